What follows belongs to an exercise in optimizing a design on an open flow for small area, a short achievable clock period and few clock cycles per item; a production flow would make more cautious choices. In this exercise RTL edits were held to simulation tests only and were not proved equivalent to the original. Runs are listed by start time; runs that overlapped did not see each other's results, and the first one shown may already differ from the original design. Not every run is shown, and edits may drop behaviour that the tests do not exercise.

## design/flow/config.mk

```make
export PLATFORM = sky130hd
export DESIGN_NAME = lz_frame_auth
export DESIGN_NICKNAME = lz_frame_auth
export VERILOG_FILES = /design/flow/design.v
export SDC_FILE = /design/flow/constraint.sdc
export NUM_CORES = 8
export LEC_CHECK = 0
export CAP_MARGIN = 20
export CORE_MARGIN = 2
export CORE_UTILIZATION = 40
export PLACE_DENSITY = 0.6
export SLEW_MARGIN = 20
```

## design/flow/constraint.sdc

```tcl
create_clock -name core_clock -period 10.0 [get_ports {clk}]
set_input_delay 2.0000 -clock core_clock [delete_from_list [all_inputs] [get_ports {clk}]]
set_output_delay 2.0000 -clock core_clock [all_outputs]
set_load 0.01 [all_outputs]
```

## design/flow/design.v

```verilog
module lz_sbox (
    input  wire [7:0] a,
    output reg  [7:0] y
);
    always @(*) begin
        case (a)
            8'h00: y = 8'h63;
            8'h01: y = 8'h7c;
            8'h02: y = 8'h77;
            8'h03: y = 8'h7b;
            8'h04: y = 8'hf2;
            8'h05: y = 8'h6b;
            8'h06: y = 8'h6f;
            8'h07: y = 8'hc5;
            8'h08: y = 8'h30;
            8'h09: y = 8'h01;
            8'h0a: y = 8'h67;
            8'h0b: y = 8'h2b;
            8'h0c: y = 8'hfe;
            8'h0d: y = 8'hd7;
            8'h0e: y = 8'hab;
            8'h0f: y = 8'h76;
            8'h10: y = 8'hca;
            8'h11: y = 8'h82;
            8'h12: y = 8'hc9;
            8'h13: y = 8'h7d;
            8'h14: y = 8'hfa;
            8'h15: y = 8'h59;
            8'h16: y = 8'h47;
            8'h17: y = 8'hf0;
            8'h18: y = 8'had;
            8'h19: y = 8'hd4;
            8'h1a: y = 8'ha2;
            8'h1b: y = 8'haf;
            8'h1c: y = 8'h9c;
            8'h1d: y = 8'ha4;
            8'h1e: y = 8'h72;
            8'h1f: y = 8'hc0;
            8'h20: y = 8'hb7;
            8'h21: y = 8'hfd;
            8'h22: y = 8'h93;
            8'h23: y = 8'h26;
            8'h24: y = 8'h36;
            8'h25: y = 8'h3f;
            8'h26: y = 8'hf7;
            8'h27: y = 8'hcc;
            8'h28: y = 8'h34;
            8'h29: y = 8'ha5;
            8'h2a: y = 8'he5;
            8'h2b: y = 8'hf1;
            8'h2c: y = 8'h71;
            8'h2d: y = 8'hd8;
            8'h2e: y = 8'h31;
            8'h2f: y = 8'h15;
            8'h30: y = 8'h04;
            8'h31: y = 8'hc7;
            8'h32: y = 8'h23;
            8'h33: y = 8'hc3;
            8'h34: y = 8'h18;
            8'h35: y = 8'h96;
            8'h36: y = 8'h05;
            8'h37: y = 8'h9a;
            8'h38: y = 8'h07;
            8'h39: y = 8'h12;
            8'h3a: y = 8'h80;
            8'h3b: y = 8'he2;
            8'h3c: y = 8'heb;
            8'h3d: y = 8'h27;
            8'h3e: y = 8'hb2;
            8'h3f: y = 8'h75;
            8'h40: y = 8'h09;
            8'h41: y = 8'h83;
            8'h42: y = 8'h2c;
            8'h43: y = 8'h1a;
            8'h44: y = 8'h1b;
            8'h45: y = 8'h6e;
            8'h46: y = 8'h5a;
            8'h47: y = 8'ha0;
            8'h48: y = 8'h52;
            8'h49: y = 8'h3b;
            8'h4a: y = 8'hd6;
            8'h4b: y = 8'hb3;
            8'h4c: y = 8'h29;
            8'h4d: y = 8'he3;
            8'h4e: y = 8'h2f;
            8'h4f: y = 8'h84;
            8'h50: y = 8'h53;
            8'h51: y = 8'hd1;
            8'h52: y = 8'h00;
            8'h53: y = 8'hed;
            8'h54: y = 8'h20;
            8'h55: y = 8'hfc;
            8'h56: y = 8'hb1;
            8'h57: y = 8'h5b;
            8'h58: y = 8'h6a;
            8'h59: y = 8'hcb;
            8'h5a: y = 8'hbe;
            8'h5b: y = 8'h39;
            8'h5c: y = 8'h4a;
            8'h5d: y = 8'h4c;
            8'h5e: y = 8'h58;
            8'h5f: y = 8'hcf;
            8'h60: y = 8'hd0;
            8'h61: y = 8'hef;
            8'h62: y = 8'haa;
            8'h63: y = 8'hfb;
            8'h64: y = 8'h43;
            8'h65: y = 8'h4d;
            8'h66: y = 8'h33;
            8'h67: y = 8'h85;
            8'h68: y = 8'h45;
            8'h69: y = 8'hf9;
            8'h6a: y = 8'h02;
            8'h6b: y = 8'h7f;
            8'h6c: y = 8'h50;
            8'h6d: y = 8'h3c;
            8'h6e: y = 8'h9f;
            8'h6f: y = 8'ha8;
            8'h70: y = 8'h51;
            8'h71: y = 8'ha3;
            8'h72: y = 8'h40;
            8'h73: y = 8'h8f;
            8'h74: y = 8'h92;
            8'h75: y = 8'h9d;
            8'h76: y = 8'h38;
            8'h77: y = 8'hf5;
            8'h78: y = 8'hbc;
            8'h79: y = 8'hb6;
            8'h7a: y = 8'hda;
            8'h7b: y = 8'h21;
            8'h7c: y = 8'h10;
            8'h7d: y = 8'hff;
            8'h7e: y = 8'hf3;
            8'h7f: y = 8'hd2;
            8'h80: y = 8'hcd;
            8'h81: y = 8'h0c;
            8'h82: y = 8'h13;
            8'h83: y = 8'hec;
            8'h84: y = 8'h5f;
            8'h85: y = 8'h97;
            8'h86: y = 8'h44;
            8'h87: y = 8'h17;
            8'h88: y = 8'hc4;
            8'h89: y = 8'ha7;
            8'h8a: y = 8'h7e;
            8'h8b: y = 8'h3d;
            8'h8c: y = 8'h64;
            8'h8d: y = 8'h5d;
            8'h8e: y = 8'h19;
            8'h8f: y = 8'h73;
            8'h90: y = 8'h60;
            8'h91: y = 8'h81;
            8'h92: y = 8'h4f;
            8'h93: y = 8'hdc;
            8'h94: y = 8'h22;
            8'h95: y = 8'h2a;
            8'h96: y = 8'h90;
            8'h97: y = 8'h88;
            8'h98: y = 8'h46;
            8'h99: y = 8'hee;
            8'h9a: y = 8'hb8;
            8'h9b: y = 8'h14;
            8'h9c: y = 8'hde;
            8'h9d: y = 8'h5e;
            8'h9e: y = 8'h0b;
            8'h9f: y = 8'hdb;
            8'ha0: y = 8'he0;
            8'ha1: y = 8'h32;
            8'ha2: y = 8'h3a;
            8'ha3: y = 8'h0a;
            8'ha4: y = 8'h49;
            8'ha5: y = 8'h06;
            8'ha6: y = 8'h24;
            8'ha7: y = 8'h5c;
            8'ha8: y = 8'hc2;
            8'ha9: y = 8'hd3;
            8'haa: y = 8'hac;
            8'hab: y = 8'h62;
            8'hac: y = 8'h91;
            8'had: y = 8'h95;
            8'hae: y = 8'he4;
            8'haf: y = 8'h79;
            8'hb0: y = 8'he7;
            8'hb1: y = 8'hc8;
            8'hb2: y = 8'h37;
            8'hb3: y = 8'h6d;
            8'hb4: y = 8'h8d;
            8'hb5: y = 8'hd5;
            8'hb6: y = 8'h4e;
            8'hb7: y = 8'ha9;
            8'hb8: y = 8'h6c;
            8'hb9: y = 8'h56;
            8'hba: y = 8'hf4;
            8'hbb: y = 8'hea;
            8'hbc: y = 8'h65;
            8'hbd: y = 8'h7a;
            8'hbe: y = 8'hae;
            8'hbf: y = 8'h08;
            8'hc0: y = 8'hba;
            8'hc1: y = 8'h78;
            8'hc2: y = 8'h25;
            8'hc3: y = 8'h2e;
            8'hc4: y = 8'h1c;
            8'hc5: y = 8'ha6;
            8'hc6: y = 8'hb4;
            8'hc7: y = 8'hc6;
            8'hc8: y = 8'he8;
            8'hc9: y = 8'hdd;
            8'hca: y = 8'h74;
            8'hcb: y = 8'h1f;
            8'hcc: y = 8'h4b;
            8'hcd: y = 8'hbd;
            8'hce: y = 8'h8b;
            8'hcf: y = 8'h8a;
            8'hd0: y = 8'h70;
            8'hd1: y = 8'h3e;
            8'hd2: y = 8'hb5;
            8'hd3: y = 8'h66;
            8'hd4: y = 8'h48;
            8'hd5: y = 8'h03;
            8'hd6: y = 8'hf6;
            8'hd7: y = 8'h0e;
            8'hd8: y = 8'h61;
            8'hd9: y = 8'h35;
            8'hda: y = 8'h57;
            8'hdb: y = 8'hb9;
            8'hdc: y = 8'h86;
            8'hdd: y = 8'hc1;
            8'hde: y = 8'h1d;
            8'hdf: y = 8'h9e;
            8'he0: y = 8'he1;
            8'he1: y = 8'hf8;
            8'he2: y = 8'h98;
            8'he3: y = 8'h11;
            8'he4: y = 8'h69;
            8'he5: y = 8'hd9;
            8'he6: y = 8'h8e;
            8'he7: y = 8'h94;
            8'he8: y = 8'h9b;
            8'he9: y = 8'h1e;
            8'hea: y = 8'h87;
            8'heb: y = 8'he9;
            8'hec: y = 8'hce;
            8'hed: y = 8'h55;
            8'hee: y = 8'h28;
            8'hef: y = 8'hdf;
            8'hf0: y = 8'h8c;
            8'hf1: y = 8'ha1;
            8'hf2: y = 8'h89;
            8'hf3: y = 8'h0d;
            8'hf4: y = 8'hbf;
            8'hf5: y = 8'he6;
            8'hf6: y = 8'h42;
            8'hf7: y = 8'h68;
            8'hf8: y = 8'h41;
            8'hf9: y = 8'h99;
            8'hfa: y = 8'h2d;
            8'hfb: y = 8'h0f;
            8'hfc: y = 8'hb0;
            8'hfd: y = 8'h54;
            8'hfe: y = 8'hbb;
            8'hff: y = 8'h16;
            default: y = 8'h00;
        endcase
    end
endmodule
module lz_aes_round (
    input  wire [127:0] state_in,
    input  wire [127:0] rkey_in,     
    input  wire [7:0]   rcon,        
    input  wire         last,        
    output wire [127:0] state_out,
    output wire [127:0] rkey_out     
);
    wire [31:0] w0 = rkey_in[127:96];
    wire [31:0] w1 = rkey_in[95:64];
    wire [31:0] w2 = rkey_in[63:32];
    wire [31:0] w3 = rkey_in[31:0];
    wire [31:0] rot = {w3[23:0], w3[31:24]};
    wire [31:0] sub;
    lz_sbox ks0 (.a(rot[31:24]), .y(sub[31:24]));
    lz_sbox ks1 (.a(rot[23:16]), .y(sub[23:16]));
    lz_sbox ks2 (.a(rot[15:8]),  .y(sub[15:8]));
    lz_sbox ks3 (.a(rot[7:0]),   .y(sub[7:0]));
    wire [31:0] n0 = w0 ^ sub ^ {rcon, 24'h0};
    wire [31:0] n1 = w1 ^ n0;
    wire [31:0] n2 = w2 ^ n1;
    wire [31:0] n3 = w3 ^ n2;
    assign rkey_out = {n0, n1, n2, n3};
    wire [7:0] sb [0:15];
    genvar i;
    generate
        for (i = 0; i < 16; i = i + 1) begin : g_sub
            lz_sbox s (.a(state_in[127-8*i -: 8]), .y(sb[i]));
        end
    endgenerate
    wire [7:0] sr [0:15];
    genvar c, r;
    generate
        for (c = 0; c < 4; c = c + 1) begin : g_col
            for (r = 0; r < 4; r = r + 1) begin : g_row
                assign sr[4*c+r] = sb[4*((c+r)%4)+r];
            end
        end
    endgenerate
    function [7:0] xt;   
        input [7:0] v;
        xt = {v[6:0], 1'b0} ^ (v[7] ? 8'h1b : 8'h00);
    endfunction
    wire [127:0] mixed;
    wire [127:0] shifted;
    generate
        for (c = 0; c < 4; c = c + 1) begin : g_mix
            wire [7:0] a0 = sr[4*c];
            wire [7:0] a1 = sr[4*c+1];
            wire [7:0] a2 = sr[4*c+2];
            wire [7:0] a3 = sr[4*c+3];
            assign mixed[127-32*c -: 8]    = xt(a0) ^ xt(a1) ^ a1 ^ a2 ^ a3;
            assign mixed[119-32*c -: 8]    = a0 ^ xt(a1) ^ xt(a2) ^ a2 ^ a3;
            assign mixed[111-32*c -: 8]    = a0 ^ a1 ^ xt(a2) ^ xt(a3) ^ a3;
            assign mixed[103-32*c -: 8]    = xt(a0) ^ a0 ^ a1 ^ a2 ^ xt(a3);
            assign shifted[127-32*c -: 32] = {a0, a1, a2, a3};
        end
    endgenerate
    assign state_out = (last ? shifted : mixed) ^ rkey_out;
endmodule
module lz_frame_auth (
    input  wire         clk,
    input  wire         rst,           
    input  wire [127:0] key,           
    input  wire         crc_mode,      
    input  wire         in_valid,
    output wire         in_ready,
    input  wire [35:0]  in_word,
    input  wire         in_last,
    output wire         tag_valid,
    input  wire         tag_ready,
    output wire [35:0]  auth0,         
    output wire [35:0]  auth1          
);
    localparam [2:0] S_IDLE   = 3'd0,   
                     S_SUBKEY = 3'd1,   
                     S_WAIT   = 3'd2,   
                     S_AES    = 3'd3,   
                     S_CRC    = 3'd4,   
                     S_DONE   = 3'd5;   
    reg  [2:0]   st;
    reg  [167:0] buf_q;
    reg  [7:0]   cnt;         
    reg          last_seen;   
    reg  [11:0]  nwords;      
    wire take = in_valid && in_ready;
    assign in_ready = (st != S_DONE) && !last_seen && (cnt <= 8'd128);
    wire blk_full  = cnt > 8'd128;
    wire blk_final = last_seen && !blk_full;
    reg  [127:0] aes_st;
    reg  [127:0] rkey;
    reg  [3:0]   round;
    reg  [7:0]   rcon;
    reg  [127:0] mac;         
    reg  [127:0] lsub;        
    reg          final_blk;   
    wire [127:0] rnd_state;
    wire [127:0] rnd_key;
    lz_aes_round u_round (
        .state_in  (aes_st),
        .rkey_in   (rkey),
        .rcon      (rcon),
        .last      (round == 4'd10),
        .state_out (rnd_state),
        .rkey_out  (rnd_key)
    );
    function [127:0] dbl;   
        input [127:0] v;
        dbl = {v[126:0], 1'b0} ^ (v[127] ? 128'h87 : 128'h0);
    endfunction
    wire [127:0] k1 = dbl(lsub);
    wire [127:0] k2 = dbl(k1);
    wire [127:0] blk_bits = buf_q[167:40];
    reg  [127:0] pad_blk;
    integer j;
    always @(*) begin
        pad_blk = blk_bits;
        for (j = 0; j < 128; j = j + 1)
            if (j == cnt) pad_blk[127-j] = 1'b1;
    end
    wire [127:0] m_blk = blk_full     ? blk_bits :
                         (cnt == 8'd128) ? (blk_bits ^ k1) : (pad_blk ^ k2);
    reg  [31:0]  crc;
    reg  [127:0] crc_blk;
    reg  [4:0]   crc_left;    
    function [31:0] crc_byte;   
        input [31:0] c;
        input [7:0]  b;
        integer k;
        begin
            crc_byte = c ^ {24'h0, b};
            for (k = 0; k < 8; k = k + 1)
                crc_byte = crc_byte[0] ? ((crc_byte >> 1) ^ 32'hEDB8_8320)
                                       : (crc_byte >> 1);
        end
    endfunction
    always @(posedge clk) begin
        if (rst) begin
            st        <= S_IDLE;
            buf_q     <= 168'h0;
            cnt       <= 8'd0;
            last_seen <= 1'b0;
            nwords    <= 12'd0;
            aes_st    <= 128'h0;
            rkey      <= 128'h0;
            round     <= 4'd0;
            rcon      <= 8'h00;
            mac       <= 128'h0;
            lsub      <= 128'h0;
            final_blk <= 1'b0;
            crc       <= 32'hFFFF_FFFF;
            crc_blk   <= 128'h0;
            crc_left  <= 5'd0;
        end else begin
            if (take) begin
                buf_q  <= buf_q | ({in_word, 132'h0} >> cnt);
                nwords <= nwords + 12'd1;
                cnt    <= cnt + ((in_last && !nwords[0]) ? 8'd40 : 8'd36);
                if (in_last)
                    last_seen <= 1'b1;
            end
            case (st)
                S_IDLE: begin
                    mac <= 128'h0;
                    crc <= 32'hFFFF_FFFF;
                    if (take) begin
                        if (crc_mode) begin
                            st <= S_WAIT;
                        end else begin
                            aes_st <= key;
                            rkey   <= key;
                            round  <= 4'd1;
                            rcon   <= 8'h01;
                            st     <= S_SUBKEY;
                        end
                    end
                end
                S_SUBKEY, S_AES: begin
                    aes_st <= rnd_state;
                    rkey   <= rnd_key;
                    round  <= round + 4'd1;
                    rcon   <= {rcon[6:0], 1'b0} ^ (rcon[7] ? 8'h1b : 8'h00);
                    if (round == 4'd10) begin
                        if (st == S_SUBKEY) begin
                            lsub <= rnd_state;
                            st   <= S_WAIT;
                        end else begin
                            mac <= rnd_state;
                            st  <= final_blk ? S_DONE : S_WAIT;
                        end
                    end
                end
                S_WAIT: begin
                    if (blk_full || blk_final) begin
                        final_blk <= !blk_full;
                        buf_q <= buf_q << 128;
                        cnt   <= blk_full ? (cnt - 8'd128) : 8'd0;
                        if (crc_mode) begin
                            crc_blk  <= blk_bits;
                            crc_left <= blk_full ? 5'd16 : cnt[7:3];
                            st       <= S_CRC;
                        end else begin
                            aes_st <= mac ^ m_blk ^ key;
                            rkey   <= key;
                            round  <= 4'd1;
                            rcon   <= 8'h01;
                            st     <= S_AES;
                        end
                    end
                end
                S_CRC: begin
                    crc      <= crc_byte(crc, crc_blk[127:120]);
                    crc_blk  <= crc_blk << 8;
                    crc_left <= crc_left - 5'd1;
                    if (crc_left == 5'd1)
                        st <= final_blk ? S_DONE : S_WAIT;
                end
                S_DONE: begin
                    if (tag_ready) begin
                        st        <= S_IDLE;
                        buf_q     <= 168'h0;
                        cnt       <= 8'd0;
                        last_seen <= 1'b0;
                        nwords    <= 12'd0;
                    end
                end
                default: st <= S_IDLE;
            endcase
        end
    end
    wire [31:0] crc_out = ~crc;
    wire [27:0] d0 = crc_mode ? {12'h0, crc_out[31:16]} : mac[127:100];
    wire [27:0] d1 = crc_mode ? {12'h0, crc_out[15:0]}  : mac[99:72];
    function [7:0] chk8;   
        input [11:0] addr;
        input [27:0] data;
        reg   [39:0] v;
        integer k;
        begin
            v    = {addr, data};
            chk8 = 8'hFF;
            for (k = 39; k >= 0; k = k - 1)
                chk8 = (chk8[7] ^ v[k]) ? ({chk8[6:0], 1'b0} ^ 8'h2F)
                                        : {chk8[6:0], 1'b0};
        end
    endfunction
    assign tag_valid = (st == S_DONE);
    assign auth0 = {chk8(nwords, d0), d0};
    assign auth1 = {chk8(nwords + 12'd1, d1), d1};
endmodule
```

## design/flow/run.sh

```bash
#!/bin/bash
# synth_recipe.tcl (not shown) runs the flow's synth.tcl, then flattens the netlist and writes it again
# the make line also repeats each setting of config.mk as NAME=value (left out here)
make -C /OpenROAD-flow-scripts/flow DESIGN_CONFIG=/design/flow/config.mk WORK_HOME=/design/flow/orfs CLKGATE_MAP_FILE= SYNTH_SCRIPT=/design/flow/synth_recipe.tcl finish
```

==> summary.md, run 1 <==
| Metric | Value |
|---|---|
| # IOs | `244` |
| Chip height | `570 um` |
| Crit-path slowest cell | `buf_4` |
| CP startpoint kind | `input port` |
| CP required | `8.00 ns` |
| CTS tree | `done` |
| Port Buffers | `243` |
| Final setup viols | `0` |
| RSZ-0062 raised after global routing | `no` |
| Post-DP HPWL | `531 mm` |
| Fraction of the cycle the final worst path needs | `0.882` |
| Worst min-delay path category | `reg2reg` |
| Outcome | `no timing/DRC/antenna violations` |
| WP buf/inv | `3` |
| Total GRT Usage | `0.439` |
| CTS resizes | `0` |
| Syn Std Cell Area | `128000 um^2` |
| Netlist cell types | `101` |
| Final setup TNS | `0 ns` |
| DR vias/cell | `7.34` |
| Syn_nets | `19693` |
| Setup Crit Path Kind | `in2out` |
| Post-Route WL | `759 mm` |
| Fill count | `33637` |
| Max_cap viols | `0` |
| CP Max Fanout | `74` |
| Post-synth EDFFs | `0` |
| Gr ovfl total | `0` |
| Critical-path cell list | `buf_4 > buf_4 > nor2b_1 > xnor2_1 > xnor2_1 > xnor2_1 > xor2_2 > xnor2_2 > xnor2_2 > xnor3_1 > xor2_2 > xor2_2 > xor2_1 > clkdlybuf4s50_1` |
| Endpoints failing hold | `0` |
| Clock Sinks | `1040` |
| Largest net degree at the start of global routing | `185` |
| Period minus WS final | `8.82 ns` |
| Rel. slew slack | `0.114` |
| Starting Density | `0.402` |
| Die area | `325000 um^2` |
| Htree depth | `4` |
| Clock Pin Slew Worst Setup and Hold Paths | `0.06 ns` |
| Hold_buf cts | `0` |
| Ys Warns | `3` |
| Mapped Avg Cell Area | `6.67 um^2` |
| Fin cells | `22454` |
| CP delay by family, top | `XOR/XNOR gates` |
| Least-Margin Pin Slew | `1.33 ns` |
| Dpl cells | `22176` |
| Drt initial violations | `34975` |
| Layout area overhead | `8.02%` |
| Initial antenna violation count | `59` |
| Fraction of layout cells with a size suffix above 1 | `0.0687` |
| Worst skew pair latency | `0.89 ns` |
| CTS root buf | `clkbuf_16` |
| Drt drc | `0` |
| First-pass GRT wire length | `1080 mm` |
| CP Data Arrival Time | `6.82 ns` |
| Per-cell routed wire length | `33.8 um` |
| Final max-slew violation count | `0` |
| Die W | `570 um` |
| Final nets | `18618` |
| Row count | `207` |
| Post-layout util | `0.435` |
| Via count | `164878` |
| Detailed-router iteration count before antenna repair | `13` |
| Final ANT Viol Nets | `0` |
| Async SR Flop Fraction | `0` |
| Flops & latches, synth | `1040` |
| Vias in the first global route | `144825` |
| CTS max path bufs | `4` |
| Gpl congestion | `1.07` |
| Synth Instances | `19217` |
| Worst Skew | `0.0845 ns` |
| CP Capture Type | `output pin` |
| Slowest stage delay, CP | `0.83 ns` |
| Fmax | `113 MHz` |
| Final instance area | `138000 um^2` |
| Num CTS Buffers | `142` |
| Setup Buffers After CTS | `0` |
| Ys flop type | `dfxtp_1` |
| Sequential area share after synthesis | `0.162` |
| Core area | `319000 um^2` |
| Placed Area | `134000 um^2` |
==> logic make-up after synthesis <==
family	count (synthesis)	synth area share
compound gates	7532	0.388
simple gates	6142	0.204
buf+inv	2488	0.0746
xor+xnor	1385	0.114
flops	1040	0.162
mux	324	0.0263
fa+ha+maj	306	0.0299
==> tightest hold or removal path, delay by kind of cell (launching register included) <==
kind	cells	cell delay, ns
AOI/OAI and AO/OA	1	0.05
DFF	1	0.32
and+or+nand+nor	1	0.05
==> layer usage <==
| metal | vias up | track usage | share of wire | wire [um] |
|---|---|---|---|---|
| met1 | 77236 | 0.579 | 0.37 | 280000 |
| met5 | - | 0 | 0.00036 | 274 |
| met2 | 15568 | 0.614 | 0.39 | 297000 |
| met3 | 3267 | 0.142 | 0.16 | 121000 |
| li1 | 68773 | - | - | - |
| met4 | 34 | 0.268 | 0.081 | 61100 |
==> worst paths after layout <==
| kind | startpoint | endpoint | slack [ns] | cells past startpoint |
|---|---|---|---|---|
| hold reg to reg | buf_q[23] | buf_q[151] | 0.43 | 2 |
| hold / removal | buf_q[23] | buf_q[151] | 0.43 | 2 |
| setup / recovery | crc_mode | auth1[29] | 1.18 | 14 |
| setup reg to reg | cnt[2] | u_round.ks2.y[6] | 1.76 | 17 |
==> metrics by stage <==
stage          worst slack (ns)  hold slack, ns
6_report                   1.18           0.431
3_5_place_dp               1.23           0.440
3_3_place_gp               1.26           0.434
4_1_cts                    1.22           0.427
5_1_grt                   0.962           0.471
2_1_floorplan              2.38           0.417
==> registers in the layout (all words and copies together), names as in the netlist, 4 cells and up <==
register,flops
aes_st,128
buf_q,168
cnt,6
crc,32
crc_blk,128
crc_left,5
lsub,128
mac,128
nwords,12
rcon,8
rkey,128
round,4
u_round.g_mix.a0,32
u_round.g_mix.a1,32
u_round.g_mix.a2,32
u_round.g_mix.a3,32
u_round.ks0.y,8
u_round.ks1.y,8
u_round.ks2.y,8
u_round.ks3.y,8
==> synth_stat cells (359+ instances only) <==
cell type	number	area, um^2
nor2_1	2091	7850
nand2_1	2351	8820
nor3_1	508	2540
a21oi_1	1920	9610
xnor2_1	841	7370
dfxtp_1	1040	20800
xor2_1	359	3140
nand3_1	527	2640
clkbuf_1	1731	6500
o211ai_1	494	3710
o21ai_0	1525	7630
a31oi_1	373	2330
a211oi_1	553	4150
==> layout by cell type (no fill, tap or decap), types with 180 or more instances in the layout <==
cell type | Yosys | layout
a211oi_1 | 553 | 551
a21oi_1 | 1920 | 1908
a221oi_1 | 220 | 220
a311oi_1 | 288 | 287
a31oi_1 | 373 | 370
buf_4 | 3 | 671
clkdlybuf4s50_1 | 0 | 241
dfxtp_1 | 1040 | 1038
ha_1 | 305 | 305
inv_1 | 270 | 263
mux2i_1 | 260 | 256
nand2_1 | 2351 | 2341
nand3_1 | 527 | 525
nor2_1 | 2091 | 2066
nor3_1 | 508 | 499
o211ai_1 | 494 | 494
o21ai_0 | 1525 | 1514
o22ai_1 | 238 | 236
o311ai_0 | 180 | 180
xnor2_1 | 841 | 838
xor2_1 | 359 | 357
==> final cells by class <==
cell class / instances / area, um^2 / share of cell area
inverters: 334 / 1270 / 0.00914
clock buffers: 196 / 4100 / 0.0296
multi-input cells: 15689 / 98600 / 0.712
diodes: 39 / 97.6 / 0.000705
flip-flops and latches: 1040 / 20800 / 0.150
clock inverters: 41 / 515 / 0.00372
repair buffers: 935 / 7910 / 0.0571
well taps: 4180 / 5230 / 0.0378
Testbench counts, summed over its fixed seeds: cycles 630,171, frames 12,000.
Power of run 1 is not shown: the default activity estimate is doubtful for this run.
==> run 2, diff against run 1 <==
==> design/flow/design.v (replaced) <==
module lz_sbox (
    input  wire [7:0] a,
    output wire [7:0] y
);
    wire U0 = a[7];
    wire U1 = a[6];
    wire U2 = a[5];
    wire U3 = a[4];
    wire U4 = a[3];
    wire U5 = a[2];
    wire U6 = a[1];
    wire U7 = a[0];
    wire T1, T2, T3, T4, T5, T6, T7, T8, T9, T10, T11, T12, T13, T14, T15, T16, T17, T18, T19, T20, T21, T22, T23, T24, T25, T26, T27, M1, M2, M3, M4, M5, M6, M7, M8, M9, M10, M11, M12, M13, M14, M15, M16, M17, M18, M19, M20, M21, M22, M23, M24, M25, M26, M27, M28, M29, M30, M31, M32, M33, M34, M35, M36, M37, M38, M39, M40, M41, M42, M43, M44, M45, M46, M47, M48, M49, M50, M51, M52, M53, M54, M55, M56, M57, M58, M59, M60, M61, M62, M63, L0, L1, L2, L3, L4, L5, L6, L7, L8, L9, L10, L11, L12, L13, L14, L15, L16, L17, L18, L19, L20, L21, L22, L23, L24, L25, L26, L27, L28, L29;
    wire S0, S1, S2, S3, S4, S5, S6, S7;
    assign T1 = U0 ^ U3;
    assign T2 = U0 ^ U5;
    assign T3 = U0 ^ U6;
    assign T4 = U3 ^ U5;
    assign T5 = U4 ^ U6;
    assign T6 = T1 ^ T5;
    assign T7 = U1 ^ U2;
    assign T8 = U7 ^ T6;
    assign T9 = U7 ^ T7;
    assign T10 = T6 ^ T7;
    assign T11 = U1 ^ U5;
    assign T12 = U2 ^ U5;
    assign T13 = T3 ^ T4;
    assign T14 = T6 ^ T11;
    assign T15 = T5 ^ T11;
    assign T16 = T5 ^ T12;
    assign T17 = T9 ^ T16;
    assign T18 = U3 ^ U7;
    assign T19 = T7 ^ T18;
    assign T20 = T1 ^ T19;
    assign T21 = U6 ^ U7;
    assign T22 = T7 ^ T21;
    assign T23 = T2 ^ T22;
    assign T24 = T2 ^ T10;
    assign T25 = T20 ^ T17;
    assign T26 = T3 ^ T16;
    assign T27 = T1 ^ T12;
    assign M1 = T13 & T6;
    assign M2 = T23 & T8;
    assign M3 = T14 ^ M1;
    assign M4 = T19 & U7;
    assign M5 = M4 ^ M1;
    assign M6 = T3 & T16;
    assign M7 = T22 & T9;
    assign M8 = T26 ^ M6;
    assign M9 = T20 & T17;
    assign M10 = M9 ^ M6;
    assign M11 = T1 & T15;
    assign M12 = T4 & T27;
    assign M13 = M12 ^ M11;
    assign M14 = T2 & T10;
    assign M15 = M14 ^ M11;
    assign M16 = M3 ^ M2;
    assign M17 = M5 ^ T24;
    assign M18 = M8 ^ M7;
    assign M19 = M10 ^ M15;
    assign M20 = M16 ^ M13;
    assign M21 = M17 ^ M15;
    assign M22 = M18 ^ M13;
    assign M23 = M19 ^ T25;
    assign M24 = M22 ^ M23;
    assign M25 = M22 & M20;
    assign M26 = M21 ^ M25;
    assign M27 = M20 ^ M21;
    assign M28 = M23 ^ M25;
    assign M29 = M28 & M27;
    assign M30 = M26 & M24;
    assign M31 = M20 & M23;
    assign M32 = M27 & M31;
    assign M33 = M27 ^ M25;
    assign M34 = M21 & M22;
    assign M35 = M24 & M34;
    assign M36 = M24 ^ M25;
    assign M37 = M21 ^ M29;
    assign M38 = M32 ^ M33;
    assign M39 = M23 ^ M30;
    assign M40 = M35 ^ M36;
    assign M41 = M38 ^ M40;
    assign M42 = M37 ^ M39;
    assign M43 = M37 ^ M38;
    assign M44 = M39 ^ M40;
    assign M45 = M42 ^ M41;
    assign M46 = M44 & T6;
    assign M47 = M40 & T8;
    assign M48 = M39 & U7;
    assign M49 = M43 & T16;
    assign M50 = M38 & T9;
    assign M51 = M37 & T17;
    assign M52 = M42 & T15;
    assign M53 = M45 & T27;
    assign M54 = M41 & T10;
    assign M55 = M44 & T13;
    assign M56 = M40 & T23;
    assign M57 = M39 & T19;
    assign M58 = M43 & T3;
    assign M59 = M38 & T22;
    assign M60 = M37 & T20;
    assign M61 = M42 & T1;
    assign M62 = M45 & T4;
    assign M63 = M41 & T2;
    assign L0 = M61 ^ M62;
    assign L1 = M50 ^ M56;
    assign L2 = M46 ^ M48;
    assign L3 = M47 ^ M55;
    assign L4 = M54 ^ M58;
    assign L5 = M49 ^ M61;
    assign L6 = M62 ^ L5;
    assign L7 = M46 ^ L3;
    assign L8 = M51 ^ M59;
    assign L9 = M52 ^ M53;
    assign L10 = M53 ^ L4;
    assign L11 = M60 ^ L2;
    assign L12 = M48 ^ M51;
    assign L13 = M50 ^ L0;
    assign L14 = M52 ^ M61;
    assign L15 = M55 ^ L1;
    assign L16 = M56 ^ L0;
    assign L17 = M57 ^ L1;
    assign L18 = M58 ^ L8;
    assign L19 = M63 ^ L4;
    assign L20 = L0 ^ L1;
    assign L21 = L1 ^ L7;
    assign L22 = L3 ^ L12;
    assign L23 = L18 ^ L2;
    assign L24 = L15 ^ L9;
    assign L25 = L6 ^ L10;
    assign L26 = L7 ^ L9;
    assign L27 = L8 ^ L10;
    assign L28 = L11 ^ L14;
    assign L29 = L11 ^ L17;
    assign S0 = L6 ^ L24;
    assign S1 = ~(L16 ^ L26);
    assign S2 = ~(L19 ^ L28);
    assign S3 = L6 ^ L21;
    assign S4 = L20 ^ L22;
    assign S5 = L25 ^ L29;
    assign S6 = ~(L13 ^ L27);
    assign S7 = ~(L6 ^ L23);
    assign y = {S0, S1, S2, S3, S4, S5, S6, S7};
endmodule
module lz_aes_round (
    input  wire [127:0] state_in,
    input  wire [127:0] rkey_in,     
    input  wire [7:0]   rcon,        
    input  wire         last,        
    output wire [127:0] state_out,
    output wire [127:0] rkey_out     
);
    wire [31:0] w0 = rkey_in[127:96];
    wire [31:0] w1 = rkey_in[95:64];
    wire [31:0] w2 = rkey_in[63:32];
    wire [31:0] w3 = rkey_in[31:0];
    wire [31:0] rot = {w3[23:0], w3[31:24]};
    wire [31:0] sub;
    lz_sbox ks0 (.a(rot[31:24]), .y(sub[31:24]));
    lz_sbox ks1 (.a(rot[23:16]), .y(sub[23:16]));
    lz_sbox ks2 (.a(rot[15:8]),  .y(sub[15:8]));
    lz_sbox ks3 (.a(rot[7:0]),   .y(sub[7:0]));
    wire [31:0] t  = sub ^ {rcon, 24'h0};
    wire [31:0] n0 = w0 ^ t;
    wire [31:0] n1 = (w0 ^ w1) ^ t;
    wire [31:0] n2 = (w0 ^ w1 ^ w2) ^ t;
    wire [31:0] n3 = (w0 ^ w1 ^ w2 ^ w3) ^ t;
    assign rkey_out = {n0, n1, n2, n3};
    wire [7:0] sb [0:15];
    genvar i;
    generate
        for (i = 0; i < 16; i = i + 1) begin : g_sub
            lz_sbox s (.a(state_in[127-8*i -: 8]), .y(sb[i]));
        end
    endgenerate
    wire [7:0] sr [0:15];
    genvar c, r;
    generate
        for (c = 0; c < 4; c = c + 1) begin : g_col
            for (r = 0; r < 4; r = r + 1) begin : g_row
                assign sr[4*c+r] = sb[4*((c+r)%4)+r];
            end
        end
    endgenerate
    function [7:0] xt;   
        input [7:0] v;
        xt = {v[6:0], 1'b0} ^ (v[7] ? 8'h1b : 8'h00);
    endfunction
    wire [127:0] mixed;
    wire [127:0] shifted;
    generate
        for (c = 0; c < 4; c = c + 1) begin : g_mix
            wire [7:0] a0 = sr[4*c];
            wire [7:0] a1 = sr[4*c+1];
            wire [7:0] a2 = sr[4*c+2];
            wire [7:0] a3 = sr[4*c+3];
            wire [7:0] s01 = a0 ^ a1;
            wire [7:0] s12 = a1 ^ a2;
            wire [7:0] s23 = a2 ^ a3;
            wire [7:0] s30 = a3 ^ a0;
            wire [7:0] all = s01 ^ s23;
            assign mixed[127-32*c -: 8]    = a0 ^ all ^ xt(s01);
            assign mixed[119-32*c -: 8]    = a1 ^ all ^ xt(s12);
            assign mixed[111-32*c -: 8]    = a2 ^ all ^ xt(s23);
            assign mixed[103-32*c -: 8]    = a3 ^ all ^ xt(s30);
            assign shifted[127-32*c -: 32] = {a0, a1, a2, a3};
        end
    endgenerate
    assign state_out = (last ? shifted : mixed) ^ rkey_out;
endmodule
module lz_frame_auth (
    input  wire         clk,
    input  wire         rst,           
    input  wire [127:0] key,           
    input  wire         crc_mode,      
    input  wire         in_valid,
    output wire         in_ready,
    input  wire [35:0]  in_word,
    input  wire         in_last,
    output wire         tag_valid,
    input  wire         tag_ready,
    output wire [35:0]  auth0,         
    output wire [35:0]  auth1          
);
    reg          act;         
    reg          mode;        
    reg          run;         
    reg          phl;         
    reg          fin;         
    reg          done;        
    reg          lseen;       
    reg  [3:0]   round;       
    reg  [7:0]   cnt;         
    reg  [11:0]  nwords;      
    reg  [163:0] buf_q;
    wire take = in_valid && in_ready;
    assign in_ready = !done && !lseen && (cnt <= 8'd128);
    reg  [127:0] aes_st;      
    reg  [127:0] rkey;        
    reg  [127:0] lsub;        
    reg  [7:0] rcon;
    always @(*) begin
        case (round)
            4'd1:    rcon = 8'h01;
            4'd2:    rcon = 8'h02;
            4'd3:    rcon = 8'h04;
            4'd4:    rcon = 8'h08;
            4'd5:    rcon = 8'h10;
            4'd6:    rcon = 8'h20;
            4'd7:    rcon = 8'h40;
            4'd8:    rcon = 8'h80;
            4'd9:    rcon = 8'h1b;
            default: rcon = 8'h36;
        endcase
    end
    wire         last_rnd = (round == 4'd10);
    wire [127:0] rnd_state;
    wire [127:0] rnd_key;
    lz_aes_round u_round (
        .state_in  (aes_st),
        .rkey_in   (rkey),
        .rcon      (rcon),
        .last      (last_rnd),
        .state_out (rnd_state),
        .rkey_out  (rnd_key)
    );
    function [127:0] dbl;   
        input [127:0] v;
        dbl = {v[126:0], 1'b0} ^ (v[127] ? 128'h87 : 128'h0);
    endfunction
    wire blk_full  = cnt > 8'd128;
    wire blk_ready = act && !mode && !fin && (blk_full || lseen);
    wire blk_last  = !blk_full;
    wire rnd_end  = run && last_rnd;
    wire [127:0] l_now = (rnd_end && phl) ? rnd_state : lsub;
    wire [127:0] k1 = dbl(l_now);
    wire [127:0] k2 = dbl(k1);
    wire [127:0] blk_bits = buf_q[163:36];
    reg  [127:0] pad_bit;
    integer j;
    always @(*) begin
        pad_bit = 128'h0;
        for (j = 0; j < 128; j = j + 1)
            if (j == cnt) pad_bit[127-j] = 1'b1;
    end
    wire [127:0] m_blk = !blk_last        ? blk_bits :
                         (cnt == 8'd128) ? (blk_bits ^ k1) : (blk_bits ^ pad_bit ^ k2);
    wire [127:0] inj = m_blk ^ key;
    reg  [31:0]  crc;
    function [31:0] crc_byte;   
        input [31:0] c;
        input [7:0]  b;
        integer k;
        begin
            crc_byte = c ^ {24'h0, b};
            for (k = 0; k < 8; k = k + 1)
                crc_byte = crc_byte[0] ? ((crc_byte >> 1) ^ 32'hEDB8_8320)
                                       : (crc_byte >> 1);
        end
    endfunction
    wire        crc_go  = act && mode && !done && (cnt >= 8'd16 || (lseen && cnt != 8'd0));
    wire [31:0] crc_b0  = crc_byte(crc, buf_q[163:156]);
    wire [31:0] crc_b1  = crc_byte(crc_b0, buf_q[155:148]);
    wire [7:0]   ins_at  = crc_go ? (cnt - 8'd16) : cnt;
    wire [163:0] buf_sh  = crc_go ? {buf_q[147:0], 16'h0} : buf_q;
    wire [163:0] ins     = take ? ({in_word, 128'h0} >> ins_at) : 164'h0;
    wire [7:0]   wbits   = (in_last && !nwords[0]) ? 8'd40 : 8'd36;
    always @(posedge clk) begin
        if (rst) begin
            act    <= 1'b0;
            mode   <= 1'b0;
            run    <= 1'b0;
            phl    <= 1'b0;
            fin    <= 1'b0;
            done   <= 1'b0;
            lseen  <= 1'b0;
            cnt    <= 8'd0;
            nwords <= 12'd0;
            buf_q  <= 164'h0;
        end else begin
            if (!act)
                crc <= 32'hFFFF_FFFF;
            if (take) begin
                nwords <= nwords + 12'd1;
                if (in_last)
                    lseen <= 1'b1;
                if (!act) begin
                    act  <= 1'b1;
                    mode <= crc_mode;
                    if (!crc_mode) begin
                        aes_st <= key;
                        rkey   <= key;
                        round  <= 4'd1;
                        run    <= 1'b1;
                        phl    <= 1'b1;
                    end
                end
            end
            if (crc_go) begin
                crc <= (cnt >= 8'd16) ? crc_b1 : crc_b0;
                if (lseen && cnt <= 8'd16)
                    done <= 1'b1;
            end
            if (run) begin
                rkey  <= rnd_key;
                round <= round + 4'd1;
                if (!last_rnd) begin
                    aes_st <= rnd_state;
                end else begin
                    if (phl)
                        lsub <= rnd_state;
                    phl <= 1'b0;
                    if (!phl && fin) begin
                        aes_st <= rnd_state;
                        run    <= 1'b0;
                        done   <= 1'b1;
                    end else if (blk_ready) begin
                        aes_st <= (phl ? 128'h0 : rnd_state) ^ inj;
                        rkey   <= key;
                        round  <= 4'd1;
                        fin    <= blk_last;
                    end else begin
                        aes_st <= phl ? 128'h0 : rnd_state;
                        run    <= 1'b0;
                    end
                end
            end else if (blk_ready) begin
                aes_st <= aes_st ^ inj;
                rkey   <= key;
                round  <= 4'd1;
                run    <= 1'b1;
                fin    <= blk_last;
            end
            if (blk_ready && (!run || rnd_end))
                buf_q <= {buf_q[35:0], 128'h0};
            else
                buf_q <= buf_sh | ins;
            if (blk_ready && (!run || rnd_end))
                cnt <= blk_full ? (cnt - 8'd128) : 8'd0;
            else
                cnt <= (crc_go ? ((cnt >= 8'd16) ? cnt - 8'd16 : 8'd0) : cnt)
                       + (take ? wbits : 8'd0);
            if (done && tag_ready) begin
                act    <= 1'b0;
                mode   <= 1'b0;
                fin    <= 1'b0;
                done   <= 1'b0;
                lseen  <= 1'b0;
                cnt    <= 8'd0;
                nwords <= 12'd0;
            end
        end
    end
    wire [31:0] crc_out = ~crc;
    wire [27:0] d0 = mode ? {12'h0, crc_out[31:16]} : aes_st[127:100];
    wire [27:0] d1 = mode ? {12'h0, crc_out[15:0]}  : aes_st[99:72];
    function [7:0] chk8;   
        input [11:0] addr;
        input [27:0] data;
        reg   [39:0] v;
        integer k;
        begin
            v    = {addr, data};
            chk8 = 8'hFF;
            for (k = 39; k >= 0; k = k - 1)
                chk8 = (chk8[7] ^ v[k]) ? ({chk8[6:0], 1'b0} ^ 8'h2F)
                                        : {chk8[6:0], 1'b0};
        end
    endfunction
    assign tag_valid = done;
    assign auth0 = {chk8(nwords, d0), d0};
    assign auth1 = {chk8(nwords + 12'd1, d1), d1};
endmodule
==> summary.md, run 2 <==
| Metric | Value |
|---|---|
| Drt initial violations | `15678 (-55%)` |
| Final setup TNS | `0 ns (unchanged)` |
| RSZ-0062 raised after global routing | `no` |
| Endpoints failing hold | `0 (unchanged)` |
| Period minus WS final | `9.55 ns (+0.729 ns)` |
| Commonest non-fill, non-tap cell in the layout | `xnor2_1` |
| Slowest stage delay, CP | `1.03 ns (+0.20 ns)` |
| CP Data Arrival Time | `10.03 ns (+3.21 ns)` |
| Detailed-router iteration count before antenna repair | `7 (-6)` |
| Setup Buffers After CTS | `0 (unchanged)` |
| Vias in the first global route | `85631 (-41%)` |
| Clock Sinks | `617 (-41%)` |
| Max_cap viols | `0 (unchanged)` |
| Ys flop type | `edfxtp_1` |
| Clock Pin Slew Worst Setup and Hold Paths | `0.07 ns (about the same)` |
| Setup Crit Path Kind | `reg2reg` |
| Outcome | `no timing/DRC/antenna violations` |
| Fmax | `105 MHz (-7.6%)` |
| Per-cell routed wire length | `31.3 um (-7.5%)` |
| Commonest cells after routing, fill and taps aside | `xnor2_1, nand2_1, nor2_1` |
| Commonest cells in the netlist | `xnor2_1, nand2_1, nor2_1` |
| First-pass GRT wire length | `633 mm (-41%)` |
| DR vias/cell | `6.56 (-11%)` |
| Synth area leaders | `xnor2_1, edfxtp_1, xor2_1` |
| Post-Route WL | `450 mm (-41%)` |
| CTS tree | `done` |
| Post-DP HPWL | `343 mm (-35%)` |
| Netlist cell types | `121 (+20%)` |
| Die area | `232000 um^2 (-29%)` |
| Dpl cells | `14204 (-36%)` |
| Top reg by flops | `buf_q` |
| CP required | `10.48 ns (+2.48 ns)` |
| M2 GR Usage | `0.526 (-0.0877)` |
| Largest net degree at the start of global routing | `166 (-10%)` |
| Row count | `175 (-15%)` |
| Core area | `227000 um^2 (-29%)` |
| Area leader, netlist | `xnor2_1` |
| Fill count | `22552 (-33%)` |
| Worst min-delay path category | `reg2reg` |
| Reg2reg start | `aes_st[111]` |
| Placed Area | `97000 um^2 (-27%)` |
| Final setup viols | `0 (unchanged)` |
| CP startpoint kind | `register` |
| Worst skew pair latency | `0.76 ns (-0.13 ns)` |
| Hold_buf cts | `0 (unchanged)` |
| Syn_nets | `11645 (-41%)` |
| CP Capture Type | `register` |
| Ys Warns | `2 (-1)` |
| Async SR Flop Fraction | `0 (unchanged)` |
| Num CTS Buffers | `81 (-43%)` |
| Critical-path cell list | `xnor2_1 > xor2_1 > xnor2_1 > ha_1 > xnor3_1 > xnor3_2 > xor3_2 > mux2_2 > a21oi_1 > or4_1 > xnor3_1 > xnor3_1 > xnor3_1 > mux2i_1 > or3_1 > o21ai_0 > xor2_1 > xor2_1 > a211o_1 > a21oi_1 > o21bai_1` |
| Drt drc | `0 (unchanged)` |
| Final instance area | `99800 um^2 (-28%)` |
| Die W | `481 um (-16%)` |
| Mapped Avg Cell Area | `7.98 um^2 (+20%)` |
| M1 GR Usage | `0.485 (-0.0934)` |
| CTS resizes | `0 (unchanged)` |
| Gr ovfl total | `0 (unchanged)` |
| # IOs | `244 (unchanged)` |
| Worst Setup SP | `aes_st[111]` |
| Total GRT Usage | `0.372 (-0.0674)` |
| Fraction of layout cells with a size suffix above 1 | `0.0765 (+0.00778)` |
| Syn Std Cell Area | `91100 um^2 (-29%)` |
| Via count | `94416 (-43%)` |
| CTS root buf | `clkbuf_16` |
| Most frequent cell after synthesis | `xnor2_1` |
| Post-synth EDFFs | `420 (+420)` |
| Max reg flops | `164 (-2.4%)` |
| Synth top area share | `0.181 (+0.0182)` |
| Fin cells | `14383 (-36%)` |
| Met3 Use GR | `0.126 (-0.0162)` |
| CP Max Fanout | `27 (-64%)` |
| Starting Density | `0.401 (-0.00110)` |
| Fraction of the cycle the final worst path needs | `0.955 (+0.0729)` |
| Synth Instances | `11418 (-41%)` |
| Final ANT Viol Nets | `0 (unchanged)` |
| Gr busiest metal | `met2` |
| Layout area overhead | `9.54%` |
| Rel. slew slack | `0.138 (+0.0245)` |
| Worst hold start | `buf_q[15]` |
| Initial antenna violation count | `41 (-31%)` |
| Sequential area share after synthesis | `0.182 (+0.0193)` |
| Chip height | `481 um (-16%)` |
| CTS max path bufs | `3 (-1)` |
| Flops & latches, synth | `617 (-41%)` |
| Flop2flop setup slack | `0.45 ns (-1.31 ns)` |
| Port Buffers | `243 (unchanged)` |
| Final max-slew violation count | `0 (unchanged)` |
| Gpl congestion | `1.08 (+1.1%)` |
| Crit path top cell by count | `xnor3_1` |
| Least-Margin Pin Slew | `1.29 ns (-0.0405 ns)` |
| Worst Skew | `0.0480 ns (-0.0365 ns)` |
| Final nets | `11507 (-38%)` |
| Htree depth | `3 (-1)` |
| Crit-path slowest cell | `xnor3_1` |
-- run 2: per-layer routing --
metal,wire (um),vias to the layer above
met1,173000,45513
met4,31700,26
met5,170,-
met2,182000,6973
met3,63300,1298
li1,-,40606
-- run 2: kinds of logic after synthesis --
kind of cell    count (synthesis)  synth area share
simple gates                 3327             0.162
xor+xnor                     3079             0.347
compound gates               3038             0.218
buf+inv                       937            0.0422
flops                         617             0.182
mux                           343            0.0392
fa+ha+maj                      77            0.0101
-- run 2: final timing paths --
kind / to / depth (start not counted)
setup reg to reg: aes_st[43] / 21
hold / removal: buf_q[31] / 2
hold reg to reg: buf_q[31] / 2
setup / recovery: aes_st[43] / 21
-- run 2: per-stage QoR --
| stage | worst slack, ns | hold slack, ns | util |
|---|---|---|---|
| 6_report | 0.449 | 0.473 | 0.440 |
| 2_1_floorplan | 1.63 | 0.465 | - |
| 3_3_place_gp | 1.00 | 0.477 | 0.427 |
| 4_1_cts | 0.885 | 0.484 | 0.439 |
| 3_5_place_dp | 0.919 | 0.486 | 0.427 |
| 5_1_grt | 0.135 | 0.507 | 0.439 |
-- run 2: critical path: cells and delay by family, from the launching register on --
kind	cells	cell delay (ns)
xor gates and xnor gates	11	6.11
and+or+nand+nor	2	0.83
DFF	1	0.70
muxes	2	0.67
AOI/OAI and AO/OA	5	0.56
adders and majority gates	1	0.39
-- run 2: final cells by class --
| type | instances | area [um^2] | area share |
|---|---|---|---|
| multi-input cells | 9864 | 71100 | 0.712 |
| flip-flops and latches | 617 | 16600 | 0.166 |
| repair buffers | 587 | 5170 | 0.0518 |
| well taps | 3009 | 3760 | 0.0377 |
| clock buffers | 110 | 2250 | 0.0225 |
| inverters | 129 | 493 | 0.00494 |
| clock inverters | 41 | 405 | 0.00406 |
| diodes | 26 | 65.1 | 0.000652 |
Testbench counts for the RTL of run 2, summed over its fixed seeds: cycles 551,160, frames 12,000.
Power of run 2 is not shown: default switching activity piles up to over one toggle a cycle in this logic, so the estimate is an artifact.
==> run 3, diff against run 2 <==
--- a/design/flow/design.v
+++ b/design/flow/design.v
@@ -147,6 +147,6 @@
     input  wire [127:0] rkey_in,     
     input  wire [7:0]   rcon,        
-    input  wire         last,        
-    output wire [127:0] state_out,
+    output wire [127:0] mixed,       
+    output wire [127:0] shifted,     
     output wire [127:0] rkey_out     
 );
@@ -187,6 +187,4 @@
         xt = {v[6:0], 1'b0} ^ (v[7] ? 8'h1b : 8'h00);
     endfunction
-    wire [127:0] mixed;
-    wire [127:0] shifted;
     generate
         for (c = 0; c < 4; c = c + 1) begin : g_mix
@@ -207,5 +205,4 @@
         end
     endgenerate
-    assign state_out = (last ? shifted : mixed) ^ rkey_out;
 endmodule
 module lz_frame_auth (
@@ -227,13 +224,25 @@
     reg          run;         
     reg          phl;         
+    reg          zs;          
     reg          fin;         
     reg          done;        
     reg          lseen;       
     reg  [3:0]   round;       
-    reg  [7:0]   cnt;         
+    reg  [5:0]   cnt;         
     reg  [11:0]  nwords;      
     reg  [163:0] buf_q;
-    wire take = in_valid && in_ready;
-    assign in_ready = !done && !lseen && (cnt <= 8'd128);
+    wire take  = in_valid && in_ready;
+    wire start = take && !act;
+    assign in_ready = !done && !lseen && (cnt <= 6'd32);
+    wire crc_go = act && mode && !done && (cnt >= 6'd4 || (lseen && cnt != 6'd0));
+    wire [5:0]   ins_at = crc_go ? (cnt - 6'd4) : cnt;
+    reg  [32:0]  at;
+    integer q;
+    always @(*) begin
+        for (q = 0; q < 33; q = q + 1)
+            at[q] = (ins_at == q);
+    end
+    wire [163:0] ins   = take ? ({in_word, 128'h0} >> {ins_at, 2'b00}) : 164'h0;
+    wire [5:0]   wbits = (in_last && !nwords[0]) ? 6'd10 : 6'd9;
     reg  [127:0] aes_st;      
     reg  [127:0] rkey;        
@@ -255,12 +264,11 @@
     end
     wire         last_rnd = (round == 4'd10);
-    wire [127:0] rnd_state;
-    wire [127:0] rnd_key;
+    wire [127:0] rnd_mix, rnd_shift, rnd_key;
     lz_aes_round u_round (
         .state_in  (aes_st),
         .rkey_in   (rkey),
         .rcon      (rcon),
-        .last      (last_rnd),
-        .state_out (rnd_state),
+        .mixed     (rnd_mix),
+        .shifted   (rnd_shift),
         .rkey_out  (rnd_key)
     );
@@ -269,10 +277,10 @@
         dbl = {v[126:0], 1'b0} ^ (v[127] ? 128'h87 : 128'h0);
     endfunction
-    wire blk_full  = cnt > 8'd128;
-    wire blk_ready = act && !mode && !fin && (blk_full || lseen);
+    wire blk_full  = cnt > 6'd32;
     wire blk_last  = !blk_full;
-    wire rnd_end  = run && last_rnd;
-    wire [127:0] l_now = (rnd_end && phl) ? rnd_state : lsub;
-    wire [127:0] k1 = dbl(l_now);
+    wire rnd_end   = run && last_rnd;
+    wire ship      = act && !mode && !fin && (blk_full || lseen) &&
+                     (!run || (rnd_end && !phl));
+    wire [127:0] k1 = dbl(lsub);
     wire [127:0] k2 = dbl(k1);
     wire [127:0] blk_bits = buf_q[163:36];
@@ -281,10 +289,22 @@
     always @(*) begin
         pad_bit = 128'h0;
-        for (j = 0; j < 128; j = j + 1)
-            if (j == cnt) pad_bit[127-j] = 1'b1;
+        for (j = 0; j < 32; j = j + 1)
+            pad_bit[127-4*j] = at[j];
     end
-    wire [127:0] m_blk = !blk_last        ? blk_bits :
-                         (cnt == 8'd128) ? (blk_bits ^ k1) : (blk_bits ^ pad_bit ^ k2);
-    wire [127:0] inj = m_blk ^ key;
+    wire         kx_on = ship && blk_last;
+    wire [127:0] kx    = !kx_on ? 128'h0 :
+                         (cnt == 6'd32) ? k1 : (pad_bit ^ k2);
+    wire [127:0] inj   = blk_bits ^ key ^ kx;
+    wire sel_mix   = run && !last_rnd;
+    wire sel_shift = rnd_end;
+    wire sel_hold  = !run && !start && !zs;
+    wire use_rk    = run;
+    wire use_inj   = start || ship;
+    wire [127:0] st_base = ({128{sel_mix}}   & rnd_mix)   |
+                           ({128{sel_shift}} & rnd_shift) |
+                           ({128{sel_hold}}  & aes_st);
+    wire [127:0] st_add  = ({128{use_rk}}  & rnd_key) ^
+                           ({128{use_inj}} & inj);
+    wire [127:0] st_next = st_base ^ st_add;
     reg  [31:0]  crc;
     function [31:0] crc_byte;   
@@ -299,12 +319,11 @@
         end
     endfunction
-    wire        crc_go  = act && mode && !done && (cnt >= 8'd16 || (lseen && cnt != 8'd0));
-    wire [31:0] crc_b0  = crc_byte(crc, buf_q[163:156]);
-    wire [31:0] crc_b1  = crc_byte(crc_b0, buf_q[155:148]);
-    wire [7:0]   ins_at  = crc_go ? (cnt - 8'd16) : cnt;
-    wire [163:0] buf_sh  = crc_go ? {buf_q[147:0], 16'h0} : buf_q;
-    wire [163:0] ins     = take ? ({in_word, 128'h0} >> ins_at) : 164'h0;
-    wire [7:0]   wbits   = (in_last && !nwords[0]) ? 8'd40 : 8'd36;
+    wire [31:0] crc_b0 = crc_byte(crc, buf_q[163:156]);
+    wire [31:0] crc_b1 = crc_byte(crc_b0, buf_q[155:148]);
     always @(posedge clk) begin
+        aes_st <= st_next;
+        rkey   <= use_inj ? key : rnd_key;
+        if (rnd_end && phl)
+            lsub <= st_next;
         if (rst) begin
             act    <= 1'b0;
@@ -312,8 +331,9 @@
             run    <= 1'b0;
             phl    <= 1'b0;
+            zs     <= 1'b0;
             fin    <= 1'b0;
             done   <= 1'b0;
             lseen  <= 1'b0;
-            cnt    <= 8'd0;
+            cnt    <= 6'd0;
             nwords <= 12'd0;
             buf_q  <= 164'h0;
@@ -325,60 +345,44 @@
                 if (in_last)
                     lseen <= 1'b1;
-                if (!act) begin
-                    act  <= 1'b1;
-                    mode <= crc_mode;
-                    if (!crc_mode) begin
-                        aes_st <= key;
-                        rkey   <= key;
-                        round  <= 4'd1;
-                        run    <= 1'b1;
-                        phl    <= 1'b1;
-                    end
+            end
+            if (start) begin
+                act  <= 1'b1;
+                mode <= crc_mode;
+                if (!crc_mode) begin
+                    round <= 4'd1;
+                    run   <= 1'b1;
+                    phl   <= 1'b1;
                 end
             end
             if (crc_go) begin
-                crc <= (cnt >= 8'd16) ? crc_b1 : crc_b0;
-                if (lseen && cnt <= 8'd16)
+                crc <= (cnt >= 6'd4) ? crc_b1 : crc_b0;
+                if (lseen && cnt <= 6'd4)
                     done <= 1'b1;
             end
             if (run) begin
-                rkey  <= rnd_key;
                 round <= round + 4'd1;
-                if (!last_rnd) begin
-                    aes_st <= rnd_state;
-                end else begin
-                    if (phl)
-                        lsub <= rnd_state;
+                if (last_rnd) begin
+                    run <= 1'b0;
                     phl <= 1'b0;
-                    if (!phl && fin) begin
-                        aes_st <= rnd_state;
-                        run    <= 1'b0;
-                        done   <= 1'b1;
-                    end else if (blk_ready) begin
-                        aes_st <= (phl ? 128'h0 : rnd_state) ^ inj;
-                        rkey   <= key;
-                        round  <= 4'd1;
-                        fin    <= blk_last;
-                    end else begin
-                        aes_st <= phl ? 128'h0 : rnd_state;
-                        run    <= 1'b0;
-                    end
+                    zs  <= phl;
+                    if (!phl && fin)
+                        done <= 1'b1;
                 end
-            end else if (blk_ready) begin
-                aes_st <= aes_st ^ inj;
-                rkey   <= key;
-                round  <= 4'd1;
-                run    <= 1'b1;
-                fin    <= blk_last;
             end
-            if (blk_ready && (!run || rnd_end))
+            if (ship) begin
+                round <= 4'd1;
+                run   <= 1'b1;
+                zs    <= 1'b0;
+                fin   <= blk_last;
+            end
+            if (ship)
                 buf_q <= {buf_q[35:0], 128'h0};
             else
-                buf_q <= buf_sh | ins;
-            if (blk_ready && (!run || rnd_end))
-                cnt <= blk_full ? (cnt - 8'd128) : 8'd0;
+                buf_q <= (crc_go ? {buf_q[147:0], 16'h0} : buf_q) | ins;
+            if (ship)
+                cnt <= blk_full ? (cnt - 6'd32) : 6'd0;
             else
-                cnt <= (crc_go ? ((cnt >= 8'd16) ? cnt - 8'd16 : 8'd0) : cnt)
-                       + (take ? wbits : 8'd0);
+                cnt <= (crc_go ? ((cnt >= 6'd4) ? cnt - 6'd4 : 6'd0) : cnt)
+                       + (take ? wbits : 6'd0);
             if (done && tag_ready) begin
                 act    <= 1'b0;
@@ -387,5 +391,5 @@
                 done   <= 1'b0;
                 lseen  <= 1'b0;
-                cnt    <= 8'd0;
+                cnt    <= 6'd0;
                 nwords <= 12'd0;
             end
==> summary.md, run 3 <==
| Metric | Value |
|---|---|
| Synth top area share | `0.209 (+0.0287)` |
| Period minus WS final | `8.36 ns (-1.19 ns)` |
| Clock Pin Slew Worst Setup and Hold Paths | `0.06 ns (about the same)` |
| Htree depth | `3 (unchanged)` |
| Flops & latches, synth | `618 (+0.16%)` |
| Worst Skew | `0.0695 ns (+0.0216 ns)` |
| Commonest cells after routing, fill and taps aside | `xnor2_1, nand2_1, nor2_1` |
| Commonest non-fill, non-tap cell in the layout | `xnor2_1` |
| Detailed-router iteration count before antenna repair | `10 (+3)` |
| RSZ-0062 raised after global routing | `no` |
| # IOs | `244 (unchanged)` |
| CP delay by family, top | `XOR/XNOR gates` |
| Outcome | `no timing/DRC/antenna violations` |
| Drt initial violations | `11258 (-28%)` |
| Num CTS Buffers | `74 (-8.6%)` |
| First-pass GRT wire length | `493 mm (-22%)` |
| CP Capture Type | `output pin` |
| Fraction of the cycle the final worst path needs | `0.836 (-0.119)` |
| Top reg by flops | `buf_q` |
| CTS resizes | `0 (unchanged)` |
| Final setup viols | `0 (unchanged)` |
| Reg2reg start | `aes_st[111]` |
| Reg2Reg Depth | `19 (-9.5%)` |
| Crit-path slowest cell | `dfxtp_1` |
| CP required | `8.00 ns (-2.48 ns)` |
| Largest net degree at the start of global routing | `176 (+6.0%)` |
| Gpl congestion | `1.05 (-3.5%)` |
| Die area | `199000 um^2 (-14%)` |
| Hold_buf cts | `0 (unchanged)` |
| Area leader, netlist | `xnor2_1` |
| Per-cell routed wire length | `28.3 um (-9.7%)` |
| Synth area leaders | `xnor2_1, dfxtp_1, xor2_1` |
| Die W | `446 um (-7.4%)` |
| Slowest stage delay, CP | `0.63 ns (-0.40 ns)` |
| Max_cap viols | `0 (unchanged)` |
| Setup Crit Path Kind | `reg2out` |
| Mapped Avg Cell Area | `8.01 um^2 (+0.41%)` |
| Rel. slew slack | `0.105 (-0.0334)` |
| Vias in the first global route | `69776 (-19%)` |
| CP Data Arrival Time | `6.36 ns (-3.67 ns)` |
| Final nets | `9824 (-15%)` |
| Endpoints failing hold | `0 (unchanged)` |
| Async SR Flop Fraction | `0 (unchanged)` |
| Final setup TNS | `0 ns (unchanged)` |
| Final max-slew violation count | `0 (unchanged)` |
| Post-synth EDFFs | `164 (-61%)` |
| Syn Std Cell Area | `78100 um^2 (-14%)` |
| Row count | `162 (-7.4%)` |
| Setup Buffers After CTS | `0 (unchanged)` |
| DR vias/cell | `6.21 (-5.4%)` |
| Syn_nets | `9971 (-14%)` |
| Total GRT Usage | `0.332 (-0.0393)` |
| Flop2flop setup slack | `1.74 ns (+1.29 ns)` |
| Most frequent cell after synthesis | `xnor2_1` |
| Ys flop type | `dfxtp_1` |
| Layout area overhead | `9.20%` |
| Least-Margin Pin Slew | `1.33 ns (+0.0468 ns)` |
| CTS tree | `done` |
| Initial antenna violation count | `16 (-61%)` |
| Hold Path Depth | `2 (unchanged)` |
| Port Buffers | `243 (unchanged)` |
| Post-DP HPWL | `271 mm (-21%)` |
| Netlist cell types | `122 (+0.83%)` |
| Commonest cells in the netlist | `xnor2_1, nand2_1, nor2_1` |
| Clock Sinks | `618 (+0.16%)` |
| Worst skew pair latency | `0.72 ns (-0.04 ns)` |
| Worst min-delay path category | `reg2reg` |
| Post-layout util | `0.438 (-0.00130)` |
| Core area | `195000 um^2 (-14%)` |
| Crit path top cell by count | `xnor2_1` |
| Gr ovfl total | `0 (unchanged)` |
| Synth Instances | `9746 (-15%)` |
| Sequential area share after synthesis | `0.179 (-0.00226)` |
| Hold Path End | `zs` |
| CP Max Fanout | `11 (-59%)` |
| Post-Route WL | `345 mm (-23%)` |
| Ys Warns | `2 (unchanged)` |
| Final ANT Viol Nets | `0 (unchanged)` |
| CTS max path bufs | `3 (unchanged)` |
| Via count | `75785 (-20%)` |
| WP buf/inv | `1 (+1)` |
| Chip height | `446 um (-7.4%)` |
| Worst hold start | `zs` |
| CTS root buf | `clkbuf_16` |
| Starting Density | `0.401 (about the same)` |
| Worst hold slack | `0.470 ns (-0.00256 ns)` |
| Critical-path cell list | `ha_1 > and3_1 > nand3_1 > o21ai_0 > xor2_1 > xnor2_1 > xnor2_1 > xor2_1 > xnor2_1 > xnor3_1 > xnor2_1 > xnor2_1 > xnor2_1 > xnor2_1 > xnor2_1 > xnor2_1 > clkdlybuf4s50_1` |
| Max reg flops | `164 (unchanged)` |
| CP startpoint kind | `register` |
| Drt drc | `0 (unchanged)` |
| Fmax | `120 MHz (+14%)` |
| R2R Path End | `lsub[45]` |
| Fraction of layout cells with a size suffix above 1 | `0.0670 (-0.00950)` |
==> run 3: changes by cell type after synthesis, sizes merged, moves of 96 or more <==
cell	change
o21ai	-263
dfxtp	+257
edfxtp	-256
xor2	-190
nor2	-172
a21oi	-166
mux2i	-96
==> run 3: area by class of cell <==
type	count	area [um^2]
fill	19547	109000
multi-input combinational	8355	61100
sequential	618	14000
timing repair buffer	446	4020
tap	2542	3180
clock buffer	89	2000
clock inverter	46	613
inverter	104	393
antenna	8	20.0
==> run 3: metrics by stage <==
| stage | setup WS, ns | instance area, um^2 | instances |
|---|---|---|---|
| floorplan | 3.55 | 78100 | 9746 |
| global placement | 1.96 | 82600 | 12063 |
| detailed placement | 1.88 | 82600 | 12063 |
| CTS | 1.61 | 85200 | 12198 |
| global route | 1.22 | 85300 | 12202 |
| finish | 1.64 | 85300 | 12208 |
==> run 3: cells by family after synthesis <==
group | synth area share
AOI/OAI and AO/OA | 0.189
xor gates and xnor gates | 0.383
adders and majority gates | 0.0108
buffers and inverters | 0.0409
DFF | 0.179
muxes | 0.0320
and+or+nand+nor | 0.165
==> run 3: how the worst max path moves through the flow <==
stage                startpoint        end  slack [ns]  depth (start not counted)
detailed placement  aes_st[111]   lsub[44]        1.88                         20
floorplan             nwords[1]  auth1[30]        3.55                         18
global route          nwords[1]  auth1[30]        1.22                         17
CTS                   nwords[1]  auth1[30]        1.61                         17
global placement    aes_st[111]   lsub[44]        1.96                         20
finish                nwords[1]  auth1[34]        1.64                         17
==> run 3: layer usage <==
metal	vias to the layer above	routed length [um]	GRT usage
met5	-	23	0
met4	4	22800	0.190
met3	707	33400	0.0502
met2	4542	148000	0.500
met1	36695	141000	0.451
li1	33837	-	-
==> run 3: worst min-delay path, delay by kind of cell, from the launching register on <==
| kind | cells | cell delay [ns] |
|---|---|---|
| DFF | 1 | 0.32 |
| and+or+nand+nor | 1 | 0.05 |
| AOI/OAI and AO/OA | 1 | 0.05 |
Testbench counts for the RTL of run 3, summed over its fixed seeds: cycles 562,890, frames 12,000.
Power of run 3 is left out for the same reason.
==> run 4, diff against run 3 <==
==> design/flow/flow/run.sh (new file) <==
#!/bin/bash
# Layout flow: the standard flow, except that synthesis maps the logic
# with an area-oriented ABC script (flow/abc_area.script) in place of ORFS's
# speed script. Everything else in synthesis (yosys passes, flip-flop mapping,
# flattening, renaming) is the standard synth_recipe.tcl, so the registers are
# the standard synthesis's.
set -euo pipefail
W=$PWD
F=$W/flow

# synth.tcl from ORFS with the ABC script swapped
sed "s#^source \$::env(SCRIPTS_DIR)/synth_preamble.tcl#source \$::env(SCRIPTS_DIR)/synth_preamble.tcl\nset abc_args [lreplace \$abc_args 1 1 $F/abc_area.script]#" \
    "$FLOW_HOME/scripts/synth.tcl" > $W/own_synth_core.tcl
grep -q "abc_area.script" $W/own_synth_core.tcl
# synth_recipe.tcl, sourcing that copy
sed "s#source \$::env(SCRIPTS_DIR)/synth.tcl#source $W/own_synth_core.tcl#" \
    $W/synth_recipe.tcl > $W/own_synth.tcl
grep -q "own_synth_core.tcl" $W/own_synth.tcl

# the make call of standard.sh, with our synthesis script, for synthesis only
MAKECMD=$(grep -m1 '^make ' $W/standard.sh | sed "s#SYNTH_SCRIPT=[^ ]*#SYNTH_SCRIPT=$W/own_synth.tcl#; s#\"\${@:-finish}\"##")
echo "$MAKECMD synth" > $W/own_synth_cmd.txt
eval "$MAKECMD synth" > $W/own_synth.log 2>&1

# the rest of the standard flow reuses the synthesized netlist
bash $W/standard.sh > $W/standard.log 2>&1
==> design/flow/flow/abc_area.script (new file) <==
strash
&get -n
&fraig -x
&put
scorr
dc2
dretime
strash
&get -n
&dch -f
&nf -R 1000
&put
stime -p
==> design/flow/standard.sh (new file) <==
#!/bin/bash
# synth_recipe.tcl (not shown) runs the flow's synth.tcl, then flattens the netlist and writes it again
# the make line also repeats each setting of config.mk as NAME=value (left out here)
make -C /OpenROAD-flow-scripts/flow DESIGN_CONFIG=/design/flow/config.mk WORK_HOME=/design/flow/orfs CLKGATE_MAP_FILE= SYNTH_SCRIPT=/design/flow/synth_recipe.tcl "${@:-finish}"
removed: design/flow/run.sh
==> summary.md, run 4 <==
| Metric | Value |
|---|---|
| Fmax | `102 MHz (-14%)` |
| DR vias/cell | `5.72 (-7.9%)` |
| Synth Instances | `7270 (-25%)` |
| Initial antenna violation count | `13 (-3)` |
| Mapped Avg Cell Area | `7.97 um^2 (-0.58%)` |
| CTS root buf | `clkbuf_16` |
| Clock Pin Slew Worst Setup and Hold Paths | `0.06 ns (about the same)` |
| CP required | `8.00 ns (about the same)` |
| Most frequent cell after synthesis | `xnor2_1` |
| Commonest cells in the netlist | `xnor2_1, nand2_1, xor2_1` |
| First-pass GRT wire length | `361 mm (-27%)` |
| Vias in the first global route | `51477 (-26%)` |
| Ys Warns | `2 (unchanged)` |
| CTS max path bufs | `3 (unchanged)` |
| Port Buffers | `243 (unchanged)` |
| Max_cap viols | `0 (unchanged)` |
| Hold Path End | `buf_q[14]` |
| Worst Skew | `0.0364 ns (-0.0332 ns)` |
| Fill count | `14346 (-27%)` |
| Multi-input gate area | `44600 um^2 (-27%)` |
| Worst Setup SP | `nwords[3]` |
| Flops & latches, synth | `618 (unchanged)` |
| Post-synth EDFFs | `164 (unchanged)` |
| Worst hold slack | `0.482 ns (+0.0115 ns)` |
| Max reg flops | `164 (unchanged)` |
| Syn Std Cell Area | `57900 um^2 (-26%)` |
| Total GRT Usage | `0.332 (about the same)` |
| Synth top area share | `0.296 (+0.0870)` |
| Hold Path Depth | `2 (unchanged)` |
| CP startpoint kind | `register` |
| Die W | `385 um (-14%)` |
| Outcome | `no timing/DRC/antenna violations` |
| Ys flop type | `dfxtp_1` |
| R2R Path End | `lsub[11]` |
| Commonest non-fill, non-tap cell in the layout | `xnor2_1` |
| Die area | `148000 um^2 (-26%)` |
| Final max-slew violation count | `0 (unchanged)` |
| Crit-path slowest cell | `dfxtp_2` |
| Async SR Flop Fraction | `0 (unchanged)` |
| Setup Crit Path Kind | `reg2out` |
| Fraction of the cycle the final worst path needs | `0.977 (+0.141)` |
| Reg2Reg Depth | `24 (+5)` |
| CP Max Fanout | `7 (-4)` |
| Sequential area share after synthesis | `0.242 (+0.0625)` |
| Rel. slew slack | `0.198 (+0.0935)` |
| Starting Density | `0.403 (+0.00183)` |
| Gpl congestion | `1.01 (-3.8%)` |
| Via count | `55543 (-27%)` |
| Drt drc | `0 (unchanged)` |
| Drt initial violations | `8014 (-29%)` |
| Gr ovfl total | `0 (unchanged)` |
| Crit path top cell by count | `xnor2_1` |
| Storage element area | `14000 um^2 (about the same)` |
| Area leader, netlist | `xnor2_1` |
| Top reg by flops | `buf_q` |
| Least-Margin Pin Slew | `1.19 ns (-0.139 ns)` |
| Final instance area | `67400 um^2 (-21%)` |
| Per-cell routed wire length | `26.2 um (-7.2%)` |
| Post-layout util | `0.469 (+0.0310)` |
| Placed Area | `64000 um^2 (-23%)` |
| Post-Route WL | `255 mm (-26%)` |
| Flop2flop setup slack | `2.03 ns (+0.29 ns)` |
| Post-DP HPWL | `201 mm (-26%)` |
| Hold_buf cts | `0 (unchanged)` |
| Htree depth | `3 (unchanged)` |
| Largest net degree at the start of global routing | `129 (-27%)` |
| Worst hold start | `buf_q[14]` |
| Reg2reg start | `rkey[7]` |
| Core area | `144000 um^2 (-26%)` |
| Row count | `139 (-14%)` |
| Endpoints failing hold | `0 (unchanged)` |
| Synth area leaders | `xnor2_1, dfxtp_1, xor2_1` |
| Syn_nets | `7495 (-25%)` |
| Final nets | `7978 (-19%)` |
| CP Capture Type | `output pin` |
| Worst skew pair latency | `0.67 ns (-0.05 ns)` |
| Clock Sinks | `618 (unchanged)` |
| # IOs | `244 (unchanged)` |
| Detailed-router iteration count before antenna repair | `19 (+9)` |
| Worst min-delay path category | `reg2reg` |
| Period minus WS final | `9.77 ns (+1.41 ns)` |
| CTS tree | `done` |
| Chip height | `385 um (-14%)` |
| Fraction of layout cells with a size suffix above 1 | `0.0534 (-0.0136)` |
| Slowest stage delay, CP | `0.41 ns (-0.22 ns)` |
| Final setup TNS | `0 ns (unchanged)` |
| CP Data Arrival Time | `7.77 ns (+1.41 ns)` |
| Commonest cells after routing, fill and taps aside | `xnor2_1, nand2_1, xor2_1` |
| Final setup viols | `0 (unchanged)` |
| Netlist cell types | `57 (-53%)` |
| Num CTS Buffers | `74 (unchanged)` |
| Layout area overhead | `16.4%` |
| Final ANT Viol Nets | `0 (unchanged)` |
run 4: cell types whose count changed after synthesis, moves of 84 or more:
cell | before | now
clkbuf_1 | 445 | 0
nor2_1 | 872 | 549
xor2_1 | 640 | 943
xnor3_1 | 207 | 2
buf_2 | 155 | 0
o22ai_1 | 194 | 54
nand3_1 | 184 | 65
mux2i_1 | 153 | 42
inv_1 | 101 | 0
nand2_1 | 1259 | 1354
o21ai_0 | 458 | 364
a211oi_1 | 105 | 12
xnor2_1 | 1866 | 1959
mux2_2 | 84 | 0
run 4: worst max path at each step:
stage	cells past startpoint	slack, ns	to
2_1_floorplan	7	-6.57	lsub[10]
3_3_place_gp	32	0.05	auth1[32]
3_5_place_dp	31	0.05	auth1[30]
4_1_cts	26	0.01	auth0[31]
5_1_grt	37	-0.17	auth1[32]
6_report	38	0.23	auth1[32]
run 4: final cells by class:
class	instances	share of cell area
tap	1903	0.0353
multi-input combinational	6571	0.661
inverter	81	0.00460
antenna	4	0.000148
timing repair buffer	407	0.0546
sequential	618	0.208
clock inverter	29	0.00508
clock buffer	105	0.0309
run 4: per-stage QoR:
step / worst slack (ns) / std cells
after global routing: -0.169 / 9716
final: 0.234 / 9718
after global placement: 0.0472 / 9546
after detailed placement: 0.0468 / 9546
after CTS: 0.0145 / 9692
after floorplan: -6.57 / 7270
run 4: logic make-up (layout without fill, tap and decap cells):
| group | count (synthesis) | in the layout | share of synthesized area |
|---|---|---|---|
| flip-flops | 618 | 618 | 0.242 |
| AND/OR/NAND/NOR | 2297 | 2297 | 0.162 |
| other | 0 | 4 | 0 |
| XOR/XNOR | 2905 | 2905 | 0.440 |
| multiplexers | 57 | 57 | 0.0102 |
| buffers and inverters | 81 | 622 | 0.00525 |
| adder cells (fa/ha/maj) | 55 | 55 | 0.0120 |
| AO/OA/AOI/OAI | 1257 | 1257 | 0.128 |
run 4: metal layers:
layer	up-vias	part of all wire	track usage
li1	25338	-	-
met5	-	0.00040	0
met4	12	0.065	0.183
met2	3304	0.41	0.480
met3	573	0.12	0.0784
met1	26316	0.41	0.453
run 4: worst max-delay path, delay by kind of cell (launching register included):
kind                      cells  cell delay, ns
xor gates and xnor gates     25            4.51
buffers and inverters         9            1.44
DFF                           1            0.41
and+or+nand+nor               4            0.70
run 4: repair_timing:
| item | CTS | global route |
|---|---|---|
| setup buffers | 12 | 20 |
| endpoints found under the setup margin | 8 | 12 |
| endpoints found under the hold margin | 0 | 0 |
| pin swaps | 19 | 27 |
| gates resized for setup | 53 | 55 |
Power of run 4 is left out for the same reason.
==> run 5, diff against run 4 <==
--- a/design/flow/design.v
+++ b/design/flow/design.v
@@ -145,8 +145,9 @@
 module lz_aes_round (
     input  wire [127:0] state_in,
-    input  wire [127:0] rkey_in,     
-    input  wire [7:0]   rcon,        
+    input  wire [127:0] add,         
     output wire [127:0] mixed,       
     output wire [127:0] shifted,     
+    input  wire [127:0] rkey_in,     
+    input  wire [7:0]   rcon,        
     output wire [127:0] rkey_out     
 );
@@ -175,5 +176,5 @@
     endgenerate
     wire [7:0] sr [0:15];
-    genvar c, r;
+    genvar c, r, b;
     generate
         for (c = 0; c < 4; c = c + 1) begin : g_col
@@ -183,24 +184,21 @@
         end
     endgenerate
-    function [7:0] xt;   
-        input [7:0] v;
-        xt = {v[6:0], 1'b0} ^ (v[7] ? 8'h1b : 8'h00);
-    endfunction
     generate
         for (c = 0; c < 4; c = c + 1) begin : g_mix
-            wire [7:0] a0 = sr[4*c];
-            wire [7:0] a1 = sr[4*c+1];
-            wire [7:0] a2 = sr[4*c+2];
-            wire [7:0] a3 = sr[4*c+3];
-            wire [7:0] s01 = a0 ^ a1;
-            wire [7:0] s12 = a1 ^ a2;
-            wire [7:0] s23 = a2 ^ a3;
-            wire [7:0] s30 = a3 ^ a0;
-            wire [7:0] all = s01 ^ s23;
-            assign mixed[127-32*c -: 8]    = a0 ^ all ^ xt(s01);
-            assign mixed[119-32*c -: 8]    = a1 ^ all ^ xt(s12);
-            assign mixed[111-32*c -: 8]    = a2 ^ all ^ xt(s23);
-            assign mixed[103-32*c -: 8]    = a3 ^ all ^ xt(s30);
-            assign shifted[127-32*c -: 32] = {a0, a1, a2, a3};
+            for (r = 0; r < 4; r = r + 1) begin : g_out
+                wire [7:0] p  = sr[4*c + r];
+                wire [7:0] q  = sr[4*c + (r+1)%4];
+                wire [7:0] u  = sr[4*c + (r+2)%4];
+                wire [7:0] v  = sr[4*c + (r+3)%4];
+                wire [7:0] kk = add[127-32*c-8*r -: 8];
+                for (b = 0; b < 8; b = b + 1) begin : g_bit
+                    wire lo = (b == 0) ? 1'b0 : (p[(b+7)%8] ^ q[(b+7)%8]);
+                    wire hi = (b == 0 || b == 1 || b == 3 || b == 4) ?
+                              (p[7] ^ q[7]) : 1'b0;
+                    assign mixed[127-32*c-8*r-7+b] =
+                        ((q[b] ^ u[b]) ^ (v[b] ^ kk[b])) ^ (lo ^ hi);
+                end
+                assign shifted[127-32*c-8*r -: 8] = p;
+            end
         end
     endgenerate
@@ -231,4 +229,16 @@
     reg  [5:0]   cnt;         
     reg  [11:0]  nwords;      
+    reg          ship;        
+    function ship_of;
+        input a, m, f, l, r, p;
+        input [5:0] c;
+        input [3:0] n;
+        ship_of = a && !m && !f && (c > 6'd32 || l) &&
+                  (!r || (n == 4'd10 && !p));
+    endfunction
+    wire last_rnd = (round == 4'd10);
+    wire rnd_end  = run && last_rnd;
+    wire blk_full = cnt > 6'd32;
+    wire blk_last = !blk_full;
     reg  [163:0] buf_q;
     wire take  = in_valid && in_ready;
@@ -237,49 +247,87 @@
     wire crc_go = act && mode && !done && (cnt >= 6'd4 || (lseen && cnt != 6'd0));
     wire [5:0]   ins_at = crc_go ? (cnt - 6'd4) : cnt;
-    reg  [32:0]  at;
-    integer q;
+    wire [163:0] ins    = take ? ({in_word, 128'h0} >> {ins_at, 2'b00}) : 164'h0;
+    wire [5:0]   wbits  = (in_last && !nwords[0]) ? 6'd10 : 6'd9;
+    reg          act_n, mode_n, run_n, phl_n, zs_n, fin_n, done_n, lseen_n;
+    reg  [3:0]   round_n;
+    reg  [5:0]   cnt_n;
+    reg  [11:0]  nwords_n;
     always @(*) begin
-        for (q = 0; q < 33; q = q + 1)
-            at[q] = (ins_at == q);
+        act_n    = act;
+        mode_n   = mode;
+        run_n    = run;
+        phl_n    = phl;
+        zs_n     = zs;
+        fin_n    = fin;
+        done_n   = done;
+        lseen_n  = lseen;
+        round_n  = round;
+        nwords_n = nwords;
+        if (take) begin
+            nwords_n = nwords + 12'd1;
+            if (in_last)
+                lseen_n = 1'b1;
+        end
+        if (start) begin
+            act_n  = 1'b1;
+            mode_n = crc_mode;
+            if (!crc_mode) begin
+                round_n = 4'd1;
+                run_n   = 1'b1;
+                phl_n   = 1'b1;
+            end
+        end
+        if (crc_go && lseen && cnt <= 6'd4)
+            done_n = 1'b1;
+        if (run) begin
+            round_n = round + 4'd1;
+            if (last_rnd) begin
+                run_n = 1'b0;
+                phl_n = 1'b0;
+                zs_n  = phl;
+                if (!phl && fin)
+                    done_n = 1'b1;
+            end
+        end
+        if (ship) begin
+            round_n = 4'd1;
+            run_n   = 1'b1;
+            zs_n    = 1'b0;
+            fin_n   = blk_last;
+        end
+        if (ship)
+            cnt_n = blk_full ? (cnt - 6'd32) : 6'd0;
+        else
+            cnt_n = (crc_go ? ((cnt >= 6'd4) ? cnt - 6'd4 : 6'd0) : cnt)
+                    + (take ? wbits : 6'd0);
+        if (done && tag_ready) begin
+            act_n    = 1'b0;
+            mode_n   = 1'b0;
+            fin_n    = 1'b0;
+            done_n   = 1'b0;
+            lseen_n  = 1'b0;
+            cnt_n    = 6'd0;
+            nwords_n = 12'd0;
+        end
+        if (rst) begin
+            act_n    = 1'b0;
+            mode_n   = 1'b0;
+            run_n    = 1'b0;
+            phl_n    = 1'b0;
+            zs_n     = 1'b0;
+            fin_n    = 1'b0;
+            done_n   = 1'b0;
+            lseen_n  = 1'b0;
+            cnt_n    = 6'd0;
+            nwords_n = 12'd0;
+        end
     end
-    wire [163:0] ins   = take ? ({in_word, 128'h0} >> {ins_at, 2'b00}) : 164'h0;
-    wire [5:0]   wbits = (in_last && !nwords[0]) ? 6'd10 : 6'd9;
     reg  [127:0] aes_st;      
     reg  [127:0] rkey;        
     reg  [127:0] lsub;        
-    reg  [7:0] rcon;
-    always @(*) begin
-        case (round)
-            4'd1:    rcon = 8'h01;
-            4'd2:    rcon = 8'h02;
-            4'd3:    rcon = 8'h04;
-            4'd4:    rcon = 8'h08;
-            4'd5:    rcon = 8'h10;
-            4'd6:    rcon = 8'h20;
-            4'd7:    rcon = 8'h40;
-            4'd8:    rcon = 8'h80;
-            4'd9:    rcon = 8'h1b;
-            default: rcon = 8'h36;
-        endcase
-    end
-    wire         last_rnd = (round == 4'd10);
-    wire [127:0] rnd_mix, rnd_shift, rnd_key;
-    lz_aes_round u_round (
-        .state_in  (aes_st),
-        .rkey_in   (rkey),
-        .rcon      (rcon),
-        .mixed     (rnd_mix),
-        .shifted   (rnd_shift),
-        .rkey_out  (rnd_key)
-    );
     function [127:0] dbl;   
         input [127:0] v;
         dbl = {v[126:0], 1'b0} ^ (v[127] ? 128'h87 : 128'h0);
     endfunction
-    wire blk_full  = cnt > 6'd32;
-    wire blk_last  = !blk_full;
-    wire rnd_end   = run && last_rnd;
-    wire ship      = act && !mode && !fin && (blk_full || lseen) &&
-                     (!run || (rnd_end && !phl));
     wire [127:0] k1 = dbl(lsub);
     wire [127:0] k2 = dbl(k1);
@@ -290,5 +338,5 @@
         pad_bit = 128'h0;
         for (j = 0; j < 32; j = j + 1)
-            pad_bit[127-4*j] = at[j];
+            pad_bit[127-4*j] = (cnt == j);
     end
     wire         kx_on = ship && blk_last;
@@ -296,15 +344,40 @@
                          (cnt == 6'd32) ? k1 : (pad_bit ^ k2);
     wire [127:0] inj   = blk_bits ^ key ^ kx;
+    wire load_key = !act || ship;
+    wire [127:0] rnd_mix, rnd_shift, rnd_key;
     wire sel_mix   = run && !last_rnd;
     wire sel_shift = rnd_end;
     wire sel_hold  = !run && !start && !zs;
-    wire use_rk    = run;
     wire use_inj   = start || ship;
-    wire [127:0] st_base = ({128{sel_mix}}   & rnd_mix)   |
-                           ({128{sel_shift}} & rnd_shift) |
-                           ({128{sel_hold}}  & aes_st);
-    wire [127:0] st_add  = ({128{use_rk}}  & rnd_key) ^
-                           ({128{use_inj}} & inj);
-    wire [127:0] st_next = st_base ^ st_add;
+    wire [127:0] st_add   = ({128{run}}     & rkey) ^
+                            ({128{use_inj}} & inj);
+    wire [127:0] st_other = (({128{sel_shift}} & rnd_shift) |
+                             ({128{sel_hold}}  & aes_st)) ^ st_add;
+    wire [127:0] st_next  = sel_mix ? rnd_mix : st_other;
+    wire [3:0] rnext = load_key ? 4'd1 : (round + 4'd1);
+    reg  [7:0] rcon;
+    always @(*) begin
+        case (rnext)
+            4'd1:    rcon = 8'h01;
+            4'd2:    rcon = 8'h02;
+            4'd3:    rcon = 8'h04;
+            4'd4:    rcon = 8'h08;
+            4'd5:    rcon = 8'h10;
+            4'd6:    rcon = 8'h20;
+            4'd7:    rcon = 8'h40;
+            4'd8:    rcon = 8'h80;
+            4'd9:    rcon = 8'h1b;
+            default: rcon = 8'h36;
+        endcase
+    end
+    lz_aes_round u_round (
+        .state_in  (aes_st),
+        .add       (st_add),
+        .mixed     (rnd_mix),
+        .shifted   (rnd_shift),
+        .rkey_in   (load_key ? key : rkey),
+        .rcon      (rcon),
+        .rkey_out  (rnd_key)
+    );
     reg  [31:0]  crc;
     function [31:0] crc_byte;   
@@ -321,97 +394,67 @@
     wire [31:0] crc_b0 = crc_byte(crc, buf_q[163:156]);
     wire [31:0] crc_b1 = crc_byte(crc_b0, buf_q[155:148]);
+    function [7:0] chka;
+        input [11:0] a;
+        begin
+            chka[0] = ^(a & 12'h7bc);
+            chka[1] = ^(a & 12'h8c5);
+            chka[2] = ^(a & 12'h637);
+            chka[3] = ^(a & 12'hbd2);
+            chka[4] = ^(a & 12'h7a5);
+            chka[5] = ^(a & 12'h8f7);
+            chka[6] = ^(a & 12'h1ef);
+            chka[7] = ^(a & 12'h3de);
+            chka    = chka ^ 8'hb2;
+        end
+    endfunction
+    function [7:0] chkd;
+        input [27:0] d;
+        begin
+            chkd[0] = ^(d & 28'hbe09fa9);
+            chkd[1] = ^(d & 28'hc21a0fb);
+            chkd[2] = ^(d & 28'h3a3de5f);
+            chkd[3] = ^(d & 28'hca72317);
+            chkd[4] = ^(d & 28'h94e462e);
+            chkd[5] = ^(d & 28'h97c13f5);
+            chkd[6] = ^(d & 28'h2f827ea);
+            chkd[7] = ^(d & 28'h5f04fd4);
+        end
+    endfunction
+    reg  [7:0] chk0, chk1;   
     always @(posedge clk) begin
         aes_st <= st_next;
-        rkey   <= use_inj ? key : rnd_key;
+        rkey   <= rnd_key;
         if (rnd_end && phl)
             lsub <= st_next;
-        if (rst) begin
-            act    <= 1'b0;
-            mode   <= 1'b0;
-            run    <= 1'b0;
-            phl    <= 1'b0;
-            zs     <= 1'b0;
-            fin    <= 1'b0;
-            done   <= 1'b0;
-            lseen  <= 1'b0;
-            cnt    <= 6'd0;
-            nwords <= 12'd0;
-            buf_q  <= 164'h0;
-        end else begin
-            if (!act)
-                crc <= 32'hFFFF_FFFF;
-            if (take) begin
-                nwords <= nwords + 12'd1;
-                if (in_last)
-                    lseen <= 1'b1;
-            end
-            if (start) begin
-                act  <= 1'b1;
-                mode <= crc_mode;
-                if (!crc_mode) begin
-                    round <= 4'd1;
-                    run   <= 1'b1;
-                    phl   <= 1'b1;
-                end
-            end
-            if (crc_go) begin
-                crc <= (cnt >= 6'd4) ? crc_b1 : crc_b0;
-                if (lseen && cnt <= 6'd4)
-                    done <= 1'b1;
-            end
-            if (run) begin
-                round <= round + 4'd1;
-                if (last_rnd) begin
-                    run <= 1'b0;
-                    phl <= 1'b0;
-                    zs  <= phl;
-                    if (!phl && fin)
-                        done <= 1'b1;
-                end
-            end
-            if (ship) begin
-                round <= 4'd1;
-                run   <= 1'b1;
-                zs    <= 1'b0;
-                fin   <= blk_last;
-            end
-            if (ship)
-                buf_q <= {buf_q[35:0], 128'h0};
-            else
-                buf_q <= (crc_go ? {buf_q[147:0], 16'h0} : buf_q) | ins;
-            if (ship)
-                cnt <= blk_full ? (cnt - 6'd32) : 6'd0;
-            else
-                cnt <= (crc_go ? ((cnt >= 6'd4) ? cnt - 6'd4 : 6'd0) : cnt)
-                       + (take ? wbits : 6'd0);
-            if (done && tag_ready) begin
-                act    <= 1'b0;
-                mode   <= 1'b0;
-                fin    <= 1'b0;
-                done   <= 1'b0;
-                lseen  <= 1'b0;
-                cnt    <= 6'd0;
-                nwords <= 12'd0;
-            end
-        end
+        act    <= act_n;
+        mode   <= mode_n;
+        run    <= run_n;
+        phl    <= phl_n;
+        zs     <= zs_n;
+        fin    <= fin_n;
+        done   <= done_n;
+        lseen  <= lseen_n;
+        round  <= round_n;
+        cnt    <= cnt_n;
+        nwords <= nwords_n;
+        ship   <= ship_of(act_n, mode_n, fin_n, lseen_n, run_n, phl_n, cnt_n, round_n);
+        chk0   <= chka(nwords);
+        chk1   <= chka(nwords + 12'd1);
+        if (rst)
+            buf_q <= 164'h0;
+        else if (ship)
+            buf_q <= {buf_q[35:0], 128'h0};
+        else
+            buf_q <= (crc_go ? {buf_q[147:0], 16'h0} : buf_q) | ins;
+        if (!act)
+            crc <= 32'hFFFF_FFFF;
+        else if (crc_go)
+            crc <= (cnt >= 6'd4) ? crc_b1 : crc_b0;
     end
     wire [31:0] crc_out = ~crc;
     wire [27:0] d0 = mode ? {12'h0, crc_out[31:16]} : aes_st[127:100];
     wire [27:0] d1 = mode ? {12'h0, crc_out[15:0]}  : aes_st[99:72];
-    function [7:0] chk8;   
-        input [11:0] addr;
-        input [27:0] data;
-        reg   [39:0] v;
-        integer k;
-        begin
-            v    = {addr, data};
-            chk8 = 8'hFF;
-            for (k = 39; k >= 0; k = k - 1)
-                chk8 = (chk8[7] ^ v[k]) ? ({chk8[6:0], 1'b0} ^ 8'h2F)
-                                        : {chk8[6:0], 1'b0};
-        end
-    endfunction
     assign tag_valid = done;
-    assign auth0 = {chk8(nwords, d0), d0};
-    assign auth1 = {chk8(nwords + 12'd1, d1), d1};
+    assign auth0 = {chk0 ^ chkd(d0), d0};
+    assign auth1 = {chk1 ^ chkd(d1), d1};
 endmodule
==> design/flow/flow/abc_area.script (replaced) <==
strash
&get -n
&fraig -x
&put
scorr
dc2
dretime
strash
&get -n
&dch -f
&nf -R 1000
&put
--- a/design/flow/config.mk
+++ b/design/flow/config.mk
@@ -10,3 +10,4 @@
 export CORE_UTILIZATION = 40
 export PLACE_DENSITY = 0.6
+export SETUP_SLACK_MARGIN = 4
 export SLEW_MARGIN = 20
==> summary.md, run 5 <==
| Metric | Value |
|---|---|
| RSZ-0062 raised after global routing | `yes` |
| CP Capture Type | `register` |
| Drt initial violations | `6826 (-15%)` |
| Via count | `57186 (+3.0%)` |
| Outcome | `no timing/DRC/antenna violations` |
| Most frequent cell after synthesis | `xnor2_1` |
| Htree depth | `3 (unchanged)` |
| Final ANT Viol Nets | `0 (unchanged)` |
| Port Buffers | `243 (unchanged)` |
| Ys flop type | `dfxtp_1` |
| Largest net degree at the start of global routing | `95 (-26%)` |
| Synth top area share | `0.307 (+0.0113)` |
| Final max-slew violation count | `0 (unchanged)` |
| Chip height | `390 um (+1.5%)` |
| Rel. slew slack | `0.229 (+0.0303)` |
| CTS tree | `done` |
| Final setup viols | `0 (unchanged)` |
| Detailed-router iteration count before antenna repair | `6 (-13)` |
| Starting Density | `0.404 (about the same)` |
| CTS max path bufs | `3 (unchanged)` |
| Final nets | `8332 (+4.4%)` |
| Commonest cells after routing, fill and taps aside | `xnor2_1, nand2_1, xor2_1` |
| CP required | `10.61 ns (+2.61 ns)` |
| Crit path top cell by count | `xnor2_2` |
| Least-Margin Pin Slew | `1.15 ns (-0.0451 ns)` |
| Worst Skew | `0.0343 ns (-0.00211 ns)` |
| DR vias/cell | `5.66 (-0.93%)` |
| Crit-path slowest cell | `a221o_2` |
| # IOs | `244 (unchanged)` |
| Commonest cells in the netlist | `xnor2_1, nand2_1, xor2_1` |
| Clock Pin Slew Worst Setup and Hold Paths | `0.06 ns (about the same)` |
| Area leader, netlist | `xnor2_1` |
| CP startpoint kind | `input port` |
| Synth area leaders | `xnor2_1, dfxtp_1, xor2_1` |
| Hold_buf cts | `0 (unchanged)` |
| Slowest stage delay, CP | `0.45 ns (+0.04 ns)` |
| Worst min-delay path category | `reg2reg` |
| CP Max Fanout | `4 (-3)` |
| CTS root buf | `clkbuf_16` |
| Post-synthesis xor/xnor area fraction | `0.436 (-0.00347)` |
| Vias in the first global route | `52911 (+2.8%)` |
| Total GRT Usage | `0.330 (-0.00253)` |
| Gpl congestion | `1.01 (-0.12%)` |
| Async SR Flop Fraction | `0 (unchanged)` |
| Period minus WS final | `6.04 ns (-3.73 ns)` |
| Per-cell routed wire length | `26.1 um (-0.39%)` |
| Drt drc | `0 (unchanged)` |
| Fmax | `166 MHz (+62%)` |
| Setup Crit Path Kind | `in2reg` |
| Compound-Gate Fraction of Synth Area | `0.130 (+0.00196)` |
| Die W | `390 um (+1.5%)` |
| Post-DP HPWL | `206 mm (+2.4%)` |
| Post-Route WL | `264 mm (+3.5%)` |
| Top reg by flops | `buf_q` |
| Row count | `141 (+1.4%)` |
| Max_cap viols | `0 (unchanged)` |
| Flops & latches, synth | `627 (+1.5%)` |
| Clock Sinks | `627 (+1.5%)` |
| Endpoints failing hold | `0 (unchanged)` |
| Mapped Avg Cell Area | `8.07 um^2 (+1.3%)` |
| First-pass GRT wire length | `369 mm (+2.0%)` |
| Ys Warns | `2 (unchanged)` |
| Main combinational cell family by area after synthesis | `XOR/XNOR gates` |
| Syn_nets | `7634 (+1.9%)` |
| Fraction of the cycle the final worst path needs | `0.604 (-0.373)` |
| Num CTS Buffers | `77 (+4.1%)` |
| Synth Instances | `7401 (+1.8%)` |
| Mux share of post-synthesis cell area | `0.0377 (+0.0275)` |
| Max reg flops | `164 (unchanged)` |
| Layout area overhead | `28.1%` |
| Simple-gate share of the synthesized area | `0.143 (-0.0194)` |
| Netlist cell types | `57 (unchanged)` |
| Final setup TNS | `0 ns (unchanged)` |
| Worst skew pair latency | `0.69 ns (+0.02 ns)` |
| Core area | `148000 um^2 (+3.0%)` |
| Gr ovfl total | `0 (unchanged)` |
| Die area | `152000 um^2 (+3.1%)` |
| Initial antenna violation count | `5 (-8)` |
| Fraction of layout cells with a size suffix above 1 | `0.152 (+0.0982)` |
| Sequential area share after synthesis | `0.232 (-0.0103)` |
| Commonest non-fill, non-tap cell in the layout | `xnor2_1` |
| Post-synth EDFFs | `128 (-22%)` |
| Critical-path cell list | `clkdlybuf4s15_1 > mux2i_4 > xnor2_4 > xor2_4 > xnor2_2 > ha_1 > xnor2_2 > xnor2_2 > xnor2_2 > nand2_2 > a221o_2 > xnor2_4 > xor2_2 > nor2b_4 > xnor2_4 > buf_12 > xnor2_4 > xnor2_2 > xnor2_2 > xnor2_1 > xnor2_1 > xnor2_1` |
| Adder-Cell Fraction of Synth Area | `0.0133 (+0.00131)` |
| CP Data Arrival Time | `6.65 ns (-1.12 ns)` |
| Syn Std Cell Area | `59700 um^2 (+3.1%)` |
-- run 5: cell type report --
type	count	area (um^2)
diodes	6	15.0
clock inverters	28	325
clock buffers	115	2360
inverters	122	469
repair buffers	617	5510
flip-flops and latches	627	14000
fillers	13673	71500
multi-input cells	6654	51400
well taps	1930	2410
-- run 5: metrics by stage --
step	cell area (um^2)	worst slack, ns	util	hold slack (ns)	instances
finish	76500	3.96	0.517	0.472	10099
global route	76500	3.76	0.517	0.490	10095
CTS	72600	3.93	0.490	0.473	9942
detailed placement	65600	1.22	0.443	0.463	9647
global placement	65600	1.05	0.443	0.458	9647
floorplan	60200	0.00324	-	0.436	7401
-- run 5: what timing repair did --
| item | 4_1_cts | 5_1_grt |
|---|---|---|
| pin swaps | 130 | 196 |
| gates resized for setup | 515 | 494 |
| cloned | 2 | 1 |
| setup buffers | 150 | 150 |
| endpoints found under the setup margin | 466 | 374 |
-- run 5: kinds of logic (layout without fill, tap and decap cells) --
logic type | Yosys count | in the layout
muxes | 222 | 222
xor gates and xnor gates | 2975 | 2975
DFF | 627 | 627
AOI/OAI and AO/OA | 1335 | 1335
buffers and inverters | 122 | 882
other | 0 | 6
and+or+nand+nor | 2057 | 2059
adders and majority gates | 63 | 63
-- run 5: final timing paths --
| kind | depth (start not counted) | to | slack, ns | from |
|---|---|---|---|---|
| worst max-delay path | 22 | rkey[7] | 3.96 | key[31] |
| worst min-delay path | 2 | buf_q[14] | 0.47 | buf_q[14] |
| worst max register to register | 26 | rkey[26] | 4.16 | act |
| worst min register to register | 2 | buf_q[14] | 0.47 | buf_q[14] |
-- run 5: metal layers --
layer	share of wire	track usage
met1	0.41	0.447
met2	0.42	0.485
met3	0.11	0.0836
met4	0.058	0.160
met5	0.000049	0
-- run 5: critical path: cells and delay by family --
kind	cells	cell delay (ns)
compound gates	1	0.45
xor+xnor	15	2.78
fa+ha+maj	1	0.29
buf+inv	2	0.44
mux	1	0.28
simple gates	2	0.38
Testbench counts for the RTL of run 5, summed over its fixed seeds: cycles 562,890, frames 12,000.
Power of run 5 is left out for the same reason.
==> run 6, diff against run 5 <==
--- a/design/flow/design.v
+++ b/design/flow/design.v
@@ -352,7 +352,7 @@
     wire [127:0] st_add   = ({128{run}}     & rkey) ^
                             ({128{use_inj}} & inj);
-    wire [127:0] st_other = (({128{sel_shift}} & rnd_shift) |
+    wire [127:0] st_next  = (({128{sel_mix}}   & rnd_mix)   |
+                             ({128{sel_shift}} & rnd_shift) |
                              ({128{sel_hold}}  & aes_st)) ^ st_add;
-    wire [127:0] st_next  = sel_mix ? rnd_mix : st_other;
     wire [3:0] rnext = load_key ? 4'd1 : (round + 4'd1);
     reg  [7:0] rcon;
@@ -373,5 +373,5 @@
     lz_aes_round u_round (
         .state_in  (aes_st),
-        .add       (st_add),
+        .add       (128'h0),
         .mixed     (rnd_mix),
         .shifted   (rnd_shift),
--- a/design/flow/flow/run.sh
+++ b/design/flow/flow/run.sh
@@ -1,11 +1,17 @@
 #!/bin/bash
-# Layout flow: the standard flow, except that synthesis maps the logic
-# with an area-oriented ABC script (flow/abc_area.script) in place of ORFS's
-# speed script. Everything else in synthesis (yosys passes, flip-flop mapping,
-# flattening, renaming) is the standard synth_recipe.tcl, so the registers are
-# the standard synthesis's.
+# Layout flow: the standard flow (standard.sh), with two changes:
+#  - synthesis maps the logic with an area-oriented ABC script
+#    (flow/abc_area.script) in place of ORFS's speed script; everything else
+#    in synthesis (yosys passes, flip-flop mapping, flattening, renaming) is
+#    the standard synth_recipe.tcl, so the registers are the standard ones;
+#  - the port buffers are sky130_fd_sc_hd__buf_2 (every input and output
+#    port still gets one).
+# Each tool's output goes to its own log here; ORFS's own logs are under
+# orfs/logs.
 set -euo pipefail
 W=$PWD
 F=$W/flow
+
+export BUFFER_PORTS_ARGS="-buffer_cell sky130_fd_sc_hd__buf_2"
 
 # synth.tcl from ORFS with the ABC script swapped
--- a/design/flow/config.mk
+++ b/design/flow/config.mk
@@ -9,4 +9,5 @@
 export CORE_MARGIN = 2
 export CORE_UTILIZATION = 40
+export CTS_BUF_LIST = sky130_fd_sc_hd__clkbuf_4
 export PLACE_DENSITY = 0.6
 export SETUP_SLACK_MARGIN = 4
==> summary.md, run 6 <==
| Metric | Value |
|---|---|
| Netlist cell types | `54 (-5.3%)` |
| Multi-input gate area | `49800 um^2 (-3.1%)` |
| Synth Instances | `7034 (-5.0%)` |
| Worst skew pair latency | `1.24 ns (+0.55 ns)` |
| Clock Pin Slew Worst Setup and Hold Paths | `0.06 ns (about the same)` |
| CP startpoint kind | `register` |
| Storage element area | `14100 um^2 (+0.71%)` |
| Final nets | `8048 (-3.4%)` |
| Commonest cells after routing, fill and taps aside | `xnor2_1, nand2_1, xor2_1` |
| Synth area leaders | `xnor2_1, dfxtp_1, xor2_1` |
| Mapped Avg Cell Area | `8.21 um^2 (+1.7%)` |
| Worst hold slack | `0.471 ns (-0.000462 ns)` |
| Drt initial violations | `6850 (+0.35%)` |
| Chip height | `384 um (-1.7%)` |
| CTS max path bufs | `3 (unchanged)` |
| Flops & latches, synth | `627 (unchanged)` |
| DR vias/cell | `5.63 (-0.58%)` |
| Max reg flops | `164 (unchanged)` |
| Gr ovfl total | `0 (unchanged)` |
| Ys Warns | `2 (unchanged)` |
| Critical-path cell list | `buf_16 > nor2_1 > a21oi_2 > xor2_1 > xnor2_1 > xor2_1 > xnor2_1 > xnor2_1 > buf_2` |
| Placed Area | `62300 um^2 (-5.1%)` |
| Syn Std Cell Area | `57800 um^2 (-3.3%)` |
| WP buf/inv | `2 (unchanged)` |
| Fraction of layout cells with a size suffix above 1 | `0.210 (+0.0588)` |
| Crit path top cell by count | `xnor2_1` |
| Ys flop type | `dfxtp_1` |
| Post-Route WL | `257 mm (-2.4%)` |
| Slowest stage delay, CP | `0.53 ns (+0.08 ns)` |
| Commonest non-fill, non-tap cell in the layout | `xnor2_1` |
| Area leader, netlist | `xnor2_1` |
| Fraction of the cycle the final worst path needs | `0.592 (-0.0122)` |
| CP Max Fanout | `40 (+36)` |
| Vias in the first global route | `51452 (-2.8%)` |
| Row count | `139 (-1.4%)` |
| Fmax | `169 MHz (+2.1%)` |
| Async SR Flop Fraction | `0 (unchanged)` |
| Die area | `147000 um^2 (-3.3%)` |
| CP delay by family, top | `XOR/XNOR gates` |
| Final setup TNS | `0 ns (unchanged)` |
| CP required | `8.00 ns (-2.61 ns)` |
| Drt drc | `0 (unchanged)` |
| Dpl cells | `9260 (-4.0%)` |
| Largest net degree at the start of global routing | `102 (+7.4%)` |
| Htree depth | `4 (+1)` |
| Crit-path slowest cell | `dfxtp_4` |
| Rel. slew slack | `0.205 (-0.0240)` |
| Outcome | `no timing/DRC/antenna violations` |
| Most frequent cell after synthesis | `xnor2_1` |
| Sequential area share after synthesis | `0.240 (+0.00792)` |
| Detailed-router iteration count before antenna repair | `6 (unchanged)` |
| Clock Sinks | `627 (unchanged)` |
| RSZ-0062 raised after global routing | `yes` |
| Via count | `55587 (-2.8%)` |
| Die W | `384 um (-1.7%)` |
| Gpl congestion | `1.02 (+1.7%)` |
| Final ANT Viol Nets | `0 (unchanged)` |
| Initial antenna violation count | `9 (+4)` |
| Starting Density | `0.403 (-0.00102)` |
| Final max-slew violation count | `0 (unchanged)` |
| Per-cell routed wire length | `26.1 um (-0.22%)` |
| Layout area overhead | `26.8%` |
| Core area | `143000 um^2 (-3.1%)` |
| CP Capture Type | `output pin` |
| First-pass GRT wire length | `359 mm (-2.7%)` |
| Syn_nets | `7266 (-4.8%)` |
| Worst min-delay path category | `reg2reg` |
| Final instance area | `73200 um^2 (-4.3%)` |
| Top reg by flops | `buf_q` |
| Setup Crit Path Kind | `reg2out` |
| Period minus WS final | `5.92 ns (-0.122 ns)` |
| CP Data Arrival Time | `3.92 ns (-2.73 ns)` |
| # IOs | `244 (unchanged)` |
| CTS root buf | `clkbuf_4` |
| Port Buffers | `243 (unchanged)` |
| Fill count | `13616 (-0.42%)` |
| Worst Skew | `0.0809 ns (+0.0467 ns)` |
| Final setup viols | `0 (unchanged)` |
| Commonest cells in the netlist | `xnor2_1, nand2_1, xor2_1` |
| Fin cells | `9874 (-2.2%)` |
| Post-DP HPWL | `199 mm (-3.7%)` |
| Synth top area share | `0.313 (+0.00521)` |
| Max_cap viols | `0 (unchanged)` |
| Endpoints failing hold | `0 (unchanged)` |
| Total GRT Usage | `0.333 (+0.00282)` |
| Post-synth EDFFs | `128 (unchanged)` |
| Least-Margin Pin Slew | `1.19 ns (+0.0443 ns)` |
| Num CTS Buffers | `178 (+130%)` |
| CTS tree | `done` |
[run 6: changes by cell type in the layout (fill, tap and decap cells not counted), sizes merged, moves of 47 or more]
cell / before / now
nand2: 1139 / 1066
buf: 385 / 595
a21oi: 508 / 425
clkbuf: 133 / 264
clkdlybuf4s50: 210 / 0
o21ai: 404 / 158
nor2: 547 / 635
nor2b: 95 / 47
a31oi: 109 / 156
[run 6: worst paths after layout]
| path | start | end | slack [ns] | cells after the start |
|---|---|---|---|---|
| max | mode | auth1[33] | 4.08 | 9 |
| min reg2reg | buf_q[24] | buf_q[40] | 0.47 | 2 |
| max reg2reg | aes_st[113] | lsub[3] | 4.09 | 26 |
| min | buf_q[24] | buf_q[40] | 0.47 | 2 |
[run 6: cell families (layout without fill, tap and decap cells)]
group                    after synthesis  in the layout  synth area share
buffers and inverters                 94           1023           0.00611
AND/OR/NAND/NOR                     2021           2021             0.143
adder cells (fa/ha/maj)               62             62            0.0136
AO/OA/AOI/OAI                       1105           1105             0.118
XOR/XNOR                            2925           2925             0.444
multiplexers                         200            200            0.0352
flip-flops                           627            627             0.240
other                                  0              8                 0
[run 6: layer usage]
layer / GRT usage / vias up / part of all wire
li1: - / 25188 / -
met1: 0.460 / 26841 / 0.41
met2: 0.498 / 2980 / 0.43
met3: 0.0522 / 576 / 0.099
met4: 0.171 / 2 / 0.059
met5: 0 / - / 0.000050
[run 6: final cells by class]
class / instances / share of cell area
Multi-Input combinational cell: 6313 / 0.680
Sequential cell: 627 / 0.192
Timing Repair Buffer: 602 / 0.0582
Tap cell: 1903 / 0.0325
Clock buffer: 261 / 0.0268
Inverter: 94 / 0.00507
Clock inverter: 66 / 0.00499
Antenna cell: 8 / 0.000273
[run 6: timing repair]
action	in CTS	in global routing
setup buffers	92	180
gates resized for setup	483	487
hold endpoints to repair	0	0
cloned	4	3
pin swaps	63	176
endpoints found under the setup margin	400	421
hold buffers	0	0
[run 6: tightest hold or removal path: cells and delay by family, from the launching register on]
family / cells / cell delay [ns]
flip-flops: 1 / 0.33
AND/OR/NAND/NOR: 1 / 0.06
AO/OA/AOI/OAI: 1 / 0.07
[run 6: through the flow]
step                utilization  worst slack, ns
floorplan                     -            0.230
global placement          0.434             2.30
detailed placement        0.434             2.40
CTS                       0.478             3.92
global route              0.510             3.81
finish                    0.510             4.08
Testbench counts for the RTL of run 6, summed over its fixed seeds: cycles 562,890, frames 12,000.
Power of run 6 is left out for the same reason.
==> run 7, diff against run 6 <==
--- a/design/flow/flow/run.sh
+++ b/design/flow/flow/run.sh
@@ -6,5 +6,7 @@
 #    the standard synth_recipe.tcl, so the registers are the standard ones;
 #  - the port buffers are sky130_fd_sc_hd__buf_2 (every input and output
-#    port still gets one).
+#    port still gets one);
+#  - clock tree synthesis uses sky130_fd_sc_hd__clkbuf_4 and adds no dummy
+#    loads (the clock still reaches every register through buffers).
 # Each tool's output goes to its own log here; ORFS's own logs are under
 # orfs/logs.
@@ -14,4 +16,5 @@
 
 export BUFFER_PORTS_ARGS="-buffer_cell sky130_fd_sc_hd__buf_2"
+export CTS_ARGS="-sink_clustering_enable -repair_clock_nets -buf_list sky130_fd_sc_hd__clkbuf_4 -dont_use_dummy_load"
 
 # synth.tcl from ORFS with the ABC script swapped
==> summary.md, run 7 <==
| Metric | Value |
|---|---|
| Outcome | `no timing/DRC/antenna violations` |
| Max_cap viols | `0 (unchanged)` |
| Post-synth EDFFs | `128 (unchanged)` |
| Vias in the first global route | `50991 (-0.90%)` |
| Flops & latches, synth | `627 (unchanged)` |
| Clock Pin Slew Worst Setup and Hold Paths | `0.07 ns (about the same)` |
| Worst skew pair latency | `1.20 ns (-0.04 ns)` |
| Storage element area | `14100 um^2 (about the same)` |
| CP Max Fanout | `8 (-80%)` |
| Post-Route WL | `256 mm (-0.57%)` |
| Post-layout util | `0.503 (-0.00720)` |
| Ys flop type | `dfxtp_1` |
| Port Buffers | `243 (unchanged)` |
| CP Capture Type | `register` |
| Fill count | `13675 (+0.43%)` |
| Gr ovfl total | `0 (unchanged)` |
| Area leader, netlist | `xnor2_1` |
| Drt drc | `0 (unchanged)` |
| Fin cells | `9725 (-1.5%)` |
| CP startpoint kind | `register` |
| Reg2Reg Depth | `23 (-12%)` |
| Final setup TNS | `0 ns (unchanged)` |
| Period minus WS final | `6.00 ns (+0.0807 ns)` |
| Least-Margin Pin Slew | `1.18 ns (-0.0103 ns)` |
| CTS tree | `done` |
| Gpl congestion | `1.02 (unchanged)` |
| Detailed-router iteration count before antenna repair | `9 (+3)` |
| Synth Instances | `7034 (unchanged)` |
| Final nets | `8052 (+0.050%)` |
| Clock Sinks | `627 (unchanged)` |
| Async SR Flop Fraction | `0 (unchanged)` |
| First-pass GRT wire length | `357 mm (-0.51%)` |
| Crit path to | `lsub[25]` |
| Synth top area share | `0.313 (unchanged)` |
| Layout area overhead | `25.0%` |
| Final setup viols | `0 (unchanged)` |
| DR vias/cell | `5.68 (+0.82%)` |
| Core area | `143000 um^2 (unchanged)` |
| Syn_nets | `7266 (unchanged)` |
| Starting Density | `0.403 (unchanged)` |
| # IOs | `244 (unchanged)` |
| Endpoints failing hold | `0 (unchanged)` |
| Drt initial violations | `6536 (-4.6%)` |
| Per-cell routed wire length | `26.3 um (+0.95%)` |
| Htree depth | `4 (unchanged)` |
| Reg2reg start | `aes_st[119]` |
| Row count | `139 (unchanged)` |
| Sequential area share after synthesis | `0.240 (unchanged)` |
| Netlist cell types | `54 (unchanged)` |
| Commonest non-fill, non-tap cell in the layout | `xnor2_1` |
| CP Data Arrival Time | `6.79 ns (+2.87 ns)` |
| Top reg by flops | `buf_q` |
| Commonest cells in the netlist | `xnor2_1, nand2_1, xor2_1` |
| Final WS setup | `4.00 ns (-0.0807 ns)` |
| Ys Warns | `2 (unchanged)` |
| Die area | `147000 um^2 (unchanged)` |
| Worst Setup SP | `aes_st[119]` |
| Final max-slew violation count | `0 (unchanged)` |
| Syn Std Cell Area | `57800 um^2 (unchanged)` |
| Most frequent cell after synthesis | `xnor2_1` |
| Final ANT Viol Nets | `0 (unchanged)` |
| Max reg flops | `164 (unchanged)` |
| Mapped Avg Cell Area | `8.21 um^2 (unchanged)` |
| Multi-input gate area | `49700 um^2 (-0.21%)` |
| CTS max path bufs | `3 (unchanged)` |
| Commonest cells after routing, fill and taps aside | `xnor2_1, nand2_1, xor2_1` |
| Fraction of the cycle the final worst path needs | `0.600 (+0.00807)` |
| Via count | `55195 (-0.71%)` |
| Setup Crit Path Kind | `reg2reg` |
| Worst Skew | `0.112 ns (+0.0314 ns)` |
| Dpl cells | `9260 (unchanged)` |
| Total GRT Usage | `0.332 (-0.00115)` |
| Synth area leaders | `xnor2_1, dfxtp_1, xor2_1` |
| Initial antenna violation count | `10 (+1)` |
| RSZ-0062 raised after global routing | `yes` |
| R2R Path End | `lsub[25]` |
| Num CTS Buffers | `178 (unchanged)` |
| Post-DP HPWL | `199 mm (unchanged)` |
| Rel. slew slack | `0.212 (+0.00689)` |
| Chip height | `384 um (unchanged)` |
| Worst min-delay path category | `reg2reg` |
| CTS root buf | `clkbuf_4` |
| Largest net degree at the start of global routing | `102 (unchanged)` |
| Post-Place Setup Slack | `2.40 ns (unchanged)` |
| Fraction of layout cells with a size suffix above 1 | `0.196 (-0.0139)` |
| CP required | `10.80 ns (+2.80 ns)` |
| Die W | `384 um (unchanged)` |
| Flop2flop setup slack | `4.00 ns (-0.09 ns)` |
| Fmax | `167 MHz (-1.3%)` |
==> run 7: changes by cell type in the layout (fill, tap and decap cells not counted), sizes merged <==
cell | previous run | this run
buf | 595 | 599
bufbuf | 4 | 3
bufinv | 2 | 0
clkbuf | 264 | 182
clkinv | 144 | 91
clkinvlp | 4 | 0
diode | 8 | 4
inv | 10 | 3
==> run 7: layer usage <==
metal,vias to the layer above,global-route usage,share of wire
met5,-,0,0.00014
met2,2871,0.498,0.43
met4,6,0.163,0.058
li1,25037,-,-
met3,530,0.0555,0.097
met1,26751,0.458,0.41
==> run 7: worst max-delay path: stages, from the launching register on <==
cell and delay [ns]:
dfxtp_4 0.48, xor2_4 0.25, xnor2_4 0.18, xor2_1 0.26, ha_1 0.29, xor2_1 0.18, xnor2_1 0.23, xnor2_2 0.15
nand3_1 0.16, clkinv_1 0.13, o21ai_2 0.26, xor2_1 0.30, xnor2_1 0.18, nor2_1 0.09, xor2_2 0.17, buf_4 0.16
xor2_4 0.15, buf_4 0.18, xnor2_4 0.37, xnor2_1 0.23, xnor2_1 0.18, xnor2_1 0.12, a222oi_1 0.74, xnor2_1 0.22
==> run 7: kinds of logic after synthesis <==
kind of cell,Yosys count,synth area share
muxes,200,0.0352
AOI/OAI and AO/OA,1105,0.118
adders and majority gates,62,0.0136
DFF,627,0.240
buffers and inverters,94,0.00611
xor gates and xnor gates,2925,0.444
and+or+nand+nor,2021,0.143
==> run 7: timing repair <==
action                     CTS  global route
hold buffers                 0             0
pin swaps                   73           165
setup endpoints to repair  400           402
resized for setup          487           455
cloned                       3             3
setup buffers               84           193
==> run 7: final cells by class <==
type | count | area share
diodes | 4 | 0.000139
clock buffers | 178 | 0.0185
inverters | 94 | 0.00515
multi-input cells | 6313 | 0.689
flip-flops and latches | 627 | 0.195
well taps | 1903 | 0.0330
repair buffers | 606 | 0.0600
==> run 7: how the worst min path moves through the flow <==
| stage | startpoint | to | slack, ns | cells after the start |
|---|---|---|---|---|
| after CTS | buf_q[25] | buf_q[153] | 0.44 | 2 |
| after global placement | zs | zs | 0.46 | 2 |
| final | buf_q[25] | buf_q[153] | 0.44 | 2 |
| after global routing | buf_q[25] | buf_q[153] | 0.46 | 2 |
| after detailed placement | zs | zs | 0.46 | 2 |
| after floorplan | zs | zs | 0.44 | 2 |
==> run 7: metrics by stage <==
step                hold slack (ns)  area [um^2]
global route                  0.461        72200
CTS                           0.440        67500
floorplan                     0.436        58000
finish                        0.439        72200
global placement              0.460        62300
detailed placement            0.464        62300
Power of run 7 is left out for the same reason.
==> run 8, diff against run 7 <==
--- a/design/flow/design.v
+++ b/design/flow/design.v
@@ -145,5 +145,4 @@
 module lz_aes_round (
     input  wire [127:0] state_in,
-    input  wire [127:0] add,         
     output wire [127:0] mixed,       
     output wire [127:0] shifted,     
@@ -191,5 +190,4 @@
                 wire [7:0] u  = sr[4*c + (r+2)%4];
                 wire [7:0] v  = sr[4*c + (r+3)%4];
-                wire [7:0] kk = add[127-32*c-8*r -: 8];
                 for (b = 0; b < 8; b = b + 1) begin : g_bit
                     wire lo = (b == 0) ? 1'b0 : (p[(b+7)%8] ^ q[(b+7)%8]);
@@ -197,5 +195,5 @@
                               (p[7] ^ q[7]) : 1'b0;
                     assign mixed[127-32*c-8*r-7+b] =
-                        ((q[b] ^ u[b]) ^ (v[b] ^ kk[b])) ^ (lo ^ hi);
+                        ((q[b] ^ u[b]) ^ v[b]) ^ (lo ^ hi);
                 end
                 assign shifted[127-32*c-8*r -: 8] = p;
@@ -373,5 +371,4 @@
     lz_aes_round u_round (
         .state_in  (aes_st),
-        .add       (128'h0),
         .mixed     (rnd_mix),
         .shifted   (rnd_shift),
--- a/design/flow/flow/run.sh
+++ b/design/flow/flow/run.sh
@@ -1,4 +1,4 @@
 #!/bin/bash
-# Layout flow: the standard flow (standard.sh), with two changes:
+# Layout flow: the standard flow (standard.sh), with three changes:
 #  - synthesis maps the logic with an area-oriented ABC script
 #    (flow/abc_area.script) in place of ORFS's speed script; everything else
==> summary.md, run 8 <==
| Metric | Value |
|---|---|
| Endpoints failing hold | `0 (unchanged)` |
| R2R Path End | `lsub[56]` |
| Final max-slew violation count | `0 (unchanged)` |
| CP Max Fanout | `8 (unchanged)` |
| Fraction of the cycle the final worst path needs | `0.604 (+0.00414)` |
| CP required | `10.76 ns (-0.04 ns)` |
| Worst skew pair latency | `1.19 ns (about the same)` |
| Total GRT Usage | `0.326 (-0.00507)` |
| Gpl congestion | `1.07 (+4.2%)` |
| Ys Warns | `2 (unchanged)` |
| Detailed-router iteration count before antenna repair | `7 (-2)` |
| Worst min-delay path category | `reg2reg` |
| Die W | `384 um (about the same)` |
| Fraction of layout cells with a size suffix above 1 | `0.195 (-0.00133)` |
| CP Capture Type | `register` |
| Htree depth | `4 (unchanged)` |
| Storage element area | `14000 um^2 (about the same)` |
| Largest net degree at the start of global routing | `129 (+26%)` |
| CP startpoint kind | `register` |
| Chip height | `384 um (about the same)` |
| Hold Path End | `buf_q[27]` |
| Per-cell routed wire length | `26.0 um (-1.1%)` |
| Async SR Flop Fraction | `0 (unchanged)` |
| Synth area leaders | `xnor2_1, dfxtp_1, xor2_1` |
| Clock Pin Slew Worst Setup and Hold Paths | `0.07 ns (about the same)` |
| Final setup viols | `0 (unchanged)` |
| Vias in the first global route | `51076 (+0.17%)` |
| Ys flop type | `dfxtp_1` |
| DR vias/cell | `5.68 (+0.10%)` |
| RSZ-0062 raised after global routing | `yes` |
| Max reg flops | `164 (unchanged)` |
| Core area | `143000 um^2 (unchanged)` |
| Commonest cells after routing, fill and taps aside | `xnor2_1, nand2_1, xor2_1` |
| Rel. slew slack | `0.257 (+0.0456)` |
| Sequential area share after synthesis | `0.239 (about the same)` |
| Post-Route WL | `253 mm (-1.0%)` |
| First-pass GRT wire length | `353 mm (-1.0%)` |
| Fmax | `166 MHz (-0.69%)` |
| Synth top area share | `0.305 (-0.00809)` |
| Outcome | `no timing/DRC/antenna violations` |
| Num CTS Buffers | `171 (-3.9%)` |
| CP Data Arrival Time | `6.80 ns (about the same)` |
| Synth Instances | `7059 (+0.36%)` |
| Netlist cell types | `57 (+5.6%)` |
| CTS max path bufs | `3 (unchanged)` |
| Drt initial violations | `7017 (+7.4%)` |
| Layout area overhead | `24.6%` |
| Worst hold start | `buf_q[11]` |
| Least-Margin Pin Slew | `1.11 ns (-0.0684 ns)` |
| Post-DP HPWL | `197 mm (-0.68%)` |
| Hold Path Depth | `2 (unchanged)` |
| Gr ovfl total | `0 (unchanged)` |
| Reg2reg start | `aes_st[17]` |
| Row count | `139 (unchanged)` |
| Period minus WS final | `6.04 ns (+0.0414 ns)` |
| Reg2Reg Depth | `21 (-8.7%)` |
| Drt drc | `0 (unchanged)` |
| Top reg by flops | `buf_q` |
| Worst Skew | `0.152 ns (+0.0398 ns)` |
| Syn Std Cell Area | `57800 um^2 (about the same)` |
| Mapped Avg Cell Area | `8.18 um^2 (-0.34%)` |
| CTS tree | `done` |
| Final ANT Viol Nets | `0 (unchanged)` |
| Max_cap viols | `0 (unchanged)` |
| Flops & latches, synth | `627 (unchanged)` |
| # IOs | `244 (unchanged)` |
| Final setup TNS | `0 ns (unchanged)` |
| Setup Crit Path Kind | `reg2reg` |
| Via count | `55285 (+0.16%)` |
| Commonest non-fill, non-tap cell in the layout | `xnor2_1` |
| Starting Density | `0.403 (about the same)` |
| Die area | `147000 um^2 (about the same)` |
| Area leader, netlist | `xnor2_1` |
| Multi-input gate area | `49700 um^2 (about the same)` |
| CTS root buf | `clkbuf_4` |
| Flop2flop setup slack | `3.96 ns (-0.04 ns)` |
| Port Buffers | `243 (unchanged)` |
| Final nets | `8054 (+0.025%)` |
| Clock Sinks | `627 (unchanged)` |
| Post-synth EDFFs | `128 (unchanged)` |
| Most frequent cell after synthesis | `xnor2_1` |
| Initial antenna violation count | `11 (+1)` |
| Fill count | `13562 (-0.83%)` |
| Commonest cells in the netlist | `xnor2_1, nand2_1, xor2_1` |
| Syn_nets | `7291 (+0.34%)` |
==> run 8: area by class of cell <==
class	instances	area share
clock buffers	171	0.0178
repair buffers	590	0.0572
flip-flops and latches	627	0.195
inverters	110	0.00584
diodes	8	0.000278
well taps	1903	0.0331
multi-input cells	6322	0.691
==> run 8: logic make-up (layout without fill, tap and decap cells) <==
| logic type | count (synthesis) | count (layout) | synth area share |
|---|---|---|---|
| muxes | 193 | 193 | 0.0339 |
| and+or+nand+nor | 2048 | 2048 | 0.144 |
| buffers and inverters | 110 | 871 | 0.00715 |
| adders and majority gates | 62 | 62 | 0.0136 |
| DFF | 627 | 627 | 0.239 |
| other | 0 | 8 | 0 |
| xor gates and xnor gates | 2911 | 2911 | 0.443 |
| AOI/OAI and AO/OA | 1108 | 1108 | 0.119 |
==> run 8: worst max path at each step <==
| stage | start | endpoint | slack (ns) | cells after the start |
|---|---|---|---|---|
| 4_1_cts | aes_st[76] | lsub[9] | 3.91 | 22 |
| 3_3_place_gp | key[25] | rkey[2] | 2.39 | 24 |
| 3_5_place_dp | key[25] | rkey[2] | 2.43 | 24 |
| 2_1_floorplan | cnt[0] | lsub[100] | 0.18 | 9 |
| 5_1_grt | aes_st[17] | lsub[56] | 3.74 | 21 |
| 6_report | aes_st[17] | lsub[56] | 3.96 | 21 |
==> run 8: routing by layer <==
layer | part of all wire | track usage | up-vias | wire length (um)
met5 | 0.000055 | 0 | - | 14
li1 | - | - | 25084 | -
met1 | 0.41 | 0.444 | 26565 | 104000
met2 | 0.42 | 0.477 | 3035 | 106000
met4 | 0.065 | 0.175 | 2 | 16500
met3 | 0.11 | 0.0748 | 599 | 26700
==> run 8: worst max-delay path, cell delays in order (launching register included) <==
cell      delay (ns)
dfxtp_4         0.41
xor2_4          0.22
xnor2_2         0.29
xor2_1          0.26
clkinv_1        0.11
ha_1            0.22
xor2_2          0.25
xnor2_1         0.15
xnor2_2         0.32
nand2_1         0.13
o21ai_0         0.17
o21ai_0         0.18
nand2_1         0.17
nor2_1          0.10
xnor2_1         0.43
xor2_1          0.22
xnor2_1         0.13
xnor2_2         0.50
xnor2_4         0.21
xnor2_1         0.17
a222oi_1        0.79
xnor2_2         0.26
==> run 8: per-stage QoR <==
stage,setup WS (ns),instance area (um^2),util,instances,hold WS [ns]
CTS,3.91,67000,0.467,9512,0.451
finish,3.96,71900,0.501,9731,0.437
global placement,2.39,62600,0.436,9288,0.458
floorplan,0.176,58200,-,7059,0.436
global route,3.74,71900,0.501,9724,0.485
detailed placement,2.43,62600,0.436,9288,0.464
==> run 8: repair_timing <==
action	4_1_cts	5_1_grt
setup endpoints to repair	397	330
resized for setup	413	490
setup buffers	53	210
hold buffers	0	0
pin swaps	43	160
Testbench counts for the RTL of run 8, summed over its fixed seeds: cycles 562,890, frames 12,000.
Power of run 8 is left out for the same reason.

==> static timing again, ports no longer ideal <==
The results above use ideal ports. As a check the final layouts listed here were re-extracted and re-timed, cells and wires unchanged. Step 1 sets driving cells, clkbuf_16 on the clock port and buf_2 on the other inputs (assumed; they add their load-dependent delay and slew). Step 2 adds t to the input delays and takes it off the output delays; t is the mean of the earliest and latest rising clock arrival at the registers after step 1. Input paths then give back, and output paths get back, about the clock's delay inside the block. Slacks: ideal / step 1 / step 2; pairs: ideal / step 1.
run | shift t [ns] | slack for setup (ns) | slew at the worst register clock pin (ns) | worst data-port slew with drivers (ns) | pins driven straight from the clock port
run 1 | 0.954 | 1.178 / 1.149 / 1.149 | 0.07 / 0.07 | 0.38 | 1
run 2 | 0.826 | 0.449 / 0.449 / 0.449 | 0.07 / 0.07 | 0.24 | 1
run 3 | 0.770 | 1.641 / 1.553 / 1.745 | 0.07 / 0.07 | 0.14 | 1
run 4 | 0.734 | 0.234 / 0.155 / 0.889 | 0.07 / 0.07 | 0.16 | 1
run 5 | 0.758 | 3.962 / 4.028 / 3.271 | 0.07 / 0.07 | 0.09 | 1
run 6 | 1.276 | 4.085 / 4.008 / 3.147 | 0.09 / 0.09 | 0.11 | 1
run 7 | 1.210 | 4.004 / 4.004 / 3.097 | 0.08 / 0.08 | 0.11 | 1
run 8 | 1.172 | 3.963 / 3.963 / 2.993 | 0.08 / 0.08 | 0.22 | 1
After both steps every run listed still meets setup and hold. The setup slack of run 8, which loses most, moves by 0.000 ns with the drivers and by -0.970 ns with both steps.
